This is an optimization exercise on Yosys and OpenROAD, whose aim is small area, not a production implementation.
Function was checked by simulation only, so behaviour that the tests miss may differ from the original.
Runs are listed by start time; runs that overlapped did not see each other's results, and the first one shown may already differ from the original design.
Not every run is shown, and edits may drop behaviour that the tests do not exercise.
No activity file was given, so power comes from the tool's default toggle rates.

**flow/config.mk**
```make
export PLATFORM = sky130hd
export DESIGN_NAME = weft_rx_lane
export DESIGN_NICKNAME = weft_rx_lane
export VERILOG_FILES = /design/flow/design.v
export SDC_FILE = /design/flow/constraint.sdc
export NUM_CORES = 4
export LEC_CHECK = 0
export CAP_MARGIN = 20
export CORE_MARGIN = 2
export CORE_UTILIZATION = 40
export PLACE_DENSITY = 0.6
export SLEW_MARGIN = 20
```
**flow/constraint.sdc**
```tcl
create_clock -name core_clock -period 12.0 [get_ports {clk}]
set_input_delay 2.4000 -clock core_clock [delete_from_list [all_inputs] [get_ports {clk}]]
set_output_delay 2.4000 -clock core_clock [all_outputs]
set_load 0.01 [all_outputs]
```
**flow/design.v**
```verilog
module weft_rx_lane (
    input  wire        clk,
    input  wire        rst,
    input  wire        rx_valid,
    input  wire [65:0] rx_word,
    input  wire        align_start,
    output reg         out_valid,
    output reg         out_ctrl,
    output reg  [63:0] out_data,
    output wire [2:0]  lane_state,
    output wire        block_lock,
    output wire        frame_lock,
    output reg  [6:0]  slip_count,
    output reg  [7:0]  align_count,
    output reg  [31:0] align_fail_count,
    output reg  [31:0] code_errors,
    output reg  [23:0] frame_seq,
    output reg  [7:0]  lane_index,
    output reg  [7:0]  lane_role
);
    localparam [7:0] T_FRAMING = 8'h1E;
    localparam [7:0] T_STUFF   = 8'h2D;
    localparam [7:0] T_SOAK    = 8'h33;
    localparam [7:0] T_WAKE    = 8'h4B;
    localparam [7:0] T_LINE    = 8'h55;
    localparam [7:0] T_SEGMENT = 8'h66;
    localparam [2:0] S_OFF    = 3'd0;
    localparam [2:0] S_HUNT   = 3'd1;    
    localparam [2:0] S_FRAME1 = 3'd2;    
    localparam [2:0] S_FRAME2 = 3'd3;    
    localparam [2:0] S_UP     = 3'd4;
    localparam [2:0] S_FAULT  = 3'd5;
    reg [2:0]  state;
    reg [65:0] prev_word;
    reg [6:0]  slip;             
    reg [57:0] scr_hist;         
    reg [6:0]  valid_run;        
    reg [1:0]  attempt;          
    reg [9:0]  blk_ctr;          
    reg [23:0] exp_seq;          
    reg        frame_miss;       
    reg [63:0] inv_hist;         
    wire [131:0] window = {rx_word, prev_word};
    wire [65:0]  blk    = window >> slip;
    wire [1:0]  hdr      = {blk[0], blk[1]};
    wire        hdr_data = (hdr == 2'b01);
    wire        hdr_ctrl = (hdr == 2'b10);
    wire        hdr_ok   = hdr_data | hdr_ctrl;
    wire [63:0] scr      = blk[65:2];
    wire [121:0] scr_ext = {scr, scr_hist};
    reg  [63:0]  pay;
    integer i;
    always @(*) begin
        for (i = 0; i < 64; i = i + 1)
            pay[i] = scr_ext[58 + i] ^ scr_ext[19 + i] ^ scr_ext[i];
    end
    wire [7:0]  ctype     = pay[7:0];
    wire [7:0]  f_lane    = pay[15:8];
    wire [23:0] f_seq     = {pay[23:16], pay[31:24], pay[39:32]};
    wire [7:0]  f_role    = pay[47:40];
    wire is_framing = hdr_ctrl && (ctype == T_FRAMING);
    wire is_stuff   = hdr_ctrl && (ctype == T_STUFF);
    wire known_type = (ctype == T_FRAMING) || (ctype == T_STUFF) ||
                      (ctype == T_SOAK)    || (ctype == T_WAKE)  ||
                      (ctype == T_LINE)    || (ctype == T_SEGMENT);
    wire bad_type   = hdr_ctrl && !known_type;
    wire [63:0] inv_win   = {inv_hist[62:0], ~hdr_ok};
    wire [6:0]  inv_count = $countones(inv_win);
    wire blk_in  = rx_valid && !align_start;
    wire in_up   = (state == S_UP);
    wire checkpt = (blk_ctr == 10'd1023);
    wire seq_ok  = is_framing && (f_seq == exp_seq);
    assign lane_state = (state == S_OFF)   ? 3'd0 :
                        (state == S_UP)    ? 3'd2 :
                        (state == S_FAULT) ? 3'd5 : 3'd1;
    assign block_lock = in_up;
    assign frame_lock = in_up;
    always @(posedge clk) begin
        if (rst) begin
            prev_word <= 66'd0;
            scr_hist  <= 58'd0;
        end else if (rx_valid) begin
            prev_word <= rx_word;
            scr_hist  <= scr[63:6];
        end
    end
    always @(posedge clk) begin
        if (rst) begin
            state            <= S_OFF;
            slip             <= 7'd0;
            slip_count       <= 7'd0;
            valid_run        <= 7'd0;
            attempt          <= 2'd0;
            blk_ctr          <= 10'd0;
            exp_seq          <= 24'd0;
            frame_miss       <= 1'b0;
            inv_hist         <= 64'd0;
            align_count      <= 8'd0;
            align_fail_count <= 32'd0;
            code_errors      <= 32'd0;
            frame_seq        <= 24'd0;
            lane_index       <= 8'd0;
            lane_role        <= 8'd0;
        end else if (align_start) begin
            state       <= S_HUNT;
            slip_count  <= 7'd0;
            valid_run   <= 7'd0;
            attempt     <= 2'd0;
            align_count <= align_count + 8'd1;
        end else if (blk_in) begin
            case (state)
                S_HUNT: begin
                    if (hdr_ok) begin
                        if (valid_run == 7'd63) begin
                            state     <= S_FRAME1;
                            blk_ctr   <= 10'd0;
                            valid_run <= 7'd0;
                        end else begin
                            valid_run <= valid_run + 7'd1;
                        end
                    end else begin
                        valid_run <= 7'd0;
                        slip      <= (slip == 7'd65) ? 7'd0 : slip + 7'd1;
                        if (slip_count == 7'd65) begin
                            slip_count <= 7'd0;
                            if (attempt == 2'd2) begin
                                state            <= S_FAULT;
                                align_fail_count <= align_fail_count + 32'd1;
                            end else begin
                                attempt <= attempt + 2'd1;
                            end
                        end else begin
                            slip_count <= slip_count + 7'd1;
                        end
                    end
                end
                S_FRAME1: begin
                    if (is_framing) begin
                        state   <= S_FRAME2;
                        blk_ctr <= 10'd0;
                        exp_seq <= f_seq + 24'd1;
                    end else if (blk_ctr == 10'd1023) begin
                        state      <= (attempt == 2'd2) ? S_FAULT : S_HUNT;
                        attempt    <= attempt + 2'd1;
                        slip_count <= 7'd0;
                        if (attempt == 2'd2)
                            align_fail_count <= align_fail_count + 32'd1;
                    end else begin
                        blk_ctr <= blk_ctr + 10'd1;
                    end
                end
                S_FRAME2: begin
                    blk_ctr <= blk_ctr + 10'd1;
                    if (checkpt) begin
                        if (seq_ok) begin
                            state      <= S_UP;
                            exp_seq    <= f_seq + 24'd1;
                            frame_miss <= 1'b0;
                            inv_hist   <= 64'd0;
                            frame_seq  <= f_seq;
                            lane_index <= f_lane;
                            lane_role  <= f_role;
                        end else begin
                            state      <= (attempt == 2'd2) ? S_FAULT : S_HUNT;
                            attempt    <= attempt + 2'd1;
                            slip_count <= 7'd0;
                            if (attempt == 2'd2)
                                align_fail_count <= align_fail_count + 32'd1;
                        end
                    end
                end
                S_UP: begin
                    blk_ctr  <= blk_ctr + 10'd1;
                    inv_hist <= inv_win;
                    if (!hdr_ok || bad_type)
                        code_errors <= code_errors + 32'd1;
                    if (checkpt) begin
                        exp_seq <= exp_seq + 24'd1;
                        if (seq_ok) begin
                            frame_miss <= 1'b0;
                            frame_seq  <= f_seq;
                            lane_index <= f_lane;
                            lane_role  <= f_role;
                        end else begin
                            frame_miss <= 1'b1;
                        end
                    end
                    if (inv_count >= 7'd16 || (checkpt && !seq_ok && frame_miss)) begin
                        state       <= S_HUNT;
                        slip_count  <= 7'd0;
                        valid_run   <= 7'd0;
                        attempt     <= 2'd0;
                        align_count <= align_count + 8'd1;
                    end
                end
                default: ;
            endcase
        end
    end
    always @(posedge clk) begin
        if (rst) begin
            out_valid <= 1'b0;
            out_ctrl  <= 1'b0;
            out_data  <= 64'd0;
        end else begin
            out_valid <= blk_in && in_up && (hdr_data || (hdr_ctrl && known_type && !is_framing && !is_stuff));
            if (blk_in) begin
                out_ctrl <= hdr_ctrl;
                out_data <= pay;
            end
        end
    end
endmodule
```
**flow/run.sh**
```bash
#!/bin/bash
# synth_recipe.tcl (not shown) runs the flow's synth.tcl, then flattens the netlist and writes it again
# the make line also repeats each setting of config.mk as NAME=value (left out here)
make -C /OpenROAD-flow-scripts/flow DESIGN_CONFIG=/design/flow/config.mk WORK_HOME=/design/flow/orfs CLKGATE_MAP_FILE= SYNTH_SCRIPT=/design/flow/synth_recipe.tcl finish
```
==> metrics.md, run 1 <==
| Metric | Value |
|---|---|
| Data arrival, critical path | 11.85 ns |
| CTS resizes | 0 |
| Setup Viol. Count Final | 0 |
| Placeable Area | 0.0834 mm^2 |
| Fin. max-slew vios | 0 |
| Crit path kind | in -> reg |
| Crit-path most repeated cell | fa_1 |
| Port bufs | 259 |
| Outcome | timing/DRC/antenna clean |
| Remaining Overflow, GRT | 0 |
| Hold slack | 0.449 ns |
| H-tree Lvls | 2 |
| Die Wd | 294 um |
| Syn Area/Cell | 8.55 um^2 |
| Worst EP required | 12.48 ns |
| Power per cell area | 112 mW/mm^2 |
| Layout Nets | 4187 |
| Critical Path Slowest Stage Cell | o41a_1 |
| First-pass GRT wire length | 218000 um |
| # hold bufs at CTS | 0 |
| Tcrit/Tclk final | 94.8% |
| Die Span Y | 294 um |
| Cell variety after synth | 109 |
| Min Tclk post-route | 11.37 ns |
| CTS tree | built |
| CP Capture Type | flip-flop |
| Setup TNS | 0 ns |
| Seq cells post-synth | 426 |
| Rel. slew slack | 9.39% |
| Post-Syn Area | 0.0336 mm^2 |
| Post-synth ARST share | 0% |
| Worst-Margin Slew | 1.35 ns |
| Post-route DRC | 0 |
| Worst vdd ir | 0.108 mV |
| Dominant synthesized flop cell | dfxtp_1 |
| Worst-skew pair later-pin latency | 0.64 ns |
| CTS Buf Count | 52 |
| Worst Path Buf+Inv | 5 |
| Commonest non-fill, non-tap cell in the layout | nor2_1 |
| Total number of vias | 33200 |
| DR pass1 iterations | 6 |
| Antenna Nets Post-Route | 0 |
| Power Total | 4.35 mW |
| Commonest cells after routing, fill and taps aside | 523 x nor2_1, 420 x dfxtp_1, 360 x nand2_1 |
| F_max | 87.9 MHz |
| Fraction of layout cells with a size suffix above 1 | 13.0% |
| Synthesis-to-layout area growth | 15.7% |
| Vias/cell | 6.45 |
| Hpwl dp | 114000 um |
| Number of global-route vias before repair | 30700 |
| Fin. Hold Viols | 0 |
| Post-Syn Instances | 3928 |
| Clk sink count | 426 |
| Worst-path clk slew | 0.06 ns |
| Initial antenna violation count | 4 |
| Clock Tree Buf Depth | 3 |
| Fin util | 46.6% |
| I/O pin total | 260 |
| Post-CTS setup buffer count | 0 |
| CP Max Fanout | 8 |
| FP Rows | 106 |
| RD Place Congestion | 1.10 |
| Leakage | 13.9 nW |
| Max cap viols | 0 |
| Starting Density | 40.2% |
| Ys Warns | 1 |
| CP Launch Type | input pin |
| Die area | 0.0862 mm^2 |
| Tot GR Track Use | 34.1% |
| Crit path max-delay family | adder cells |
| DR WL/cell | 29.4 um |
| Number of enable flip-flop cells after synthesis | 0 |
| Crit-path max cell delay | 0.73 ns |
| Hold Path Class | reg -> reg |
| Root buf cell | clkbuf_16 |
| Sequential fraction of the synthesis area | 25.4% |
| Pin count of the biggest net entering global routing | 196 |
| Unrepaired setup endpoints after global routing | no |
| Final WL | 151000 um |
| Setup Skew | 0.0184 ns |
| Detailed Route Iter0 Violations | 4493 |
| Syn nets | 4080 |
[area by class of cell]
| class | count | area (um^2) |
|---|---|---|
| clock buffer | 64 | 1440 |
| tap | 1080 | 1350 |
| multi-input combinational | 3064 | 23100 |
| fill | 8265 | 44600 |
| antenna | 1 | 2.50 |
| clock inverter | 31 | 472 |
| sequential | 426 | 8550 |
| inverter | 128 | 485 |
| timing repair buffer | 363 | 3450 |
[worst reg2reg max path, delay by kind of cell (launching register included)]
family	cells	cell delay [ns]
adders and majority gates	11	4.66
AOI/OAI and AO/OA	5	2.02
and+or+nand+nor	9	1.26
DFF	1	0.90
muxes	1	0.82
buffers and inverters	4	0.59
xor gates and xnor gates	1	0.17
[routing by layer]
metal / vias to the layer above / global-route usage [%] / routed length (um)
met2: 2002 / 50.3 / 64100
met5: - / 0 / 28
met3: 525 / 9.82 / 16300
met4: 4 / 20.5 / 10900
li1: 14600 / - / -
met1: 16200 / 44.1 / 60000
[logic make-up (layout without fill, tap and decap cells)]
family | after synthesis | after routing | synth area share [%]
xor+xnor | 222 | 222 | 6.04
compound gates | 828 | 828 | 17.1
flops | 426 | 426 | 25.4
other cells | 0 | 1 | 0
simple gates | 1393 | 1393 | 19.2
mux | 539 | 539 | 22.0
fa+ha+maj | 82 | 82 | 4.26
buf+inv | 438 | 586 | 5.96
[worst paths after layout]
kind                            depth (start not counted)  slack [ns]                           to                      start
worst max-delay path                                   31        0.63  align_count[4]$_SDFFE_PP0P_                rx_word[22]
worst min-delay path                                    2        0.45    out_data[49]$_SDFFE_PP0P_  out_data[49]$_SDFFE_PP0P_
worst max register to register                         31        1.45  align_count[4]$_SDFFE_PP0P_       slip[1]$_SDFFE_PP0P_
worst min register to register                          2        0.45    out_data[49]$_SDFFE_PP0P_  out_data[49]$_SDFFE_PP0P_
[cell usage after synthesis (all sizes together) (16+ instances only)]
cell / number / area (um^2)
nor2: 526 / 1970
dfxtp: 426 / 8530
nand2: 361 / 1360
mux2i: 286 / 2890
a21oi: 209 / 1050
clkbuf: 189 / 709
mux4: 146 / 3290
nand3: 130 / 651
xnor2: 130 / 1140
o21ai: 128 / 644
inv: 126 / 473
buf: 121 / 811
mux2: 107 / 1220
a211oi: 105 / 801
nor3: 96 / 502
xor2: 86 / 753
fa: 54 / 1080
and3: 45 / 282
o22ai: 37 / 231
a31oi: 36 / 231
a22oi: 33 / 248
o211ai: 31 / 233
ha: 28 / 350
and2: 26 / 163
nand4: 26 / 178
nor4: 26 / 205
or2: 25 / 159
or3: 24 / 155
nor2b: 22 / 138
nand2b: 20 / 125
o2111ai: 19 / 166
a22o: 17 / 149
nor3b: 17 / 128
a2111oi: 16 / 186
a32oi: 16 / 140
[flip-flops by register name, summed over array words and instances (netlist names), 24 cells and up]
signal / cells
exp_seq: 24
out_data: 64
code_errors: 32
prev_word: 66
frame_seq: 24
align_fail_count: 32
inv_hist: 63
scr_hist: 58
[through the flow]
| step | area, um^2 | instances | worst slack [ns] |
|---|---|---|---|
| 2_1_floorplan | 33600 | 3928 | 1.85 |
| 3_3_place_gp | 36900 | 5060 | 0.316 |
| 3_5_place_dp | 36900 | 5060 | 0.249 |
| 4_1_cts | 38800 | 5155 | 0.876 |
| 5_1_grt | 38800 | 5157 | 0.266 |
| 6_report | 38800 | 5157 | 0.630 |
[where the power goes]
part           leakage [nW]  internal [mW]  total, mW  switching (mW)
clock network         0.914           1.07       1.75           0.685
logic                  9.54          0.387       1.07           0.679
registers              3.47           1.46       1.53          0.0679
total                  13.9           2.92       4.35            1.43
==> run 2, diff against run 1 <==
==> flow/design.v (replaced) <==
module weft_rx_lane (
    input  wire        clk,
    input  wire        rst,
    input  wire        rx_valid,
    input  wire [65:0] rx_word,
    input  wire        align_start,
    output reg         out_valid,
    output reg         out_ctrl,
    output reg  [63:0] out_data,
    output wire [2:0]  lane_state,
    output wire        block_lock,
    output wire        frame_lock,
    output reg  [6:0]  slip_count,
    output reg  [7:0]  align_count,
    output reg  [31:0] align_fail_count,
    output reg  [31:0] code_errors,
    output reg  [23:0] frame_seq,
    output reg  [7:0]  lane_index,
    output reg  [7:0]  lane_role
);
    localparam [7:0] T_FRAMING = 8'h1E;
    localparam [7:0] T_STUFF   = 8'h2D;
    localparam [7:0] T_SOAK    = 8'h33;
    localparam [7:0] T_WAKE    = 8'h4B;
    localparam [7:0] T_LINE    = 8'h55;
    localparam [7:0] T_SEGMENT = 8'h66;
    reg        st_al, st_up, st_ft;
    reg        ph_f1, ph_f2;
    reg [65:0] prev_word;
    reg [6:0]  slip;             
    reg [57:0] scr_hist;         
    reg [9:0]  cnt;              
    reg [1:0]  attempt;          
    reg [23:0] last_seq;         
    reg        frame_miss;       
    reg [62:0] inv_hist;         
    reg [3:0]  inv_cnt;          
    reg        mature;           
    wire [131:0] window = {rx_word, prev_word};
    wire [128:0] sh64 = {window[128:68], slip[6] ? window[131:64] : window[67:0]};
    wire [96:0]  sh32 = slip[5] ? sh64[128:32] : sh64[96:0];
    wire [80:0]  sh16 = slip[4] ? sh32[96:16]  : sh32[80:0];
    wire [72:0]  sh8  = slip[3] ? sh16[80:8]   : sh16[72:0];
    wire [68:0]  sh4  = slip[2] ? sh8[72:4]    : sh8[68:0];
    wire [66:0]  sh2  = slip[1] ? sh4[68:2]    : sh4[66:0];
    wire [65:0]  blk  = slip[0] ? sh2[66:1]    : sh2[65:0];
    wire        hdr_data = ~blk[0] &  blk[1];
    wire        hdr_ctrl =  blk[0] & ~blk[1];
    wire        hdr_ok   =  blk[0] ^  blk[1];
    wire [63:0] scr      = blk[65:2];
    wire [121:0] scr_ext = {scr, scr_hist};
    reg  [63:0]  pay;
    integer i;
    always @(*) begin
        for (i = 0; i < 64; i = i + 1)
            pay[i] = scr_ext[58 + i] ^ scr_ext[19 + i] ^ scr_ext[i];
    end
    wire [7:0]  ctype     = pay[7:0];
    wire [7:0]  f_lane    = pay[15:8];
    wire [23:0] f_seq     = {pay[23:16], pay[31:24], pay[39:32]};
    wire [7:0]  f_role    = pay[47:40];
    wire t_framing  = (ctype == T_FRAMING);
    wire t_deliver  = (ctype == T_SOAK) || (ctype == T_WAKE) ||
                      (ctype == T_LINE) || (ctype == T_SEGMENT);
    wire t_known    = t_framing || (ctype == T_STUFF) || t_deliver;
    wire is_framing = hdr_ctrl & t_framing;
    wire blk_in  = rx_valid & ~align_start;
    wire hunt    = st_al & ~ph_f1 & ~ph_f2;
    wire at63    = (cnt == 10'd63);
    wire [23:0] next_seq = last_seq + 24'd1;
    wire seq_ok  = is_framing & (f_seq == next_seq);
    wire inv        = ~hdr_ok;
    wire win_out    = inv_hist[62] & mature;
    wire loss       = (inv_cnt == 4'd15 && inv) || (at63 && !seq_ok && frame_miss);
    wire f1_fail    = ph_f1 & ~is_framing & at63;
    wire f2_fail    = ph_f2 & at63 & ~seq_ok;
    wire hunt_fail  = hunt & inv & (slip_count == 7'd65);
    wire att_fail   = f1_fail | f2_fail | hunt_fail;
    wire last_att   = attempt[1];
    assign lane_state = {st_ft, st_up, st_al | st_ft};
    assign block_lock = st_up;
    assign frame_lock = st_up;
    always @(posedge clk) begin
        if (rx_valid) begin
            prev_word[65:2] <= rx_word[65:2];
            scr_hist        <= scr[63:6];
            inv_hist        <= {inv_hist[61:0], inv};
        end
    end
    always @(posedge clk) begin
        if (rst)
            prev_word[1:0] <= 2'b00;
        else if (rx_valid)
            prev_word[1:0] <= rx_word[1:0];
    end
    always @(posedge clk) begin
        if (align_start) begin
            cnt     <= 10'd0;
            attempt <= 2'd0;
        end else if (blk_in) begin
            if (hunt) begin
                cnt <= hdr_ok ? cnt + 10'd1 : 10'd0;
            end else if (ph_f1 && is_framing) begin
                cnt <= 10'd64;
            end else if (att_fail || (st_up && loss)) begin
                cnt <= 10'd0;
            end else begin
                cnt <= cnt + 10'd1;
            end
            if (att_fail)
                attempt <= attempt + 2'd1;
            else if (st_up && loss)
                attempt <= 2'd0;
        end
    end
    always @(posedge clk) begin
        if (blk_in) begin
            if (ph_f1 && is_framing)
                last_seq <= f_seq;
            else if (at63)
                last_seq <= next_seq;
            if (ph_f2) begin
                frame_miss <= 1'b0;
                inv_cnt    <= 4'd0;
                mature     <= 1'b0;
            end else begin
                if (at63)
                    frame_miss <= ~seq_ok;
                inv_cnt <= inv_cnt + {3'd0, inv} - {3'd0, win_out};
                if (cnt == 10'd126)
                    mature <= 1'b1;
            end
        end
    end
    always @(posedge clk) begin
        if (rst) begin
            st_al            <= 1'b0;
            st_up            <= 1'b0;
            st_ft            <= 1'b0;
            ph_f1            <= 1'b0;
            ph_f2            <= 1'b0;
            slip             <= 7'd0;
            slip_count       <= 7'd0;
            align_count      <= 8'd0;
            align_fail_count <= 32'd0;
            code_errors      <= 32'd0;
            frame_seq        <= 24'd0;
            lane_index       <= 8'd0;
            lane_role        <= 8'd0;
        end else if (align_start) begin
            st_al       <= 1'b1;
            st_up       <= 1'b0;
            st_ft       <= 1'b0;
            ph_f1       <= 1'b0;
            ph_f2       <= 1'b0;
            slip_count  <= 7'd0;
            align_count <= align_count + 8'd1;
        end else if (blk_in) begin
            if (hunt && inv) begin
                slip       <= (slip == 7'd65) ? 7'd0 : slip + 7'd1;
                slip_count <= (slip_count == 7'd65) ? 7'd0 : slip_count + 7'd1;
            end
            if (hunt && hdr_ok && at63)
                ph_f1 <= 1'b1;
            if (ph_f1 && is_framing) begin
                ph_f1 <= 1'b0;
                ph_f2 <= 1'b1;
            end
            if (att_fail) begin
                ph_f1      <= 1'b0;
                ph_f2      <= 1'b0;
                slip_count <= 7'd0;
                if (last_att) begin
                    st_al            <= 1'b0;
                    st_ft            <= 1'b1;
                    align_fail_count <= align_fail_count + 32'd1;
                end
            end
            if ((ph_f2 | st_up) && at63 && seq_ok) begin
                frame_seq  <= f_seq;
                lane_index <= f_lane;
                lane_role  <= f_role;
            end
            if (ph_f2 && at63 && seq_ok) begin
                ph_f2 <= 1'b0;
                st_al <= 1'b0;
                st_up <= 1'b1;
            end
            if (st_up) begin
                if (inv || (hdr_ctrl && !t_known))
                    code_errors <= code_errors + 32'd1;
                if (loss) begin
                    st_up       <= 1'b0;
                    st_al       <= 1'b1;
                    slip_count  <= 7'd0;
                    align_count <= align_count + 8'd1;
                end
            end
        end
    end
    always @(posedge clk) begin
        if (rst) begin
            out_valid <= 1'b0;
            out_ctrl  <= 1'b0;
            out_data  <= 64'd0;
        end else begin
            out_valid <= blk_in & st_up & (hdr_data | (hdr_ctrl & t_deliver));
            out_ctrl  <= hdr_ctrl;
            out_data  <= pay;
        end
    end
endmodule
==> metrics.md, run 2 <==
| Metric | Value |
|---|---|
| Sw frac | 28.2% (was 32.9%) |
| DR WL/cell | 22.8 um (was 29.4 um) |
| Clock Tree Buf Depth | 3 (unchanged) |
| Hold slack | 0.404 ns (was 0.449 ns) |
| Post-Syn Instances | 2361 (was 3928) |
| Post-route DRC | 0 (unchanged) |
| Die Span Y | 251 um (was 294 um) |
| Detailed Route Iter0 Violations | 1844 (was 4493) |
| Vias/cell | 5.79 (was 6.45) |
| CTS resizes | 0 (unchanged) |
| Largest register FFs | 66 (unchanged) |
| Hold Path Class | reg -> reg (unchanged) |
| Root buf cell | clkbuf_16 (unchanged) |
| Data arrival, critical path | 8.43 ns (was 11.85 ns) |
| First-pass GRT wire length | 116000 um (was 218000 um) |
| Remaining Overflow, GRT | 0 (unchanged) |
| Int Pwr | 2.82 mW (was 2.92 mW) |
| F_max | 126 MHz (was 87.9 MHz) |
| Final WL | 76800 um (was 151000 um) |
| Commonest non-fill, non-tap cell in the layout | clkdlybuf4s50_1 (was nor2_1) |
| Post-synth top area cell | edfxtp_1 (was dfxtp_1) |
| H-tree Lvls | 2 (unchanged) |
| Worst EP required | 12.48 ns (about the same) |
| Antenna Nets Post-Route | 0 (unchanged) |
| Unrepaired setup endpoints after global routing | no (unchanged) |
| CP Capture Type | flip-flop (unchanged) |
| Diode count | 0 (was 1) |
| Outcome | timing/DRC/antenna clean (unchanged) |
| Clk sink count | 426 (unchanged) |
| Clock share of power | 37.3% (was 40.4%) |
| Setup Skew | 0.0450 ns (was 0.0184 ns) |
| Dominant synthesized flop cell | edfxtp_1 (was dfxtp_1) |
| Crit path kind | in -> reg (unchanged) |
| Fin. Hold Viols | 0 (unchanged) |
| Ys Warns | 1 (unchanged) |
| Worst-skew pair later-pin latency | 0.61 ns (was 0.64 ns) |
| Initial antenna violation count | 1 (was 4) |
| Regs by FF count | prev_word x66, out_data x64, inv_hist x63 (unchanged) |
| CP Launch Type | input pin (unchanged) |
| Placed cell count | 3286 (was 5060) |
| Worst-path clk slew | 0.06 ns (about the same) |
| Yosys top cell area share | 26.4% (was 25.4%) |
| Starting Density | 40.5% (was 40.2%) |
| CP Max Fanout | 26 (was 8) |
| Register share of total power | 43.1% (was 35.1%) |
| Fraction of layout cells with a size suffix above 1 | 11.5% (was 13.0%) |
| Number of global-route vias before repair | 18700 (was 30700) |
| Rel. slew slack | 33.1% (was 9.39%) |
| Syn nets | 2449 (was 4080) |
| Layout Nets | 2642 (was 4187) |
| Leakage | 10.6 nW (was 13.9 nW) |
| Min Tclk post-route | 7.95 ns (was 11.37 ns) |
| Syn Area/Cell | 10.4 um^2 (was 8.55 um^2) |
| Top Layer Used | met4 (was met5) |
| Power per cell area | 135 mW/mm^2 (was 112 mW/mm^2) |
| RD Place Congestion | 0.926 (was 1.10) |
| Post-CTS setup buffer count | 0 (unchanged) |
| Register-to-register path setup slack | 4.70 ns (was 1.45 ns) |
| Most common cell in the netlist | nor2_1 (unchanged) |
| Total number of vias | 19500 (was 33200) |
| Port bufs | 259 (unchanged) |
| Setup Viol. Count Final | 0 (unchanged) |
| Max cap viols | 0 (unchanged) |
| Net load switching power | 1.11 mW (was 1.43 mW) |
| M1 WL | 35000 um (was 60000 um) |
| Setup TNS | 0 ns (unchanged) |
| Post-synth ARST share | 0% (unchanged) |
| DR pass1 iterations | 6 (unchanged) |
| CTS Buf Count | 47 (was 52) |
| Cell variety after synth | 93 (was 109) |
| Synth area leaders | edfxtp_1 26%, dfxtp_1 17%, mux2i_1 6.8%, xnor2_1 4.8%, mux4_2 4.5% (was dfxtp_1 25%, mux4_2 9.8%, mux2i_1 8.5%, nor2_1 5.9%, nand2_1 4.0%) |
| Fin. max-slew vios | 0 (unchanged) |
| CTS tree | built (unchanged) |
| Seq cells post-synth | 426 (unchanged) |
| FP Rows | 90 (was 106) |
| Commonest cells after routing, fill and taps aside | 257 x clkdlybuf4s50_1, 228 x nor2_1, 215 x edfxtp_1 (was 523 x nor2_1, 420 x dfxtp_1, 360 x nand2_1) |
| # hold bufs at CTS | 0 (unchanged) |
| Placeable Area | 0.0605 mm^2 (was 0.0834 mm^2) |
| Die Wd | 251 um (was 294 um) |
| Metal2 WL | 35300 um (was 64100 um) |
| Number of enable flip-flop cells after synthesis | 215 (was 0) |
| Hpwl dp | 58300 um (was 114000 um) |
| Tot GR Track Use | 23.8% (was 34.1%) |
| Combinational Power Share | 19.6% (was 24.5%) |
| Tcrit/Tclk final | 66.3% (was 94.8%) |
| Synth cell count leaders | 228 x nor2_1, 215 x edfxtp_1, 211 x dfxtp_1 (was 526 x nor2_1, 426 x dfxtp_1, 361 x nand2_1) |
| Worst vdd ir | 0.112 mV (was 0.108 mV) |
| Top reg by flops | prev_word (unchanged) |
| Fin util | 48.3% (was 46.6%) |
| Synthesis-to-layout area growth | 19.3% (was 15.7%) |
| Sequential fraction of the synthesis area | 43.7% (was 25.4%) |
| Die area | 0.0632 mm^2 (was 0.0862 mm^2) |
| Pin count of the biggest net entering global routing | 105 (was 196) |
| I/O pin total | 260 (unchanged) |
| Worst-Margin Slew | 1.00 ns (was 1.35 ns) |
| WL met3 | 4510 um (was 16300 um) |
| Post-Syn Area | 0.0245 mm^2 (was 0.0336 mm^2) |
| Non-filler cells, final | 3373 (was 5157) |
-- run 2: cell types whose count changed after synthesis, moves of 57 or more --
cell / previous run / this run
nor2_1: 526 / 228
a211oi_1: 104 / 16
mux2i_1: 284 / 165
a21oi_1: 208 / 95
mux4_2: 146 / 49
nand3_1: 130 / 73
edfxtp_1: 0 / 215
nand2_1: 361 / 134
nor3_1: 93 / 35
inv_1: 122 / 48
clkbuf_1: 189 / 78
dfxtp_1: 426 / 211
-- run 2: power groups by stage --
stage	Clock (mW)	Combinational [mW]	Sequential, mW
after floorplan	0	0.413	1.73
after global placement	0	0.759	1.72
after detailed placement	0	0.765	1.73
after CTS	1.50	0.768	1.70
after global routing	1.56	0.822	1.70
final	1.47	0.769	1.70
-- run 2: area by class of cell --
type	count	area (um^2)
Clock buffer	61	1330
Inverter	53	199
Multi-Input combinational cell	1739	12900
Fill cell	5578	31300
Tap cell	782	978
Sequential cell	426	10700
Timing Repair Buffer	287	2810
Clock inverter	25	248
-- run 2: logic make-up after synthesis --
| family | count (synthesis) | synth area share (%) |
|---|---|---|
| AOI/OAI and AO/OA | 407 | 11.3 |
| xor gates and xnor gates | 208 | 7.54 |
| muxes | 333 | 17.0 |
| and+or+nand+nor | 773 | 16.0 |
| buffers and inverters | 196 | 3.48 |
| DFF | 426 | 43.7 |
| adders and majority gates | 18 | 0.951 |
-- run 2: routing by layer --
metal / vias to the layer above / global-route usage, %
met1: 9595 / 33.6
met4: 0 / 6.79
met3: 108 / 3.08
met2: 726 / 38.1
met5: - / 0
li1: 9087 / -
-- run 2: metrics by stage --
step	worst slack (ns)	area (um^2)	power [mW]
finish	4.05	29200	3.93
global route	3.66	29200	4.09
CTS	4.10	29200	3.97
detailed placement	3.48	27600	2.49
global placement	3.63	27600	2.48
floorplan	4.99	24500	2.15
-- run 2: worst max-delay path, cell delays in order --
cell and delay, ns:
clkdlybuf4s50_1 0.48, mux2_2 0.32, mux4_2 0.60, a2111oi_0 0.91, nor3_1 0.18, nor4_4 0.50, xnor2_1 0.27, nor3_1 0.29
nand4bb_1 0.32, nor3b_1 0.44, nand4_4 0.38, a21boi_0 0.88, nor3_1 0.16, mux2_2 0.30
-- run 2: path summary, 6_finish.rpt --
kind,from,end,cells after the start
hold / removal,inv_hist[13]$_DFFE_PP_,inv_hist[14]$_DFFE_PP_,0
setup / recovery,rx_word[12],align_count[7]$_SDFFE_PP0P_,14
hold reg to reg,inv_hist[13]$_DFFE_PP_,inv_hist[14]$_DFFE_PP_,0
setup reg to reg,slip[6]$_SDFFE_PP0P_,align_count[7]$_SDFFE_PP0P_,14
==> run 3, diff against run 2 <==
--- a/flow/config.mk
+++ b/flow/config.mk
@@ -10,2 +10,3 @@
 export CORE_UTILIZATION = 40
+export CTS_BUF_LIST = sky130_fd_sc_hd__clkbuf_4
 export PLACE_DENSITY = 0.6
==> metrics.md, run 3 <==
| Metric | Value |
|---|---|
| Outcome | timing/DRC/antenna clean (unchanged) |
| FP Rows | 90 (unchanged) |
| Reg area | 0.0107 mm^2 (unchanged) |
| CP Capture Type | flip-flop (unchanged) |
| Unrepaired setup endpoints after global routing | no (unchanged) |
| H-tree Lvls | 3 (was 2) |
| Fillers | 5649 (was 5578) |
| Yosys top cell area share | 26.4% (unchanged) |
| FF-to-FF End | align_count[7]$_SDFFE_PP0P_ (unchanged) |
| Post-route DRC | 0 (unchanged) |
| Vias/cell | 5.69 (was 5.79) |
| Starting Density | 40.5% (unchanged) |
| CP Launch Type | input pin (unchanged) |
| Data arrival, critical path | 8.46 ns (was 8.43 ns) |
| Tcrit/Tclk final | 64.0% (was 66.3%) |
| Synth area leaders | edfxtp_1 26%, dfxtp_1 17%, mux2i_1 6.8%, xnor2_1 4.8%, mux4_2 4.5% (unchanged) |
| Post-Syn Area | 0.0245 mm^2 (unchanged) |
| Fraction of layout cells with a size suffix above 1 | 14.8% (was 11.5%) |
| CTS Buf Count | 113 (was 47) |
| Largest register FFs | 66 (unchanged) |
| Worst EP required | 12.79 ns (was 12.48 ns) |
| First-pass GRT wire length | 118000 um (was 116000 um) |
| Post-CTS setup buffer count | 0 (unchanged) |
| Post-synth top area cell | edfxtp_1 (unchanged) |
| Hold Path Class | reg -> reg (unchanged) |
| Crit path to | align_count[7]$_SDFFE_PP0P_ (unchanged) |
| Clk sink count | 426 (unchanged) |
| Sequential fraction of the synthesis area | 43.7% (unchanged) |
| Regs by FF count | prev_word x66, out_data x64, inv_hist x63 (unchanged) |
| Initial antenna violation count | 2 (was 1) |
| Hold slack | 0.371 ns (was 0.404 ns) |
| Final worst slack | 4.32 ns (was 4.05 ns) |
| Worst Path Buf+Inv | 1 (unchanged) |
| Non-filler cells, final | 3506 (was 3373) |
| Reg2Reg Depth | 14 (unchanged) |
| Fin. Hold Viols | 0 (unchanged) |
| Die Span Y | 251 um (unchanged) |
| Worst-Margin Slew | 0.990 ns (was 1.00 ns) |
| Hpwl dp | 58300 um (unchanged) |
| Worst setup slack after placement | 3.48 ns (unchanged) |
| DR pass1 iterations | 6 (unchanged) |
| Dominant synthesized flop cell | edfxtp_1 (unchanged) |
| # hold bufs at CTS | 0 (unchanged) |
| Critical Path Slowest Stage Cell | a2111oi_0 (unchanged) |
| I/O pin total | 260 (unchanged) |
| Commonest cells after routing, fill and taps aside | 257 x clkdlybuf4s50_1, 228 x nor2_1, 215 x edfxtp_1 (unchanged) |
| Remaining Overflow, GRT | 0 (unchanged) |
| Setup Skew | 0.107 ns (was 0.0450 ns) |
| Final WL | 77400 um (was 76800 um) |
| Synth cell count leaders | 228 x nor2_1, 215 x edfxtp_1, 211 x dfxtp_1 (unchanged) |
| DR WL/cell | 22.1 um (was 22.8 um) |
| Ys Warns | 1 (unchanged) |
| Crit-path max cell delay | 0.93 ns (was 0.91 ns) |
| Post-Syn Instances | 2361 (unchanged) |
| Post-synth ARST share | 0% (unchanged) |
| Worst-path clk slew | 0.06 ns (about the same) |
| Cell variety after synth | 93 (unchanged) |
| Power per cell area | 130 mW/mm^2 (was 135 mW/mm^2) |
| Total number of vias | 19900 (was 19500) |
| CTS tree | built (unchanged) |
| Crit path kind | in -> reg (unchanged) |
| Clock Tree Buf Depth | 3 (unchanged) |
| Leakage | 10.8 nW (was 10.6 nW) |
| Register-to-register path setup slack | 4.72 ns (was 4.70 ns) |
| Placeable Area | 0.0605 mm^2 (unchanged) |
| Max cap viols | 0 (unchanged) |
| Seq cells post-synth | 426 (unchanged) |
| Root buf cell | clkbuf_4 (was clkbuf_16) |
| Syn Area/Cell | 10.4 um^2 (unchanged) |
| Antenna Nets Post-Route | 0 (unchanged) |
| Layout Nets | 2708 (was 2642) |
| Detailed Route Iter0 Violations | 1769 (was 1844) |
| Rel. slew slack | 32.3% (was 33.1%) |
| Commonest non-fill, non-tap cell in the layout | clkdlybuf4s50_1 (unchanged) |
| Hold Crit Start | inv_hist[1]$_DFFE_PP_ (was inv_hist[13]$_DFFE_PP_) |
| Pin count of the biggest net entering global routing | 105 (unchanged) |
| Number of enable flip-flop cells after synthesis | 215 (unchanged) |
| CP Max Fanout | 26 (unchanged) |
| Number of global-route vias before repair | 19300 (was 18700) |
| Crit path max-delay family | simple AND/OR/NAND/NOR gates (unchanged) |
| CP Depth | 14 (unchanged) |
| Top reg by flops | prev_word (unchanged) |
| Crit-path most repeated cell | nor3_1 (unchanged) |
| F_max | 130 MHz (was 126 MHz) |
| FF-to-FF Start | slip[5]$_SDFFE_PP0P_ (was slip[6]$_SDFFE_PP0P_) |
| Setup Viol. Count Final | 0 (unchanged) |
| Placed cell count | 3286 (unchanged) |
| Cell Chain, Critical Path | clkdlybuf4s50_1, mux2_2, mux4_2, a2111oi_0, nor3_1, nor4_4, xnor2_1, nor3_1, nand4bb_1, nor3b_1, nand4_4, a21boi_0, nor3_1, mux2_2 (unchanged) |
| Fin util | 48.2% (was 48.3%) |
| Die area | 0.0632 mm^2 (unchanged) |
| Worst-skew pair later-pin latency | 0.95 ns (was 0.61 ns) |
| Synthesis-to-layout area growth | 19.2% (was 19.3%) |
| CTS resizes | 0 (unchanged) |
| Crit path from | rx_word[12] (unchanged) |
| Tot GR Track Use | 24.1% (was 23.8%) |
| Syn nets | 2449 (unchanged) |
| Multi-input gate area | 0.0129 mm^2 (unchanged) |
| Most common cell in the netlist | nor2_1 (unchanged) |
| Min Tclk post-route | 7.68 ns (was 7.95 ns) |
| RD Place Congestion | 0.926 (unchanged) |
| Port bufs | 259 (unchanged) |
| Worst vdd ir | 0.0773 mV (was 0.112 mV) |
| Setup TNS | 0 ns (unchanged) |
| Fin. max-slew vios | 0 (unchanged) |
| Die Wd | 251 um (unchanged) |
run 3: metrics by stage:
step / power, mW / instance area (um^2)
6_report: 3.80 / 29200
5_1_grt: 3.98 / 29200
4_1_cts: 3.85 / 29100
2_1_floorplan: 2.15 / 24500
3_5_place_dp: 2.49 / 27600
3_3_place_gp: 2.48 / 27600
run 3: worst min path at each step:
stage	slack, ns	depth (start not counted)	endpoint
final	0.37	0	inv_hist[2]$_DFFE_PP_
after global routing	0.41	0	inv_hist[8]$_DFFE_PP_
after CTS	0.37	0	inv_hist[2]$_DFFE_PP_
after detailed placement	0.40	0	inv_hist[5]$_DFFE_PP_
after global placement	0.40	0	inv_hist[12]$_DFFE_PP_
after floorplan	0.40	0	inv_hist[10]$_DFFE_PP_
run 3: cell families (layout without fill, tap and decap cells):
| group | after synthesis | in the layout | share of synthesized area, % |
|---|---|---|---|
| other | 0 | 5 | 0 |
| DFF | 426 | 426 | 43.7 |
| muxes | 333 | 333 | 17.0 |
| xor gates and xnor gates | 208 | 208 | 7.54 |
| AOI/OAI and AO/OA | 407 | 407 | 11.3 |
| adders and majority gates | 18 | 18 | 0.951 |
| and+or+nand+nor | 773 | 773 | 16.0 |
| buffers and inverters | 196 | 554 | 3.48 |
run 3: routing by layer:
| metal | vias up | part of all wire, % | wire [um] | global-route usage (%) |
|---|---|---|---|---|
| met3 | 126 | 6.1 | 4690 | 4.08 |
| met1 | 9761 | 45 | 34800 | 33.4 |
| met2 | 766 | 46 | 35800 | 38.5 |
| met5 | - | 0 | 0 | 0 |
| li1 | 9289 | - | - | - |
| met4 | 0 | 2.7 | 2060 | 7.43 |
run 3: worst reg2reg max path, stage by stage (launching register included):
cell and delay [ns]:
dfxtp_4 0.77, buf_4 0.81, mux2_2 0.49, mux4_2 0.50, a2111oi_1 0.74, nor4_1 0.21, or4_1 0.72, xnor2_2 0.28
nand4b_1 0.14, nand4bb_1 0.39, nor3b_1 0.44, nand4_4 0.39, a21boi_0 0.89, nor3_1 0.16, mux2_2 0.30
run 3: area by class of cell:
cell class	count	share of cell area [%]
multi-input cells	1739	44.4
flip-flops and latches	426	36.7
repair buffers	287	9.62
clock buffers	158	4.07
well taps	782	3.35
clock inverters	56	1.21
inverters	53	0.682
diodes	5	0.0429
run 3: report_power, final:
group,internal (mW),switching (mW)
clock,0.688,0.646
sequential,1.64,0.0500
combinational,0.324,0.447
==> run 4, diff against run 3 <==
==> flow/flow/run.sh (new file) <==
#!/bin/bash
# Standard layout, but the port buffers use the smallest buffer cell.
set -euo pipefail
export BUFFER_PORTS_ARGS="-buffer_cell sky130_fd_sc_hd__buf_1"
bash standard.sh > flow.log 2>&1
==> flow/standard.sh (new file) <==
#!/bin/bash
# synth_recipe.tcl (not shown) runs the flow's synth.tcl, then flattens the netlist and writes it again
# the make line also repeats each setting of config.mk as NAME=value (left out here)
make -C /OpenROAD-flow-scripts/flow DESIGN_CONFIG=/design/flow/config.mk WORK_HOME=/design/flow/orfs CLKGATE_MAP_FILE= SYNTH_SCRIPT=/design/flow/synth_recipe.tcl "${@:-finish}"
removed: flow/run.sh
==> metrics.md, run 4 <==
| Metric | Value |
|---|---|
| Outcome | timing/DRC/antenna clean (unchanged) |
| Setup Skew | 0.0904 ns (was 0.107 ns) |
| Port bufs | 259 (unchanged) |
| Post-CTS setup buffer count | 0 (unchanged) |
| Critical Path Slowest Stage Cell | a41oi_4 (was a2111oi_0) |
| Post-route DRC | 0 (unchanged) |
| CTS tree | built (unchanged) |
| Clk sink count | 426 (unchanged) |
| Vias/cell | 5.72 (was 5.69) |
| Int Pwr | 2.57 mW (was 2.66 mW) |
| I/O pin total | 260 (unchanged) |
| Fin util | 45.5% (was 48.2%) |
| Final WL | 78000 um (was 77400 um) |
| Number of global-route vias before repair | 19300 (about the same) |
| Cell variety after synth | 93 (unchanged) |
| Sw frac | 30.5% (was 30.1%) |
| Starting Density | 40.5% (unchanged) |
| Setup Viol. Count Final | 0 (unchanged) |
| Combinational Power Share | 18.9% (was 20.3%) |
| Largest register FFs | 66 (unchanged) |
| RD Place Congestion | 0.971 (was 0.926) |
| Tot GR Track Use | 24.2% (was 24.1%) |
| Antenna Nets Post-Route | 0 (unchanged) |
| Die Span Y | 251 um (unchanged) |
| First-pass GRT wire length | 118000 um (about the same) |
| Ys Warns | 1 (unchanged) |
| DR WL/cell | 22.3 um (was 22.1 um) |
| Synth cell count leaders | 228 x nor2_1, 215 x edfxtp_1, 211 x dfxtp_1 (unchanged) |
| # hold bufs at CTS | 0 (unchanged) |
| FP Rows | 90 (unchanged) |
| Detailed Route Iter0 Violations | 1691 (was 1769) |
| DR pass1 iterations | 6 (unchanged) |
| Fin. Hold Viols | 0 (unchanged) |
| Synthesis-to-layout area growth | 12.4% (was 19.2%) |
| Commonest non-fill, non-tap cell in the layout | buf_1 (was clkdlybuf4s50_1) |
| Yosys top cell area share | 26.4% (unchanged) |
| CTS Buf Count | 116 (was 113) |
| CTS resizes | 0 (unchanged) |
| Hold Path Class | reg -> reg (unchanged) |
| CP Max Fanout | 66 (was 26) |
| Max cap viols | 0 (unchanged) |
| Hpwl dp | 58000 um (was 58300 um) |
| Non-filler cells, final | 3498 (was 3506) |
| Seq cells post-synth | 426 (unchanged) |
| Tcrit/Tclk final | 61.4% (was 64.0%) |
| Synth area leaders | edfxtp_1 26%, dfxtp_1 17%, mux2i_1 6.8%, xnor2_1 4.8%, mux4_2 4.5% (unchanged) |
| Worst-Margin Slew | 1.02 ns (was 0.990 ns) |
| Min Tclk post-route | 7.37 ns (was 7.68 ns) |
| Syn nets | 2449 (unchanged) |
| Fraction of layout cells with a size suffix above 1 | 15.1% (was 14.8%) |
| Worst vdd ir | 0.0692 mV (was 0.0773 mV) |
| Clock share of power | 35.3% (was 35.1%) |
| Reg area | 0.0107 mm^2 (unchanged) |
| Setup TNS | 0 ns (unchanged) |
| Worst EP required | 12.77 ns (was 12.79 ns) |
| Clock Tree Buf Depth | 3 (unchanged) |
| Placed cell count | 3285 (was 3286) |
| Register share of total power | 45.8% (was 44.6%) |
| Net load switching power | 1.13 mW (was 1.14 mW) |
| Data arrival, critical path | 8.14 ns (was 8.46 ns) |
| Commonest cells after routing, fill and taps aside | 257 x buf_1, 228 x nor2_1, 215 x edfxtp_1 (was 257 x clkdlybuf4s50_1, 228 x nor2_1, 215 x edfxtp_1) |
| Crit path kind | reg -> reg (was in -> reg) |
| CP Launch Type | flip-flop (was input pin) |
| Crit-path max cell delay | 0.82 ns (was 0.93 ns) |
| Unrepaired setup endpoints after global routing | no (unchanged) |
| Die Wd | 251 um (unchanged) |
| Post-synth ARST share | 0% (unchanged) |
| CP Capture Type | flip-flop (unchanged) |
| Regs by FF count | prev_word x66, out_data x64, inv_hist x63 (unchanged) |
| Number of enable flip-flop cells after synthesis | 215 (unchanged) |
| Fin. max-slew vios | 0 (unchanged) |
| Root buf cell | clkbuf_4 (unchanged) |
| Total number of vias | 20000 (was 19900) |
| Leakage | 10.1 nW (was 10.8 nW) |
| Rel. slew slack | 30.1% (was 32.3%) |
| Remaining Overflow, GRT | 0 (unchanged) |
| Dominant synthesized flop cell | edfxtp_1 (unchanged) |
| Placeable Area | 0.0605 mm^2 (unchanged) |
| Multi-input gate area | 0.0129 mm^2 (unchanged) |
| Post-Syn Instances | 2361 (unchanged) |
| Sequential fraction of the synthesis area | 43.7% (unchanged) |
| Worst-skew pair later-pin latency | 0.91 ns (was 0.95 ns) |
| H-tree Lvls | 3 (unchanged) |
| Initial antenna violation count | 2 (unchanged) |
| Pin count of the biggest net entering global routing | 180 (was 105) |
| Worst-path clk slew | 0.07 ns (was 0.06 ns) |
| Cell Chain, Critical Path | buf_4, buf_4, mux2_2, mux4_2, a2111oi_1, nor4_1, or4_1, xnor2_2, nand4b_1, nand4bb_1, nor3b_1, nand4_4, a41oi_4, nor4_1, mux2_1 (was clkdlybuf4s50_1, mux2_2, mux4_2, a2111oi_0, nor3_1, nor4_4, xnor2_1, nor3_1, nand4bb_1, nor3b_1, nand4_4, a21boi_0, nor3_1, mux2_2) |
| Die area | 0.0632 mm^2 (unchanged) |
| Post-synth top area cell | edfxtp_1 (unchanged) |
| F_max | 136 MHz (was 130 MHz) |
| Layout Nets | 2710 (was 2708) |
| Post-Syn Area | 0.0245 mm^2 (unchanged) |
| Top reg by flops | prev_word (unchanged) |
| Most common cell in the netlist | nor2_1 (unchanged) |
| Syn Area/Cell | 10.4 um^2 (unchanged) |
| Fillers | 5769 (was 5649) |
| Power per cell area | 135 mW/mm^2 (was 130 mW/mm^2) |
-- run 4: cell counts after synthesis --
No cell type changed its count.
-- run 4: per-layer routing --
| metal | part of all wire [%] | global-route usage, % | vias to the layer above |
|---|---|---|---|
| li1 | - | - | 9282 |
| met1 | 45 | 33.8 | 9830 |
| met2 | 46 | 38.1 | 763 |
| met3 | 7.0 | 4.64 | 123 |
| met4 | 2.3 | 7.18 | 2 |
| met5 | 0.014 | 0 | - |
-- run 4: through the flow --
step / instance area [um^2] / setup slack, ns / hold slack (ns) / power [mW]
3_3_place_gp: 26000 / 4.13 / 0.403 / 2.41
4_1_cts: 27500 / 4.73 / 0.361 / 3.75
6_report: 27500 / 4.63 / 0.371 / 3.70
2_1_floorplan: 24500 / 4.99 / 0.400 / 2.15
3_5_place_dp: 26000 / 3.90 / 0.405 / 2.42
5_1_grt: 27500 / 4.39 / 0.379 / 3.89
-- run 4: logic make-up after synthesis --
| kind of cell | synth area share [%] |
|---|---|
| mux | 17.0 |
| buf+inv | 3.48 |
| fa+ha+maj | 0.951 |
| xor+xnor | 7.54 |
| flops | 43.7 |
| compound gates | 11.3 |
| simple gates | 16.0 |
-- run 4: area by class of cell --
cell class | instances | area share (%)
Inverter | 53 | 0.723
Timing Repair Buffer | 286 | 4.34
Multi-Input combinational cell | 1739 | 47.0
Tap cell | 782 | 3.56
Clock buffer | 177 | 4.83
Clock inverter | 32 | 0.623
Antenna cell | 3 | 0.0273
Sequential cell | 426 | 38.9
-- run 4: worst max-delay path, delay by kind of cell, from the launching register on --
| family | cells | cell delay, ns |
|---|---|---|
| compound gates | 2 | 1.52 |
| xor+xnor | 1 | 0.29 |
| buf+inv | 2 | 1.30 |
| flops | 1 | 0.36 |
| mux | 3 | 1.32 |
| simple gates | 7 | 2.37 |
-- run 4: path summary, 6_finish.rpt --
kind / start / endpoint / slack (ns) / depth (start not counted)
setup / recovery: slip[5]$_SDFFE_PP0P_ / align_fail_count[31]$_SDFFE_PP0P_ / 4.63 / 15
hold / removal: inv_hist[6]$_DFFE_PP_ / inv_hist[7]$_DFFE_PP_ / 0.37 / 0
setup reg to reg: slip[5]$_SDFFE_PP0P_ / align_fail_count[31]$_SDFFE_PP0P_ / 4.63 / 15
hold reg to reg: inv_hist[6]$_DFFE_PP_ / inv_hist[7]$_DFFE_PP_ / 0.37 / 0
-- run 4: power groups by stage --
stage	clock network, mW	registers, mW	logic (mW)
after CTS	1.36	1.70	0.697
after floorplan	0	1.73	0.413
after global routing	1.43	1.70	0.750
after detailed placement	0	1.73	0.694
after global placement	0	1.72	0.686
final	1.31	1.70	0.700
==> run 5, diff against run 4 <==
==> flow/flow/run.sh (replaced) <==
#!/bin/bash
# Standard layout with two changes that only affect cell area:
#  1. after the standard synthesis, the combinational logic between the
#     (untouched) registers is re-mapped with an area-oriented ABC script;
#  2. the port buffers use the smallest buffer cell.
# Each tool's output goes to its own log in this folder.
set -euo pipefail
export BUFFER_PORTS_ARGS="-buffer_cell sky130_fd_sc_hd__buf_1"
R=orfs/results/$FLOW_PLATFORM/weft_rx_lane/base
bash standard.sh synth > synth.log 2>&1
cp $R/1_2_yosys.v std_synth.v
yosys -c flow/resynth.tcl > resynth.log 2>&1
cp resynth.v $R/1_2_yosys.v
rm -f $R/1_synth.odb
bash standard.sh > layout.log 2>&1
==> flow/flow/dont_use.txt (new file) <==
sky130_fd_sc_hd__lpflow_bleeder_1
sky130_fd_sc_hd__lpflow_clkbufkapwr_1
sky130_fd_sc_hd__lpflow_clkbufkapwr_16
sky130_fd_sc_hd__lpflow_clkbufkapwr_2
sky130_fd_sc_hd__lpflow_clkbufkapwr_4
sky130_fd_sc_hd__lpflow_clkbufkapwr_8
sky130_fd_sc_hd__lpflow_clkinvkapwr_1
sky130_fd_sc_hd__lpflow_clkinvkapwr_16
sky130_fd_sc_hd__lpflow_clkinvkapwr_2
sky130_fd_sc_hd__lpflow_clkinvkapwr_4
sky130_fd_sc_hd__lpflow_clkinvkapwr_8
sky130_fd_sc_hd__lpflow_decapkapwr_12
sky130_fd_sc_hd__lpflow_decapkapwr_3
sky130_fd_sc_hd__lpflow_decapkapwr_4
sky130_fd_sc_hd__lpflow_decapkapwr_6
sky130_fd_sc_hd__lpflow_decapkapwr_8
sky130_fd_sc_hd__lpflow_inputiso0n_1
sky130_fd_sc_hd__lpflow_inputiso0p_1
sky130_fd_sc_hd__lpflow_inputiso1n_1
sky130_fd_sc_hd__lpflow_inputiso1p_1
sky130_fd_sc_hd__lpflow_inputisolatch_1
sky130_fd_sc_hd__lpflow_isobufsrc_1
sky130_fd_sc_hd__lpflow_isobufsrc_16
sky130_fd_sc_hd__lpflow_isobufsrc_2
sky130_fd_sc_hd__lpflow_isobufsrc_4
sky130_fd_sc_hd__lpflow_isobufsrc_8
sky130_fd_sc_hd__lpflow_isobufsrckapwr_16
sky130_fd_sc_hd__lpflow_lsbuf_lh_hl_isowell_tap_1
sky130_fd_sc_hd__lpflow_lsbuf_lh_hl_isowell_tap_2
sky130_fd_sc_hd__lpflow_lsbuf_lh_hl_isowell_tap_4
sky130_fd_sc_hd__lpflow_lsbuf_lh_isowell_4
sky130_fd_sc_hd__lpflow_lsbuf_lh_isowell_tap_1
sky130_fd_sc_hd__lpflow_lsbuf_lh_isowell_tap_2
sky130_fd_sc_hd__lpflow_lsbuf_lh_isowell_tap_4
sky130_fd_sc_hd__probe_p_8
sky130_fd_sc_hd__probec_p_8
==> flow/flow/resynth.tcl (new file) <==
# Re-map the combinational logic of the standard synthesis for area.
# Registers are kept as black boxes, so their instances and names stay.
yosys -import
set lib $::env(FLOW_HOME)/platforms/$::env(FLOW_PLATFORM)/lib/sky130_fd_sc_hd__tt_025C_1v80.lib
set du {}
set f [open flow/dont_use.txt]
foreach c [split [read $f] "\n"] { if {$c ne ""} { lappend du -dont_use $c } }
close $f
read_liberty -ignore_miss_func $lib
setattr -mod -set keep_hierarchy 1 sky130_fd_sc_hd__*df* sky130_fd_sc_hd__*dl* sky130_fd_sc_hd__conb_1
read_verilog std_synth.v
hierarchy -top $::env(FLOW_TOP)
flatten
yosys rename -hide w:*.*
opt_clean -purge
abc -liberty $lib {*}$du -script "+strash; dch; amap; topo" $::env(FLOW_TOP)
opt_clean -purge
hilomap -singleton -hicell sky130_fd_sc_hd__conb_1 HI -locell sky130_fd_sc_hd__conb_1 LO
insbuf -buf sky130_fd_sc_hd__buf_1 A X
opt_clean -purge
select $::env(FLOW_TOP)
tee -o resynth_after.txt stat -liberty $lib
check $::env(FLOW_TOP)
write_verilog -noattr -nohex -nodec -selected resynth.v
--- a/flow/config.mk
+++ b/flow/config.mk
@@ -10,3 +10,2 @@
 export CORE_UTILIZATION = 40
-export CTS_BUF_LIST = sky130_fd_sc_hd__clkbuf_4
 export PLACE_DENSITY = 0.6
==> metrics.md, run 5 <==
| Metric | Value |
|---|---|
| Outcome | timing/DRC/antenna clean (unchanged) |
| Largest register FFs | 66 (unchanged) |
| Fillers | 4842 (was 5769) |
| Clock Tree Buf Depth | 3 (unchanged) |
| Detailed Route Iter0 Violations | 2342 (was 1691) |
| Antenna Nets Post-Route | 0 (unchanged) |
| Syn Area/Cell | 9.12 um^2 (was 10.4 um^2) |
| Remaining Overflow, GRT | 0 (unchanged) |
| Min Tclk post-route | 9.80 ns (was 7.37 ns) |
| Crit path from | rx_word[26] (was slip[5]$_SDFFE_PP0P_) |
| Clk sink count | 426 (unchanged) |
| Tot GR Track Use | 27.2% (was 24.2%) |
| Pin count of the biggest net entering global routing | 76 (was 180) |
| # hold bufs at CTS | 0 (unchanged) |
| Top reg by flops | prev_word (unchanged) |
| Post-Syn Area | 0.0203 mm^2 (was 0.0245 mm^2) |
| Diode count | 0 (was 3) |
| FF-to-FF End | align_count[7]$_SDFFE_PP0P_ (was align_fail_count[31]$_SDFFE_PP0P_) |
| Hpwl dp | 53800 um (was 58000 um) |
| RD Place Congestion | 0.960 (was 0.971) |
| DR pass1 iterations | 6 (unchanged) |
| Setup Viol. Count Final | 0 (unchanged) |
| Fraction of layout cells with a size suffix above 1 | 4.41% (was 15.1%) |
| Die area | 0.0526 mm^2 (was 0.0632 mm^2) |
| First-pass GRT wire length | 112000 um (was 118000 um) |
| Setup Skew | 0.0293 ns (was 0.0904 ns) |
| Die Span Y | 229 um (was 251 um) |
| F_max | 102 MHz (was 136 MHz) |
| Power Total | 3.61 mW (was 3.70 mW) |
| DR WL/cell | 22.4 um (was 22.3 um) |
| Vias/cell | 6.11 (was 5.72) |
| Worst-skew pair later-pin latency | 0.60 ns (was 0.91 ns) |
| Root buf cell | clkbuf_16 (was clkbuf_4) |
| Commonest cells after routing, fill and taps aside | 398 x nor2_1, 321 x o22ai_1, 257 x buf_1 (was 257 x buf_1, 228 x nor2_1, 215 x edfxtp_1) |
| CP Launch Type | input pin (was flip-flop) |
| CTS Buf Count | 47 (was 116) |
| Tcrit/Tclk final | 81.7% (was 61.4%) |
| Worst-Margin Slew | 1.17 ns (was 1.02 ns) |
| Worst-path clk slew | 0.06 ns (was 0.07 ns) |
| Starting Density | 40.5% (about the same) |
| Post-CTS setup buffer count | 0 (unchanged) |
| Total number of vias | 20000 (about the same) |
| CTS tree | built (unchanged) |
| Port bufs | 259 (unchanged) |
| Power per cell area | 150 mW/mm^2 (was 135 mW/mm^2) |
| Placeable Area | 0.0502 mm^2 (was 0.0605 mm^2) |
| Post-Syn Instances | 2228 (was 2361) |
| Post-route DRC | 0 (unchanged) |
| I/O pin total | 260 (unchanged) |
| Leakage | 7.72 nW (was 10.1 nW) |
| Data arrival, critical path | 10.29 ns (was 8.14 ns) |
| Regs by FF count | prev_word x66, out_data x64, inv_hist x63 (unchanged) |
| Initial antenna violation count | 0 (was 2) |
| Ys Warns | 1 (unchanged) |
| Unrepaired setup endpoints after global routing | no (unchanged) |
| Worst EP required | 12.49 ns (was 12.77 ns) |
| Crit path to | align_count[7]$_SDFFE_PP0P_ (was align_fail_count[31]$_SDFFE_PP0P_) |
| Syn nets | 2298 (was 2449) |
| FP Rows | 82 (was 90) |
| Worst vdd ir | 0.119 mV (was 0.0692 mV) |
| Layout Nets | 2637 (was 2710) |
| Synthesis-to-layout area growth | 18.3% (was 12.4%) |
| Fin. max-slew vios | 0 (unchanged) |
| Commonest non-fill, non-tap cell in the layout | nor2_1 (was buf_1) |
| Hold Path Class | reg -> reg (unchanged) |
| CP Max Fanout | 4 (was 66) |
| FF-to-FF Start | slip[5]$_SDFFE_PP0P_ (unchanged) |
| CTS resizes | 0 (unchanged) |
| Number of global-route vias before repair | 18200 (was 19300) |
| Rel. slew slack | 21.2% (was 30.1%) |
| Register-to-register path setup slack | 2.44 ns (was 4.63 ns) |
| Setup TNS | 0 ns (unchanged) |
| Fin. Hold Viols | 0 (unchanged) |
| Max cap viols | 0 (unchanged) |
| H-tree Lvls | 2 (was 3) |
| CP Capture Type | flip-flop (unchanged) |
| Reg2Reg Depth | 25 (was 15) |
| Crit path kind | in -> reg (was reg -> reg) |
| Final WL | 73600 um (was 78000 um) |
| Die Wd | 229 um (was 251 um) |
## run 5: through the flow
stage	cells	setup WS [ns]	util, %	hold slack [ns]	cell area [um^2]
3_5_place_dp	3188	2.00	44.6	0.405	22400
4_1_cts	3276	2.56	47.8	0.414	24000
5_1_grt	3278	1.77	47.9	0.421	24000
2_1_floorplan	2228	1.51	-	0.400	20300
6_report	3278	2.20	47.9	0.413	24000
3_3_place_gp	3188	2.07	44.6	0.401	22400
## run 5: cell type report
class	count	area, um^2	share of cell area [%]
clock buffers	70	1430	5.95
clock inverters	18	174	0.724
inverters	201	754	3.14
multi-input cells	1597	8880	37.0
flip-flops and latches	426	10700	44.4
well taps	672	841	3.50
repair buffers	294	1270	5.28
## run 5: per-layer routing
| metal | up-vias | GRT usage (%) | share of wire, % |
|---|---|---|---|
| li1 | 9334 | - | - |
| met4 | 0 | 7.87 | 2.7 |
| met2 | 1015 | 41.8 | 44 |
| met5 | - | 0 | 0 |
| met3 | 130 | 4.32 | 8.2 |
| met1 | 9564 | 39.3 | 45 |
## run 5: worst min-delay path by stage
stage               cells past startpoint                endpoint                   start
finish                                  0   inv_hist[7]$_DFFE_PP_   inv_hist[6]$_DFFE_PP_
global route                            0   inv_hist[7]$_DFFE_PP_   inv_hist[6]$_DFFE_PP_
CTS                                     0   inv_hist[7]$_DFFE_PP_   inv_hist[6]$_DFFE_PP_
detailed placement                      0  inv_hist[57]$_DFFE_PP_  inv_hist[56]$_DFFE_PP_
global placement                        0  inv_hist[23]$_DFFE_PP_  inv_hist[22]$_DFFE_PP_
floorplan                               0  inv_hist[10]$_DFFE_PP_   inv_hist[9]$_DFFE_PP_
## run 5: critical path, cell delays in order
cell,delay (ns)
buf_1,0.13
o22ai_1,0.37
o32a_1,0.20
o221ai_1,0.22
a2111oi_0,1.01
a21oi_1,0.35
a221oi_1,0.89
clkinv_1,0.27
nor2_1,0.16
a21oi_1,0.14
or4_1,0.66
nor3_1,0.48
clkinv_1,0.33
nor4_1,0.86
clkinv_1,0.28
a31oi_1,0.41
nor2_1,0.12
nor2_1,0.23
nor2_1,0.12
and2_0,0.21
and3_1,0.21
a211oi_1,0.24
## run 5: report_power, final
| group | total (mW) | switching (mW) | internal [mW] |
|---|---|---|---|
| Clock | 1.49 | 0.613 | 0.876 |
| Sequential | 1.65 | 0.0348 | 1.62 |
| Combinational | 0.473 | 0.338 | 0.134 |
| Total | 3.61 | 0.986 | 2.63 |
==> run 6, diff against run 5 <==
--- a/flow/config.mk
+++ b/flow/config.mk
@@ -10,2 +10,4 @@
 export CORE_UTILIZATION = 40
+export CTS_CLUSTER_DIAMETER = 100
+export CTS_CLUSTER_SIZE = 30
 export PLACE_DENSITY = 0.6
==> metrics.md, run 6 <==
| Metric | Value |
|---|---|
| Remaining Overflow, GRT | 0 (unchanged) |
| CP Max Fanout | 4 (unchanged) |
| Tcrit/Tclk final | 81.3% (was 81.7%) |
| Setup Viol. Count Final | 0 (unchanged) |
| Worst-path clk slew | 0.11 ns (was 0.06 ns) |
| Final WL | 72600 um (was 73600 um) |
| CTS resizes | 0 (unchanged) |
| Worst setup slack after placement | 2.00 ns (unchanged) |
| Worst-skew pair later-pin latency | 0.57 ns (was 0.60 ns) |
| Port bufs | 259 (unchanged) |
| Fin. max-slew vios | 0 (unchanged) |
| Critical Path Slowest Stage Cell | a2111oi_0 (unchanged) |
| Commonest cells after routing, fill and taps aside | 398 x nor2_1, 321 x o22ai_1, 257 x buf_1 (unchanged) |
| Post-CTS setup buffer count | 0 (unchanged) |
| Number of global-route vias before repair | 17900 (was 18200) |
| CTS tree | built (unchanged) |
| Die Span Y | 229 um (unchanged) |
| Worst EP required | 12.48 ns (was 12.49 ns) |
| Top reg by flops | prev_word (unchanged) |
| Data arrival, critical path | 10.23 ns (was 10.29 ns) |
| DR WL/cell | 22.5 um (was 22.4 um) |
| Placeable Area | 0.0502 mm^2 (unchanged) |
| Worst vdd ir | 0.157 mV (was 0.119 mV) |
| Post-route DRC | 0 (unchanged) |
| Hold depth | 0 (unchanged) |
| Crit path kind | in -> reg (unchanged) |
| Die Wd | 229 um (unchanged) |
| Total number of vias | 19700 (was 20000) |
| DR pass1 iterations | 8 (was 6) |
| Ys Warns | 1 (unchanged) |
| Power per cell area | 129 mW/mm^2 (was 150 mW/mm^2) |
| Pin count of the biggest net entering global routing | 76 (unchanged) |
| Max cap viols | 0 (unchanged) |
| Vias/cell | 6.12 (was 6.11) |
| Setup Skew | 0.0289 ns (was 0.0293 ns) |
| Detailed Route Iter0 Violations | 2306 (was 2342) |
| Starting Density | 40.5% (unchanged) |
| Worst-Margin Slew | 1.13 ns (was 1.17 ns) |
| Syn Area/Cell | 9.12 um^2 (unchanged) |
| Leakage | 7.24 nW (was 7.72 nW) |
| Fillers | 4907 (was 4842) |
| Clk sink count | 426 (unchanged) |
| Root buf cell | clkbuf_16 (unchanged) |
| Syn nets | 2298 (unchanged) |
| Regs by FF count | prev_word x66, out_data x64, inv_hist x63 (unchanged) |
| Rel. slew slack | 24.6% (was 21.2%) |
| Diode count | 0 (unchanged) |
| Post-Syn Area | 0.0203 mm^2 (unchanged) |
| Post-Syn Instances | 2228 (unchanged) |
| I/O pin total | 260 (unchanged) |
| Layout Nets | 2608 (was 2637) |
| # hold bufs at CTS | 0 (unchanged) |
| Largest register FFs | 66 (unchanged) |
| Initial antenna violation count | 0 (unchanged) |
| CP Launch Type | input pin (unchanged) |
| Commonest non-fill, non-tap cell in the layout | nor2_1 (unchanged) |
| RD Place Congestion | 0.960 (unchanged) |
| Hold Path Class | reg -> reg (unchanged) |
| CTS Buf Count | 20 (was 47) |
| Clock Tree Buf Depth | 3 (unchanged) |
| Die area | 0.0526 mm^2 (unchanged) |
| Synthesis-to-layout area growth | 13.5% (was 18.3%) |
| Outcome | timing/DRC/antenna clean (unchanged) |
| Tot GR Track Use | 26.6% (was 27.2%) |
| Cell Chain, Critical Path | buf_1, o22ai_1, o32a_1, o221ai_1, a2111oi_0, a21oi_1, a221oi_1, clkinv_1, nor2_1, a21oi_1, or4_1, nor3_1, clkinv_1, nor4_1, clkinv_1, a31oi_1, nor2_1, nor2_1, nor2_1, and2_0, and3_1, a211oi_1 (unchanged) |
| Register-to-register path setup slack | 2.43 ns (was 2.44 ns) |
| F_max | 103 MHz (was 102 MHz) |
| Fin. Hold Viols | 0 (unchanged) |
| Antenna Nets Post-Route | 0 (unchanged) |
| Placed cell count | 3188 (unchanged) |
| Setup TNS | 0 ns (unchanged) |
| Non-filler cells, final | 3224 (was 3278) |
| Reg2Reg Depth | 25 (unchanged) |
| CP Capture Type | flip-flop (unchanged) |
| H-tree Lvls | 1 (was 2) |
| Min Tclk post-route | 9.75 ns (was 9.80 ns) |
| FP Rows | 82 (unchanged) |
| Crit-path max cell delay | 0.98 ns (was 1.01 ns) |
| Hpwl dp | 53800 um (unchanged) |
| Final worst slack | 2.25 ns (was 2.20 ns) |
| Unrepaired setup endpoints after global routing | no (unchanged) |
| Fraction of layout cells with a size suffix above 1 | 2.74% (was 4.41%) |
| Crit-path most repeated cell | nor2_1 (unchanged) |
| First-pass GRT wire length | 110000 um (was 112000 um) |
## run 6: cell type report
cell class / count / area (um^2) / area share, %
Inverter: 201 / 754 / 3.27
Timing Repair Buffer: 292 / 1230 / 5.32
Clock inverter: 7 / 106 / 0.461
Sequential cell: 426 / 10700 / 46.3
Clock buffer: 29 / 556 / 2.41
Multi-Input combinational cell: 1597 / 8890 / 38.5
Tap cell: 672 / 841 / 3.65
## run 6: critical path: cells and delay by family
family          cells  cell delay (ns)
buf+inv             4             1.05
compound gates      9             3.71
simple gates        9             3.05
## run 6: stage by stage
| stage | util, % | total power, mW | area, um^2 | hold slack [ns] |
|---|---|---|---|---|
| floorplan | - | 1.94 | 20300 | 0.400 |
| global placement | 44.6 | 2.14 | 22400 | 0.401 |
| detailed placement | 44.6 | 2.14 | 22400 | 0.405 |
| CTS | 45.9 | 2.98 | 23100 | 0.431 |
| global route | 45.9 | 3.09 | 23100 | 0.439 |
| finish | 45.9 | 2.97 | 23100 | 0.427 |
## run 6: path summary, 6_finish.rpt
| path | end | startpoint |
|---|---|---|
| setup / recovery | align_count[7]$_SDFFE_PP0P_ | rx_word[26] |
| hold / removal | inv_hist[39]$_DFFE_PP_ | inv_hist[38]$_DFFE_PP_ |
| setup reg to reg | align_count[7]$_SDFFE_PP0P_ | slip[5]$_SDFFE_PP0P_ |
| hold reg to reg | inv_hist[39]$_DFFE_PP_ | inv_hist[38]$_DFFE_PP_ |
## run 6: per-layer routing
metal | wire length (um) | vias to the layer above | global-route usage [%]
met5 | 0 | - | 0
met3 | 6080 | 104 | 3.37
met1 | 32400 | 9348 | 39.2
met2 | 32300 | 1039 | 41.7
met4 | 1900 | 0 | 6.09
li1 | - | 9242 | -
## run 6: report_power, final
| group | internal [mW] | switching, mW |
|---|---|---|
| registers | 1.61 | 0.0347 |
| logic | 0.134 | 0.338 |
| clock network | 0.346 | 0.502 |
==> run 7, diff against run 6 <==
--- a/flow/config.mk
+++ b/flow/config.mk
@@ -7,3 +7,3 @@
 export LEC_CHECK = 0
-export CAP_MARGIN = 20
+export CAP_MARGIN = 0
 export CORE_MARGIN = 2
@@ -11,4 +11,4 @@
 export CTS_CLUSTER_DIAMETER = 100
-export CTS_CLUSTER_SIZE = 30
+export CTS_CLUSTER_SIZE = 25
 export PLACE_DENSITY = 0.6
-export SLEW_MARGIN = 20
+export SLEW_MARGIN = 0
==> metrics.md, run 7 <==
| Metric | Value |
|---|---|
| Crit path from | rx_word[26] (unchanged) |
| Number of global-route vias before repair | 18000 (was 17900) |
| Vias/cell | 6.12 (about the same) |
| Commonest non-fill, non-tap cell in the layout | nor2_1 (unchanged) |
| Total number of vias | 19700 (about the same) |
| Power per cell area | 129 mW/mm^2 (about the same) |
| Tcrit/Tclk final | 81.9% (was 81.3%) |
| Hold Path Class | reg -> reg (unchanged) |
| Max cap viols | 0 (unchanged) |
| Antenna Nets Post-Route | 0 (unchanged) |
| Post-Syn Instances | 2228 (unchanged) |
| Worst-path clk slew | 0.10 ns (was 0.11 ns) |
| CP Capture Type | flip-flop (unchanged) |
| Die Span Y | 229 um (unchanged) |
| Hold Crit Start | inv_hist[46]$_DFFE_PP_ (was inv_hist[38]$_DFFE_PP_) |
| Die area | 0.0526 mm^2 (unchanged) |
| Rel. slew slack | 18.7% (was 24.6%) |
| Register share of total power | 55.3% (was 55.6%) |
| CP Max Fanout | 4 (unchanged) |
| Worst vdd ir | 0.150 mV (was 0.157 mV) |
| Syn nets | 2298 (unchanged) |
| FF-to-FF Start | slip[5]$_SDFFE_PP0P_ (unchanged) |
| Tot GR Track Use | 26.7% (was 26.6%) |
| Detailed Route Iter0 Violations | 2430 (was 2306) |
| H-tree Lvls | 1 (unchanged) |
| Combinational Power Share | 15.8% (was 15.9%) |
| Routing usage on met2 | 41.8% (was 41.7%) |
| Outcome | timing/DRC/antenna clean (unchanged) |
| Largest register FFs | 66 (unchanged) |
| Register-to-register path setup slack | 2.55 ns (was 2.43 ns) |
| CTS Buf Count | 22 (was 20) |
| Placed cell count | 3188 (unchanged) |
| Power Total | 2.98 mW (was 2.97 mW) |
| F_max | 102 MHz (was 103 MHz) |
| Starting Density | 40.5% (unchanged) |
| Crit path max-delay family | compound AO/OA/AOI/OAI gates (unchanged) |
| # hold bufs at CTS | 0 (unchanged) |
| Clock share of power | 29.0% (was 28.5%) |
| Regs by FF count | prev_word x66, out_data x64, inv_hist x63 (unchanged) |
| Cell Chain, Critical Path | buf_1, o22ai_1, o32a_1, o221ai_1, a2111oi_0, a21oi_1, a221oi_1, clkinv_1, nor2_1, a21oi_1, or4_1, nor3_1, clkinv_1, nor4_1, clkinv_1, a31oi_1, nor2_1, nor2_1, nor2_1, and2_0, and3_1, a211oi_1 (unchanged) |
| Commonest cells after routing, fill and taps aside | 398 x nor2_1, 321 x o22ai_1, 257 x buf_1 (unchanged) |
| Syn Area/Cell | 9.12 um^2 (unchanged) |
| CTS resizes | 0 (unchanged) |
| Ys Warns | 1 (unchanged) |
| Post-route cell area | 0.0231 mm^2 (about the same) |
| Synthesis-to-layout area growth | 13.5% (about the same) |
| Setup Skew | 0.0282 ns (was 0.0289 ns) |
| DR WL/cell | 22.5 um (about the same) |
| Net load switching power | 0.865 mW (was 0.874 mW) |
| Sw frac | 29.0% (was 29.4%) |
| Diode count | 0 (unchanged) |
| Met3 global-route usage | 3.46% (was 3.37%) |
| Crit-path max cell delay | 1.08 ns (was 0.98 ns) |
| Int Pwr | 2.12 mW (was 2.10 mW) |
| Post-CTS setup buffer count | 0 (unchanged) |
| Worst Path Buf+Inv | 4 (unchanged) |
| DR pass1 iterations | 7 (was 8) |
| Fin. max-slew vios | 0 (unchanged) |
| Hpwl dp | 53800 um (unchanged) |
| Placeable Area | 0.0502 mm^2 (unchanged) |
| Root buf cell | clkbuf_16 (unchanged) |
| Crit-path most repeated cell | nor2_1 (unchanged) |
| I/O pin total | 260 (unchanged) |
| First-pass GRT wire length | 110000 um (about the same) |
| Post-Syn Area | 0.0203 mm^2 (unchanged) |
| Leakage | 7.25 nW (was 7.24 nW) |
| Crit path kind | in -> reg (unchanged) |
| Data arrival, critical path | 10.30 ns (was 10.23 ns) |
| Critical Path Slowest Stage Cell | a2111oi_0 (unchanged) |
| FP Rows | 82 (unchanged) |
| CTS tree | built (unchanged) |
| Min Tclk post-route | 9.82 ns (was 9.75 ns) |
| Die Wd | 229 um (unchanged) |
| Setup TNS | 0 ns (unchanged) |
| Worst-Margin Slew | 1.22 ns (was 1.13 ns) |
| Most crowded layer after global routing | met2 (unchanged) |
| Port bufs | 259 (unchanged) |
| Pin count of the biggest net entering global routing | 76 (unchanged) |
| Setup Viol. Count Final | 0 (unchanged) |
| Unrepaired setup endpoints after global routing | no (unchanged) |
| Layout Nets | 2610 (was 2608) |
| Fraction of layout cells with a size suffix above 1 | 2.70% (was 2.74%) |
| Worst EP required | 12.47 ns (was 12.48 ns) |
| Initial antenna violation count | 0 (unchanged) |
| Post-route DRC | 0 (unchanged) |
| Remaining Overflow, GRT | 0 (unchanged) |
| Final WL | 72600 um (about the same) |
| CP Launch Type | input pin (unchanged) |
| Met1 usage | 39.2% (about the same) |
| RD Place Congestion | 0.960 (unchanged) |
| Clk sink count | 426 (unchanged) |
| Clock Tree Buf Depth | 3 (unchanged) |
| Non-filler cells, final | 3228 (was 3224) |
| Worst-skew pair later-pin latency | 0.57 ns (about the same) |
| Fin. Hold Viols | 0 (unchanged) |
| Placed Area | 0.0224 mm^2 (unchanged) |
| Top reg by flops | prev_word (unchanged) |
[run 7: path summary, 6_finish.rpt]
path,end,cells past startpoint
max,align_count[7]$_SDFFE_PP0P_,22
min,inv_hist[47]$_DFFE_PP_,0
max reg2reg,align_count[7]$_SDFFE_PP0P_,25
min reg2reg,inv_hist[47]$_DFFE_PP_,0
[run 7: stage by stage]
| stage | hold slack [ns] | setup slack [ns] | utilization, % |
|---|---|---|---|
| 2_1_floorplan | 0.400 | 1.51 | - |
| 3_3_place_gp | 0.401 | 2.07 | 44.6 |
| 3_5_place_dp | 0.405 | 2.00 | 44.6 |
| 4_1_cts | 0.428 | 2.54 | 46.0 |
| 5_1_grt | 0.432 | 1.81 | 46.0 |
| 6_report | 0.425 | 2.18 | 46.0 |
[run 7: power groups by stage]
stage,Sequential (mW),Combinational [mW],Clock [mW]
3_3_place_gp,1.68,0.461,0
3_5_place_dp,1.68,0.462,0
5_1_grt,1.66,0.511,0.940
6_report,1.65,0.471,0.864
2_1_floorplan,1.69,0.251,0
4_1_cts,1.65,0.464,0.891
[run 7: metal layers]
metal  vias up  wire [um]  share of wire (%)
met5         -          0                  0
met4         0       1940                2.7
met3        97       5820                8.0
met2       972      32400                 45
met1      9424      32400                 45
li1       9251          -                  -
[run 7: layout make-up]
class                           instances  area [um^2]
Multi-Input combinational cell       1597         8880
Clock buffer                           35          621
Timing Repair Buffer                  292         1230
Inverter                              201          754
Sequential cell                       426        10700
Tap cell                              672          841
Clock inverter                          5         58.8
Fill cell                            4910        27100
==> run 8, diff against run 7 <==
--- a/flow/flow/resynth.tcl
+++ b/flow/flow/resynth.tcl
@@ -15,3 +15,3 @@
 opt_clean -purge
-abc -liberty $lib {*}$du -script "+strash; dch; amap; topo" $::env(FLOW_TOP)
+abc -liberty $lib {*}$du -script "+strash; dch; amap -F 10 -A 50; topo" $::env(FLOW_TOP)
 opt_clean -purge
--- a/flow/config.mk
+++ b/flow/config.mk
@@ -7,3 +7,3 @@
 export LEC_CHECK = 0
-export CAP_MARGIN = 0
+export CAP_MARGIN = 20
 export CORE_MARGIN = 2
@@ -13,2 +13,2 @@
 export PLACE_DENSITY = 0.6
-export SLEW_MARGIN = 0
+export SLEW_MARGIN = 20
==> metrics.md, run 8 <==
| Metric | Value |
|---|---|
| Register share of total power | 54.8% (was 55.3%) |
| FF-to-FF End | code_errors[25]$_SDFFE_PP0P_ (was align_count[7]$_SDFFE_PP0P_) |
| Outcome | timing/DRC/antenna clean (unchanged) |
| Placeable Area | 0.0498 mm^2 (was 0.0502 mm^2) |
| Starting Density | 40.3% (was 40.5%) |
| Tcrit/Tclk final | 78.0% (was 81.9%) |
| Power Total | 3.01 mW (was 2.98 mW) |
| Setup Skew | 0.0251 ns (was 0.0282 ns) |
| Worst-skew pair later-pin latency | 0.59 ns (was 0.57 ns) |
| Crit-path max cell delay | 0.79 ns (was 1.08 ns) |
| Unrepaired setup endpoints after global routing | no (unchanged) |
| Fin. max-slew vios | 0 (unchanged) |
| Regs by FF count | prev_word x66, out_data x64, inv_hist x63 (unchanged) |
| Leakage | 7.34 nW (was 7.25 nW) |
| Number of global-route vias before repair | 18000 (about the same) |
| Final WL | 72100 um (was 72600 um) |
| Total number of vias | 19200 (was 19700) |
| Max cap viols | 0 (unchanged) |
| Setup TNS | 0 ns (unchanged) |
| Clock share of power | 29.7% (was 29.0%) |
| Detailed Route Iter0 Violations | 2787 (was 2430) |
| Worst-Margin Slew | 1.06 ns (was 1.22 ns) |
| Int Pwr | 2.13 mW (was 2.12 mW) |
| Port bufs | 259 (unchanged) |
| Min Tclk post-route | 9.36 ns (was 9.82 ns) |
| Clock Tree Buf Depth | 3 (unchanged) |
| Commonest non-fill, non-tap cell in the layout | nor2_1 (unchanged) |
| Hpwl dp | 53500 um (was 53800 um) |
| FF-to-FF Start | slip[6]$_SDFFE_PP0P_ (was slip[5]$_SDFFE_PP0P_) |
| First-pass GRT wire length | 110000 um (about the same) |
| Power per cell area | 132 mW/mm^2 (was 129 mW/mm^2) |
| Die Wd | 228 um (was 229 um) |
| Worst Hold Endpoint | inv_hist[2]$_DFFE_PP_ (was inv_hist[47]$_DFFE_PP_) |
| CTS resizes | 0 (unchanged) |
| Hold depth | 0 (unchanged) |
| Layout Nets | 2505 (was 2610) |
| Placed cell count | 3082 (was 3188) |
| Remaining Overflow, GRT | 0 (unchanged) |
| Die area | 0.0519 mm^2 (was 0.0526 mm^2) |
| Hold Crit Start | inv_hist[1]$_DFFE_PP_ (was inv_hist[46]$_DFFE_PP_) |
| Post-Syn Area | 0.0200 mm^2 (was 0.0203 mm^2) |
| CP Launch Type | input pin (unchanged) |
| Fraction of layout cells with a size suffix above 1 | 3.43% (was 2.70%) |
| F_max | 107 MHz (was 102 MHz) |
| Data arrival, critical path | 9.85 ns (was 10.30 ns) |
| Syn nets | 2182 (was 2298) |
| Worst Path Buf+Inv | 7 (was 4) |
| CTS tree | built (unchanged) |
| Net load switching power | 0.885 mW (was 0.865 mW) |
| Worst vdd ir | 0.100 mV (was 0.150 mV) |
| Initial antenna violation count | 0 (unchanged) |
| Combinational Power Share | 15.5% (was 15.8%) |
| RD Place Congestion | 1.00 (was 0.960) |
| Hold Path Class | reg -> reg (unchanged) |
| Placed Area | 0.0222 mm^2 (was 0.0224 mm^2) |
| Diode count | 0 (unchanged) |
| Crit path max-delay family | compound AO/OA/AOI/OAI gates (unchanged) |
| Post-route cell area | 0.0229 mm^2 (was 0.0231 mm^2) |
| Post-Syn Instances | 2112 (was 2228) |
| Fin util | 46.0% (about the same) |
| Post-route DRC | 0 (unchanged) |
| Root buf cell | clkbuf_16 (unchanged) |
| H-tree Lvls | 1 (unchanged) |
| Pin count of the biggest net entering global routing | 66 (was 76) |
| Ys Warns | 1 (unchanged) |
| Worst EP required | 12.48 ns (was 12.47 ns) |
| Rel. slew slack | 29.4% (was 18.7%) |
| CP Max Fanout | 10 (was 4) |
| Register-to-register path setup slack | 2.83 ns (was 2.55 ns) |
| Worst-path clk slew | 0.10 ns (about the same) |
| Commonest cells after routing, fill and taps aside | 296 x nor2_1, 257 x buf_1, 240 x o22ai_1 (was 398 x nor2_1, 321 x o22ai_1, 257 x buf_1) |
| DR pass1 iterations | 10 (was 7) |
| Non-filler cells, final | 3124 (was 3228) |
| Die Span Y | 228 um (was 229 um) |
| Sw frac | 29.4% (was 29.0%) |
| CP Capture Type | flip-flop (unchanged) |
| DR WL/cell | 23.1 um (was 22.5 um) |
| CTS Buf Count | 23 (was 22) |
| # hold bufs at CTS | 0 (unchanged) |
| Top reg by flops | prev_word (unchanged) |
| Synthesis-to-layout area growth | 14.4% (was 13.5%) |
| Post-CTS setup buffer count | 0 (unchanged) |
| FP Rows | 82 (unchanged) |
| Largest register FFs | 66 (unchanged) |
| Vias/cell | 6.14 (was 6.12) |
| Crit path kind | in -> reg (unchanged) |
| Critical Path Slowest Stage Cell | a221oi_1 (was a2111oi_0) |
| Syn Area/Cell | 9.49 um^2 (was 9.12 um^2) |
| Tot GR Track Use | 26.8% (was 26.7%) |
| Antenna Nets Post-Route | 0 (unchanged) |
| Clk sink count | 426 (unchanged) |
| I/O pin total | 260 (unchanged) |
| Reg2Reg Depth | 33 (was 25) |
| Setup Viol. Count Final | 0 (unchanged) |
| Fin. Hold Viols | 0 (unchanged) |
## run 8: power by group through the flow
stage               logic [mW]  clock network, mW  registers (mW)
detailed placement       0.457                  0            1.68
global route             0.503              0.964            1.66
floorplan                0.241                  0            1.69
finish                   0.466              0.894            1.65
CTS                      0.459              0.921            1.65
global placement         0.455                  0            1.68
## run 8: worst max-delay path by stage
stage | from | end | slack (ns) | depth (start not counted)
after global placement | rx_word[13] | code_errors[25]$_SDFFE_PP0P_ | 2.45 | 33
after detailed placement | rx_word[16] | code_errors[25]$_SDFFE_PP0P_ | 2.25 | 31
after floorplan | slip[5]$_SDFFE_PP0P_ | last_seq[0]$_DFFE_PP_ | 0.99 | 17
after global routing | slip[6]$_SDFFE_PP0P_ | code_errors[25]$_SDFFE_PP0P_ | 1.93 | 33
final | rx_word[13] | code_errors[25]$_SDFFE_PP0P_ | 2.64 | 33
after CTS | rx_word[16] | code_errors[25]$_SDFFE_PP0P_ | 2.84 | 31
## run 8: layer usage
metal / global-route usage, % / vias up / wire length (um) / share of wire [%]
met4: 9.44 / 0 / 2850 / 4.0
met5: 0 / - / 0 / 0
li1: - / 8951 / - / -
met1: 37.8 / 9034 / 31400 / 44
met3: 4.04 / 179 / 6120 / 8.5
met2: 42.1 / 1020 / 31700 / 44
## run 8: layout make-up
class / instances / area (um^2)
multi-input combinational: 1471 / 8570
inverter: 211 / 792
clock inverter: 7 / 92.6
tap: 672 / 841
fill: 4842 / 26800
timing repair buffer: 302 / 1320
clock buffer: 35 / 622
sequential: 426 / 10700
## run 8: metrics by stage
stage | setup slack (ns) | hold WS [ns]
after floorplan | 0.987 | 0.400
after global placement | 2.45 | 0.403
after detailed placement | 2.25 | 0.405
after CTS | 2.84 | 0.423
after global routing | 1.93 | 0.422
final | 2.64 | 0.421
==> run 9, diff against run 8 <==
--- a/flow/config.mk
+++ b/flow/config.mk
@@ -9,6 +9,6 @@
 export CORE_MARGIN = 2
-export CORE_UTILIZATION = 40
+export CORE_UTILIZATION = 60
 export CTS_CLUSTER_DIAMETER = 100
 export CTS_CLUSTER_SIZE = 25
-export PLACE_DENSITY = 0.6
+export PLACE_DENSITY = 0.8
 export SLEW_MARGIN = 20
==> metrics.md, run 9 <==
| Metric | Value |
|---|---|
| Outcome | timing/DRC/antenna clean (unchanged) |
| Top reg by flops | prev_word (unchanged) |
| Post-Syn Area | 0.0200 mm^2 (unchanged) |
| Post-CTS setup buffer count | 0 (unchanged) |
| Final WL | 66600 um (was 72100 um) |
| Post-route DRC | 0 (unchanged) |
| Layout Nets | 2501 (was 2505) |
| Die Span Y | 187 um (was 228 um) |
| CTS tree | built (unchanged) |
| Worst-path clk slew | 0.10 ns (about the same) |
| DR pass1 iterations | 14 (was 10) |
| Hold slack | 0.424 ns (was 0.421 ns) |
| CP Max Fanout | 10 (unchanged) |
| Hold Path Class | reg -> reg (unchanged) |
| FP Rows | 66 (was 82) |
| Ys Warns | 1 (unchanged) |
| DR WL/cell | 23.1 um (about the same) |
| Clk sink count | 426 (unchanged) |
| Worst-Margin Slew | 1.08 ns (was 1.06 ns) |
| Detailed Route Iter0 Violations | 3144 (was 2787) |
| I/O pin total | 260 (unchanged) |
| H-tree Lvls | 1 (unchanged) |
| Tcrit/Tclk final | 77.8% (was 78.0%) |
| Die area | 0.0349 mm^2 (was 0.0519 mm^2) |
| Worst vdd ir | 0.127 mV (was 0.100 mV) |
| Commonest non-fill, non-tap cell in the layout | nor2_1 (unchanged) |
| Syn nets | 2182 (unchanged) |
| Setup Skew | 0.0222 ns (was 0.0251 ns) |
| Crit-path max cell delay | 0.62 ns (was 0.79 ns) |
| Power per cell area | 129 mW/mm^2 (was 132 mW/mm^2) |
| Fin. Hold Viols | 0 (unchanged) |
| Syn Area/Cell | 9.49 um^2 (unchanged) |
| Setup Viol. Count Final | 0 (unchanged) |
| Initial antenna violation count | 0 (unchanged) |
| Post-route cell area | 0.0225 mm^2 (was 0.0229 mm^2) |
| Synthesis-to-layout area growth | 12.3% (was 14.4%) |
| Fin util | 68.8% (was 46.0%) |
| Leakage | 7.27 nW (was 7.34 nW) |
| Vias/cell | 6.86 (was 6.14) |
| Number of global-route vias before repair | 18300 (was 18000) |
| Rel. slew slack | 26.9% (was 29.4%) |
| Setup TNS | 0 ns (unchanged) |
| RD Place Congestion | 1.09 (was 1.00) |
| Clock Tree Buf Depth | 3 (unchanged) |
| First-pass GRT wire length | 104000 um (was 110000 um) |
| Commonest cells after routing, fill and taps aside | 297 x nor2_1, 257 x buf_1, 240 x o22ai_1 (was 296 x nor2_1, 257 x buf_1, 240 x o22ai_1) |
| Critical Path Slowest Stage Cell | a222oi_1 (was a221oi_1) |
| Fraction of layout cells with a size suffix above 1 | 3.03% (was 3.43%) |
| Regs by FF count | prev_word x66, out_data x64, inv_hist x63 (unchanged) |
| Crit path kind | in -> reg (unchanged) |
| Pin count of the biggest net entering global routing | 73 (was 66) |
| Unrepaired setup endpoints after global routing | no (unchanged) |
| Starting Density | 61.3% (was 40.3%) |
| CTS Buf Count | 21 (was 23) |
| Worst-skew pair later-pin latency | 0.56 ns (was 0.59 ns) |
| Die Wd | 187 um (was 228 um) |
| Total number of vias | 19800 (was 19200) |
| Fin. max-slew vios | 0 (unchanged) |
| Placeable Area | 0.0327 mm^2 (was 0.0498 mm^2) |
| Root buf cell | clkbuf_16 (unchanged) |
| Hold depth | 0 (unchanged) |
| Port bufs | 259 (unchanged) |
| Min Tclk post-route | 9.33 ns (was 9.36 ns) |
| Tot GR Track Use | 37.1% (was 26.8%) |
| Power Total | 2.91 mW (was 3.01 mW) |
| Hpwl dp | 48500 um (was 53500 um) |
| # hold bufs at CTS | 0 (unchanged) |
| Remaining Overflow, GRT | 0 (unchanged) |
| CP Capture Type | flip-flop (unchanged) |
| Worst EP required | 12.45 ns (was 12.48 ns) |
| Max cap viols | 0 (unchanged) |
| Placed Area | 0.0219 mm^2 (was 0.0222 mm^2) |
| Largest register FFs | 66 (unchanged) |
| Reg2Reg Depth | 35 (was 33) |
| CP Launch Type | input pin (unchanged) |
| Post-Syn Instances | 2112 (unchanged) |
| Data arrival, critical path | 9.78 ns (was 9.85 ns) |
| Antenna Nets Post-Route | 0 (unchanged) |
| Diode count | 0 (unchanged) |
| F_max | 107 MHz (about the same) |
| CTS resizes | 0 (unchanged) |
## run 9: layer usage
metal | track usage (%) | wire length [um]
met3 | 6.51 | 7550
met5 | 0 | 0
met1 | 50.5 | 26100
met2 | 59.7 | 30000
met4 | 13.8 | 2870
## run 9: area by class of cell
type	count	area (um^2)
Multi-Input combinational cell	1471	8570
Fill cell	2620	10200
Clock inverter	3	41.3
Sequential cell	426	10700
Timing Repair Buffer	300	1290
Clock buffer	35	578
Tap cell	442	553
Inverter	211	792
## run 9: metrics by stage
step                instances  worst slack, ns
floorplan                2112            0.987
global placement         2850             2.74
detailed placement       2850             2.36
CTS                      2888             2.86
global route             2888             1.87
finish                   2888             2.67
## run 9: path summary, 6_finish.rpt
check | to | from | slack, ns
worst max-delay path | code_errors[25]$_SDFFE_PP0P_ | rx_word[6] | 2.67
worst max register to register | code_errors[25]$_SDFFE_PP0P_ | slip[4]$_SDFFE_PP0P_ | 2.71
worst min-delay path | inv_hist[52]$_DFFE_PP_ | inv_hist[51]$_DFFE_PP_ | 0.42
worst min register to register | inv_hist[52]$_DFFE_PP_ | inv_hist[51]$_DFFE_PP_ | 0.42
## run 9: report_power, final
| part | internal, mW | switching (mW) | total [mW] |
|---|---|---|---|
| logic | 0.134 | 0.318 | 0.452 |
| clock network | 0.340 | 0.465 | 0.806 |
| registers | 1.62 | 0.0391 | 1.65 |
## run 9: critical path, delay by kind of cell
kind | cells | cell delay (ns)
AO/OA/AOI/OAI | 13 | 3.27
AND/OR/NAND/NOR | 14 | 3.08
buffers and inverters | 7 | 0.99
==> run 10, diff against run 9 <==
--- a/flow/config.mk
+++ b/flow/config.mk
@@ -9,6 +9,7 @@
 export CORE_MARGIN = 2
-export CORE_UTILIZATION = 60
+export CORE_UTILIZATION = 40
 export CTS_CLUSTER_DIAMETER = 100
 export CTS_CLUSTER_SIZE = 25
-export PLACE_DENSITY = 0.8
+export GPL_TIMING_DRIVEN = 0
+export PLACE_DENSITY = 0.6
 export SLEW_MARGIN = 20
==> metrics.md, run 10 <==
| Metric | Value |
|---|---|
| Outcome | timing/DRC/antenna clean (unchanged) |
| Regs by FF count | prev_word x66, out_data x64, inv_hist x63 (unchanged) |
| Fin. Hold Viols | 0 (unchanged) |
| Worst-skew pair later-pin latency | 0.58 ns (was 0.56 ns) |
| Pin count of the biggest net entering global routing | 66 (was 73) |
| FP Rows | 82 (was 66) |
| FF-to-FF Start | slip[4]$_SDFFE_PP0P_ (unchanged) |
| Post-CTS setup buffer count | 0 (unchanged) |
| Post-route DRC | 0 (unchanged) |
| Setup TNS | 0 ns (unchanged) |
| Layout Nets | 2485 (was 2501) |
| Clock Tree Buf Depth | 3 (unchanged) |
| Max cap viols | 0 (unchanged) |
| Diode count | 0 (unchanged) |
| Fraction of layout cells with a size suffix above 1 | 3.29% (was 3.03%) |
| # hold bufs at CTS | 0 (unchanged) |
| Worst EP required | 12.47 ns (was 12.45 ns) |
| CP Max Fanout | 40 (was 10) |
| Syn Area/Cell | 9.49 um^2 (unchanged) |
| Initial antenna violation count | 0 (unchanged) |
| Hold Path Class | reg -> reg (unchanged) |
| Post-route cell area | 0.0230 mm^2 (was 0.0225 mm^2) |
| Remaining Overflow, GRT | 0 (unchanged) |
| Setup Viol. Count Final | 0 (unchanged) |
| Worst setup slack after placement | 1.48 ns (was 2.36 ns) |
| Power Total | 2.98 mW (was 2.91 mW) |
| Fillers | 4788 (was 2620) |
| Hpwl dp | 51100 um (was 48500 um) |
| Post-Syn Area | 0.0200 mm^2 (unchanged) |
| Total number of vias | 19100 (was 19800) |
| Post-Syn Instances | 2112 (unchanged) |
| DR pass1 iterations | 12 (was 14) |
| Unrepaired setup endpoints after global routing | no (unchanged) |
| Tot GR Track Use | 25.4% (was 37.1%) |
| Data arrival, critical path | 11.37 ns (was 9.78 ns) |
| Worst-path clk slew | 0.10 ns (about the same) |
| Detailed Route Iter0 Violations | 2573 (was 3144) |
| Syn nets | 2182 (unchanged) |
| Fin. max-slew vios | 0 (unchanged) |
| Port bufs | 259 (unchanged) |
| Commonest cells after routing, fill and taps aside | 286 x nor2_1, 261 x buf_1, 240 x o22ai_1 (was 297 x nor2_1, 257 x buf_1, 240 x o22ai_1) |
| DR WL/cell | 22.1 um (was 23.1 um) |
| CP Capture Type | flip-flop (unchanged) |
| RD Place Congestion | 1.01 (was 1.09) |
| I/O pin total | 260 (unchanged) |
| Power per cell area | 130 mW/mm^2 (was 129 mW/mm^2) |
| F_max | 91.7 MHz (was 107 MHz) |
| Ys Warns | 1 (unchanged) |
| Hold Crit Start | inv_hist[21]$_DFFE_PP_ (was inv_hist[51]$_DFFE_PP_) |
| Leakage | 7.30 nW (was 7.27 nW) |
| Antenna Nets Post-Route | 0 (unchanged) |
| CTS Buf Count | 22 (was 21) |
| Number of global-route vias before repair | 17600 (was 18300) |
| Starting Density | 40.3% (was 61.3%) |
| Multi-input gate area | 0.00862 mm^2 (was 0.00857 mm^2) |
| Min Tclk post-route | 10.90 ns (was 9.33 ns) |
| Setup Skew | 0.0283 ns (was 0.0222 ns) |
| CP Launch Type | flip-flop (was input pin) |
| Crit path kind | reg -> reg (was in -> reg) |
| Rel. slew slack | 21.3% (was 26.9%) |
| Fin util | 46.2% (was 68.8%) |
| Worst-Margin Slew | 1.18 ns (was 1.08 ns) |
| Synthesis-to-layout area growth | 14.9% (was 12.3%) |
| Die area | 0.0519 mm^2 (was 0.0349 mm^2) |
| Crit path from | slip[4]$_SDFFE_PP0P_ (was rx_word[6]) |
| Final worst slack | 1.10 ns (was 2.67 ns) |
| Clk sink count | 426 (unchanged) |
| CTS tree | built (unchanged) |
| Commonest non-fill, non-tap cell in the layout | nor2_1 (unchanged) |
| Largest register FFs | 66 (unchanged) |
| Placed Area | 0.0223 mm^2 (was 0.0219 mm^2) |
| Tcrit/Tclk final | 90.8% (was 77.8%) |
| Die Span Y | 228 um (was 187 um) |
| Top reg by flops | prev_word (unchanged) |
| CTS resizes | 0 (unchanged) |
| Vias/cell | 6.16 (was 6.86) |
| Reg area | 0.0107 mm^2 (about the same) |
| Root buf cell | clkbuf_16 (unchanged) |
| Die Wd | 228 um (was 187 um) |
| Worst vdd ir | 0.106 mV (was 0.127 mV) |
| Placeable Area | 0.0498 mm^2 (was 0.0327 mm^2) |
| H-tree Lvls | 1 (unchanged) |
| Final WL | 68700 um (was 66600 um) |
| First-pass GRT wire length | 105000 um (was 104000 um) |
-- run 10: cell types whose count changed in the layout (fill, tap and decap cells not counted), sizes merged --
cell and change:
buf -15, inv +1, clkbuf -2
-- run 10: path summary, 6_finish.rpt --
kind,end,slack (ns),depth (start not counted)
max reg2reg,align_count[7]$_SDFFE_PP0P_,1.10,25
min,inv_hist[22]$_DFFE_PP_,0.41,0
max,align_count[7]$_SDFFE_PP0P_,1.10,25
min reg2reg,inv_hist[22]$_DFFE_PP_,0.41,0
-- run 10: worst max-delay path, cell delays in order, from the launching register on --
cell,delay (ns)
dfxtp_2,0.91
clkinv_1,0.98
nor2_2,1.06
clkinv_1,0.86
o221ai_1,0.63
clkinv_1,0.16
a222oi_1,0.33
o21ai_0,0.25
o21ai_0,0.39
a222oi_1,0.26
o21ai_0,0.74
a21oi_1,0.18
or3_1,0.32
or3_1,0.29
or3_1,0.29
or4_1,0.44
nor4_2,0.76
clkinv_1,0.42
a41oi_1,0.35
nor2_1,0.10
nor2_1,0.25
nor3b_1,0.13
and2_0,0.23
and3_1,0.21
o21ai_0,0.16
a21oi_1,0.06
-- run 10: stage by stage --
| step | hold WS, ns | cells |
|---|---|---|
| after CTS | 0.420 | 3101 |
| after global routing | 0.431 | 3102 |
| after detailed placement | 0.405 | 3062 |
| after global placement | 0.404 | 3043 |
| after floorplan | 0.400 | 2112 |
| final | 0.414 | 3102 |
-- run 10: power breakdown --
group	leakage [nW]	switching, mW	internal, mW
Clock	0.334	0.489	0.381
Combinational	3.16	0.323	0.137
Sequential	3.80	0.0371	1.61
-- run 10: metal layers --
layer  share of wire [%]  up-vias  GRT usage (%)
met2                  44     1035           39.9
met5                   0        -              0
met3                 8.7      173           3.95
met1                  43     8976           35.6
met4                 3.9        0           8.70
li1                    -     8917              -
-- run 10: area by class of cell --
cell class,instances,area share (%)
buffer,4,0.0652
clock buffer,35,2.79
clock inverter,4,0.250
inverter,211,3.47
multi-input combinational,1471,37.5
sequential,426,46.5
tap,672,3.65
timing repair buffer,279,5.85
==> run 11, diff against run 10 <==
--- a/flow/config.mk
+++ b/flow/config.mk
@@ -9,3 +9,3 @@
 export CORE_MARGIN = 2
-export CORE_UTILIZATION = 40
+export CORE_UTILIZATION = 50
 export CTS_CLUSTER_DIAMETER = 100
@@ -13,3 +13,3 @@
 export GPL_TIMING_DRIVEN = 0
-export PLACE_DENSITY = 0.6
+export PLACE_DENSITY = 0.7
 export SLEW_MARGIN = 20
==> metrics.md, run 11 <==
| Metric | Value |
|---|---|
| Initial antenna violation count | 0 (unchanged) |
| Fin. Hold Viols | 0 (unchanged) |
| Remaining Overflow, GRT | 0 (unchanged) |
| Clk sink count | 426 (unchanged) |
| Fraction of layout cells with a size suffix above 1 | 3.17% (was 3.29%) |
| Root buf cell | clkbuf_16 (unchanged) |
| Tot GR Track Use | 30.5% (was 25.4%) |
| Crit path max-delay family | simple AND/OR/NAND/NOR gates (unchanged) |
| Syn nets | 2182 (unchanged) |
| DR WL/cell | 22.3 um (was 22.1 um) |
| Layout Nets | 2485 (unchanged) |
| Vias/cell | 6.45 (was 6.16) |
| Ys Warns | 1 (unchanged) |
| Setup TNS | 0 ns (unchanged) |
| I/O pin total | 260 (unchanged) |
| Crit path kind | reg -> reg (unchanged) |
| Port bufs | 259 (unchanged) |
| Net load switching power | 0.812 mW (was 0.849 mW) |
| Outcome | timing/DRC/antenna clean (unchanged) |
| Placeable Area | 0.0396 mm^2 (was 0.0498 mm^2) |
| Worst-Margin Slew | 1.17 ns (was 1.18 ns) |
| Clock share of power | 27.4% (was 29.2%) |
| Commonest cells after routing, fill and taps aside | 285 x nor2_1, 261 x buf_1, 240 x o22ai_1 (was 286 x nor2_1, 261 x buf_1, 240 x o22ai_1) |
| Worst Path Buf+Inv | 7 (was 4) |
| CP Max Fanout | 40 (unchanged) |
| Data arrival, critical path | 11.18 ns (was 11.37 ns) |
| F_max | 93.2 MHz (was 91.7 MHz) |
| Commonest non-fill, non-tap cell in the layout | nor2_1 (unchanged) |
| Synthesis-to-layout area growth | 13.5% (was 14.9%) |
| Pin count of the biggest net entering global routing | 66 (unchanged) |
| CP Launch Type | flip-flop (unchanged) |
| Post-route DRC | 0 (unchanged) |
| Hold Path Class | reg -> reg (unchanged) |
| Fillers | 3617 (was 4788) |
| Die Wd | 204 um (was 228 um) |
| RD Place Congestion | 1.01 (about the same) |
| Final worst slack | 1.27 ns (was 1.10 ns) |
| Antenna Nets Post-Route | 0 (unchanged) |
| Reg area | 0.0107 mm^2 (unchanged) |
| Rel. slew slack | 22.0% (was 21.3%) |
| CTS Buf Count | 21 (was 22) |
| Fin util | 57.4% (was 46.2%) |
| First-pass GRT wire length | 100000 um (was 105000 um) |
| Hpwl dp | 49000 um (was 51100 um) |
| CTS tree | built (unchanged) |
| Worst-path clk slew | 0.10 ns (about the same) |
| Diode count | 0 (unchanged) |
| Leakage | 7.26 nW (was 7.30 nW) |
| Worst setup slack after placement | 1.66 ns (was 1.48 ns) |
| H-tree Lvls | 1 (unchanged) |
| Worst EP required | 12.45 ns (was 12.47 ns) |
| Combinational Power Share | 15.7% (was 15.5%) |
| DR pass1 iterations | 9 (was 12) |
| Top reg by flops | prev_word (unchanged) |
| Routing usage on met2 | 47.7% (was 39.9%) |
| Total number of vias | 19000 (was 19100) |
| Critical Path Slowest Stage Cell | nor2_2 (unchanged) |
| Post-Syn Area | 0.0200 mm^2 (unchanged) |
| Met1 usage | 43.4% (was 35.6%) |
| Crit-path max cell delay | 1.00 ns (was 1.06 ns) |
| Min Tclk post-route | 10.73 ns (was 10.90 ns) |
| Tcrit/Tclk final | 89.4% (was 90.8%) |
| Unrepaired setup endpoints after global routing | no (unchanged) |
| Detailed Route Iter0 Violations | 2524 (was 2573) |
| Non-filler cells, final | 2953 (was 3102) |
| Int Pwr | 2.09 mW (was 2.13 mW) |
| Crit-path most repeated cell | clkinv_1 |
| Most crowded layer after global routing | met2 (unchanged) |
| Number of global-route vias before repair | 17300 (was 17600) |
| Power per cell area | 128 mW/mm^2 (was 130 mW/mm^2) |
| Sw frac | 28.0% (was 28.5%) |
| Post-CTS setup buffer count | 0 (unchanged) |
| Syn Area/Cell | 9.49 um^2 (unchanged) |
| Hold slack | 0.423 ns (was 0.414 ns) |
| # hold bufs at CTS | 0 (unchanged) |
| CTS resizes | 0 (unchanged) |
| Register share of total power | 56.9% (was 55.4%) |
| Met3 global-route usage | 4.38% (was 3.95%) |
| CP Capture Type | flip-flop (unchanged) |
| Starting Density | 50.5% (was 40.3%) |
| Regs by FF count | prev_word x66, out_data x64, inv_hist x63 (unchanged) |
| Clock Tree Buf Depth | 3 (unchanged) |
| Setup Viol. Count Final | 0 (unchanged) |
| Max cap viols | 0 (unchanged) |
| Die area | 0.0417 mm^2 (was 0.0519 mm^2) |
| Fin. max-slew vios | 0 (unchanged) |
| Multi-input gate area | 0.00862 mm^2 (about the same) |
| FP Rows | 73 (was 82) |
| Final WL | 65800 um (was 68700 um) |
| Largest register FFs | 66 (unchanged) |
| Post-Syn Instances | 2112 (unchanged) |
| Placed cell count | 2916 (was 3062) |
| Setup Skew | 0.0234 ns (was 0.0283 ns) |
| Die Span Y | 204 um (was 228 um) |
| Worst-skew pair later-pin latency | 0.56 ns (was 0.58 ns) |
| Worst vdd ir | 0.134 mV (was 0.106 mV) |
[run 11: routing by layer]
| layer | routed length [um] | vias to the layer above |
|---|---|---|
| met5 | 0 | - |
| met4 | 2550 | 0 |
| met3 | 5700 | 161 |
| met2 | 29200 | 985 |
| met1 | 28400 | 8965 |
| li1 | - | 8922 |
[run 11: path summary, 6_finish.rpt]
| kind | endpoint | from | slack (ns) | depth (start not counted) |
|---|---|---|---|---|
| setup / recovery | code_errors[25]$_SDFFE_PP0P_ | slip[4]$_SDFFE_PP0P_ | 1.27 | 33 |
| hold / removal | inv_hist[13]$_DFFE_PP_ | inv_hist[12]$_DFFE_PP_ | 0.42 | 0 |
| setup reg to reg | code_errors[25]$_SDFFE_PP0P_ | slip[4]$_SDFFE_PP0P_ | 1.27 | 33 |
| hold reg to reg | inv_hist[13]$_DFFE_PP_ | inv_hist[12]$_DFFE_PP_ | 0.42 | 0 |
[run 11: power groups by stage]
stage | logic (mW) | clock network (mW) | registers [mW]
final | 0.454 | 0.796 | 1.65
after global routing | 0.491 | 0.861 | 1.66
after CTS | 0.445 | 0.818 | 1.65
after detailed placement | 0.442 | 0 | 1.68
after global placement | 0.428 | 0 | 1.69
after floorplan | 0.241 | 0 | 1.69
[run 11: per-stage QoR]
stage               total power [mW]  cell area, um^2
finish                          2.90            22700
global route                    3.01            22700
CTS                             2.91            22700
detailed placement              2.13            22100
global placement                2.12            21700
floorplan                       1.93            20000
[run 11: layout make-up]
class | instances | area share, %
clock inverter | 2 | 0.127
clock buffer | 34 | 2.52
sequential | 426 | 47.0
buffer | 4 | 0.0660
timing repair buffer | 280 | 6.00
tap | 525 | 2.89
multi-input combinational | 1471 | 37.9
inverter | 211 | 3.51
==> run 12, diff against run 11 <==
--- a/flow/design.v
+++ b/flow/design.v
@@ -207,3 +207,3 @@
             out_valid <= blk_in & st_up & (hdr_data | (hdr_ctrl & t_deliver));
-            out_ctrl  <= hdr_ctrl;
+            out_ctrl  <= blk[0];         
             out_data  <= pay;
--- a/flow/flow/run.sh
+++ b/flow/flow/run.sh
@@ -11,3 +11,7 @@
 cp $R/1_2_yosys.v std_synth.v
-yosys -c flow/resynth.tcl > resynth.log 2>&1
+# Area mapping with ABC's don't-care optimisation; if ABC fails on it,
+# the same mapping without that step.
+if ! RESYNTH_ABC="strash; dch; amap -F 10 -A 50; mfs3 -ae; topo" yosys -c flow/resynth.tcl > resynth.log 2>&1; then
+  RESYNTH_ABC="strash; dch; amap -F 10 -A 50; topo" yosys -c flow/resynth.tcl > resynth_fallback.log 2>&1
+fi
 cp resynth.v $R/1_2_yosys.v
--- a/flow/flow/resynth.tcl
+++ b/flow/flow/resynth.tcl
@@ -15,3 +15,3 @@
 opt_clean -purge
-abc -liberty $lib {*}$du -script "+strash; dch; amap -F 10 -A 50; topo" $::env(FLOW_TOP)
+abc -liberty $lib {*}$du -script "+$::env(RESYNTH_ABC)" $::env(FLOW_TOP)
 opt_clean -purge
--- a/flow/config.mk
+++ b/flow/config.mk
@@ -9,7 +9,6 @@
 export CORE_MARGIN = 2
-export CORE_UTILIZATION = 50
+export CORE_UTILIZATION = 40
 export CTS_CLUSTER_DIAMETER = 100
 export CTS_CLUSTER_SIZE = 25
-export GPL_TIMING_DRIVEN = 0
-export PLACE_DENSITY = 0.7
+export PLACE_DENSITY = 0.6
 export SLEW_MARGIN = 20
==> metrics.md, run 12 <==
| Metric | Value |
|---|---|
| Placeable Area | 0.0491 mm^2 (was 0.0396 mm^2) |
| CP Max Fanout | 6 (was 40) |
| H-tree Lvls | 1 (unchanged) |
| Register share of total power | 55.7% (was 56.9%) |
| RD Place Congestion | 0.994 (was 1.01) |
| Diode count | 0 (unchanged) |
| CTS Buf Count | 22 (was 21) |
| Die Wd | 227 um (was 204 um) |
| Post-Syn Instances | 2106 (was 2112) |
| Commonest non-fill, non-tap cell in the layout | nor2_1 (unchanged) |
| Post-Syn Area | 0.0199 mm^2 (was 0.0200 mm^2) |
| DR WL/cell | 23.0 um (was 22.3 um) |
| Worst setup slack after placement | 1.04 ns (was 1.66 ns) |
| Fin. max-slew vios | 0 (unchanged) |
| Port bufs | 259 (unchanged) |
| Worst Path Buf+Inv | 7 (unchanged) |
| Post-route DRC | 0 (unchanged) |
| Worst-path clk slew | 0.10 ns (about the same) |
| Detailed Route Iter0 Violations | 2988 (was 2524) |
| Commonest cells after routing, fill and taps aside | 320 x nor2_1, 257 x buf_1, 222 x o22ai_1 (was 285 x nor2_1, 261 x buf_1, 240 x o22ai_1) |
| Syn nets | 2176 (was 2182) |
| Crit-path max cell delay | 0.65 ns (was 1.00 ns) |
| Post-CTS setup buffer count | 0 (unchanged) |
| Regs by FF count | prev_word x66, out_data x64, inv_hist x63 (unchanged) |
| Ys Warns | 1 (unchanged) |
| Net load switching power | 0.838 mW (was 0.812 mW) |
| Outcome | timing/DRC/antenna clean (unchanged) |
| Clock share of power | 29.4% (was 27.4%) |
| Clk sink count | 426 (unchanged) |
| Register-to-register path setup slack | 1.66 ns (was 1.27 ns) |
| F_max | 94.1 MHz (was 93.2 MHz) |
| Fraction of layout cells with a size suffix above 1 | 3.36% (was 3.17%) |
| Fin. Hold Viols | 0 (unchanged) |
| Crit path max-delay family | simple AND/OR/NAND/NOR gates (unchanged) |
| Unrepaired setup endpoints after global routing | no (unchanged) |
| Total number of vias | 19100 (was 19000) |
| Largest register FFs | 66 (unchanged) |
| Die Span Y | 227 um (was 204 um) |
| Leakage | 7.23 nW (was 7.26 nW) |
| CP Launch Type | input pin (was flip-flop) |
| Setup TNS | 0 ns (unchanged) |
| Top reg by flops | prev_word (unchanged) |
| Combinational Power Share | 14.9% (was 15.7%) |
| Setup Viol. Count Final | 0 (unchanged) |
| CP Capture Type | flip-flop (unchanged) |
| Power per cell area | 130 mW/mm^2 (was 128 mW/mm^2) |
| Hold Path Class | reg -> reg (unchanged) |
| CTS tree | built (unchanged) |
| CTS resizes | 0 (unchanged) |
| # hold bufs at CTS | 0 (unchanged) |
| Starting Density | 40.6% (was 50.5%) |
| Layout Nets | 2498 (was 2485) |
| Initial antenna violation count | 0 (unchanged) |
| Die area | 0.0516 mm^2 (was 0.0417 mm^2) |
| Tot GR Track Use | 27.0% (was 30.5%) |
| Worst-Margin Slew | 1.08 ns (was 1.17 ns) |
| I/O pin total | 260 (unchanged) |
| Clock Tree Buf Depth | 3 (unchanged) |
| Worst vdd ir | 0.109 mV (was 0.134 mV) |
| Syn Area/Cell | 9.46 um^2 (was 9.49 um^2) |
| Int Pwr | 2.12 mW (was 2.09 mW) |
| Tcrit/Tclk final | 88.6% (was 89.4%) |
| Data arrival, critical path | 11.14 ns (was 11.18 ns) |
| Hpwl dp | 53300 um (was 49000 um) |
| Root buf cell | clkbuf_16 (unchanged) |
| Placed cell count | 3068 (was 2916) |
| Worst EP required | 12.51 ns (was 12.45 ns) |
| Non-filler cells, final | 3106 (was 2953) |
| Min Tclk post-route | 10.63 ns (was 10.73 ns) |
| Final WL | 71500 um (was 65800 um) |
| Setup Skew | 0.0228 ns (was 0.0234 ns) |
| Sw frac | 28.3% (was 28.0%) |
| Fillers | 4835 (was 3617) |
| Worst-skew pair later-pin latency | 0.58 ns (was 0.56 ns) |
| FP Rows | 81 (was 73) |
| Crit path kind | in -> reg (was reg -> reg) |
| Final worst slack | 1.37 ns (was 1.27 ns) |
| Antenna Nets Post-Route | 0 (unchanged) |
| First-pass GRT wire length | 107000 um (was 100000 um) |
| Vias/cell | 6.16 (was 6.45) |
| DR pass1 iterations | 10 (was 9) |
| Max cap viols | 0 (unchanged) |
| Rel. slew slack | 27.5% (was 22.0%) |
| Number of global-route vias before repair | 17500 (was 17300) |
| Pin count of the biggest net entering global routing | 82 (was 66) |
| Critical Path Slowest Stage Cell | o21ai_0 (was nor2_2) |
| Synthesis-to-layout area growth | 14.3% (was 13.5%) |
| Remaining Overflow, GRT | 0 (unchanged) |
[run 12: worst reg2reg max path: cells and delay by family (launching register included)]
family | cells | cell delay [ns]
compound gates | 10 | 3.29
buf+inv | 7 | 1.71
flops | 1 | 0.56
simple gates | 26 | 4.70
[run 12: area by class of cell]
cell class	count	area, um^2	area share [%]
well taps	664	831	3.65
multi-input cells	1497	8590	37.7
repair buffers	301	1290	5.69
clock buffers	33	634	2.79
flip-flops and latches	426	10700	46.9
clock inverters	5	66.3	0.291
inverters	180	676	2.97
[run 12: power groups by stage]
| stage | Clock, mW | Combinational, mW | Sequential (mW) |
|---|---|---|---|
| 2_1_floorplan | 0 | 0.234 | 1.69 |
| 3_3_place_gp | 0 | 0.432 | 1.68 |
| 3_5_place_dp | 0 | 0.433 | 1.68 |
| 4_1_cts | 0.894 | 0.435 | 1.65 |
| 5_1_grt | 0.939 | 0.479 | 1.66 |
| 6_report | 0.871 | 0.440 | 1.65 |
[run 12: metrics by stage]
step	util [%]	area, um^2	power (mW)	hold WS, ns
3_3_place_gp	45.0	22100	2.11	0.404
3_5_place_dp	45.0	22100	2.12	0.405
4_1_cts	46.4	22800	2.98	0.426
2_1_floorplan	-	19900	1.92	0.400
6_report	46.4	22800	2.96	0.417
5_1_grt	46.4	22800	3.08	0.428
[run 12: final timing paths]
path	startpoint	to	cells after the start
max	rx_word[14]	code_errors[31]$_SDFFE_PP0P_	46
min	inv_hist[24]$_DFFE_PP_	inv_hist[25]$_DFFE_PP_	0
min reg2reg	inv_hist[24]$_DFFE_PP_	inv_hist[25]$_DFFE_PP_	0
max reg2reg	slip[6]$_SDFFE_PP0P_	code_errors[31]$_SDFFE_PP0P_	43
[run 12: per-layer routing]
| metal | track usage, % | share of wire, % | vias to the layer above |
|---|---|---|---|
| li1 | - | - | 8903 |
| met1 | 38.5 | 43 | 9108 |
| met2 | 42.0 | 45 | 977 |
| met3 | 4.23 | 8.6 | 147 |
| met4 | 8.62 | 3.2 | 0 |
| met5 | 0 | 0 | - |
==> run 13, diff against run 12 <==
--- a/flow/config.mk
+++ b/flow/config.mk
@@ -9,6 +9,6 @@
 export CORE_MARGIN = 2
-export CORE_UTILIZATION = 40
+export CORE_UTILIZATION = 50
 export CTS_CLUSTER_DIAMETER = 100
 export CTS_CLUSTER_SIZE = 25
-export PLACE_DENSITY = 0.6
+export PLACE_DENSITY = 0.7
 export SLEW_MARGIN = 20
==> metrics.md, run 13 <==
| Metric | Value |
|---|---|
| Power per cell area | 128 mW/mm^2 (was 130 mW/mm^2) |
| # hold bufs at CTS | 0 (unchanged) |
| Register-to-register path setup slack | 1.77 ns (was 1.66 ns) |
| Tot GR Track Use | 32.1% (was 27.0%) |
| Worst EP required | 12.50 ns (was 12.51 ns) |
| Remaining Overflow, GRT | 0 (unchanged) |
| Hpwl dp | 50900 um (was 53300 um) |
| Post-route DRC | 0 (unchanged) |
| Int Pwr | 2.08 mW (was 2.12 mW) |
| Unrepaired setup endpoints after global routing | no (unchanged) |
| Worst vdd ir | 0.119 mV (was 0.109 mV) |
| Ys Warns | 1 (unchanged) |
| Clk sink count | 426 (unchanged) |
| Min Tclk post-route | 10.23 ns (was 10.63 ns) |
| Post-CTS setup buffer count | 0 (unchanged) |
| Vias/cell | 6.46 (was 6.16) |
| CTS Buf Count | 21 (was 22) |
| Commonest non-fill, non-tap cell in the layout | nor2_1 (unchanged) |
| Commonest cells after routing, fill and taps aside | 320 x nor2_1, 257 x buf_1, 222 x o22ai_1 (unchanged) |
| Fin. Hold Viols | 0 (unchanged) |
| Synthesis-to-layout area growth | 13.2% (was 14.3%) |
| Clock share of power | 27.9% (was 29.4%) |
| Syn nets | 2176 (unchanged) |
| DR pass1 iterations | 11 (was 10) |
| Die area | 0.0415 mm^2 (was 0.0516 mm^2) |
| Die Wd | 204 um (was 227 um) |
| Setup Viol. Count Final | 0 (unchanged) |
| Crit-path most repeated cell | nor2_1 |
| First-pass GRT wire length | 103000 um (was 107000 um) |
| Antenna Nets Post-Route | 0 (unchanged) |
| FP Rows | 73 (was 81) |
| Setup Skew | 0.0299 ns (was 0.0228 ns) |
| Outcome | timing/DRC/antenna clean (unchanged) |
| Post-Syn Instances | 2106 (unchanged) |
| RD Place Congestion | 1.01 (was 0.994) |
| Net load switching power | 0.815 mW (was 0.838 mW) |
| Combinational Power Share | 15.1% (was 14.9%) |
| Post-Syn Area | 0.0199 mm^2 (unchanged) |
| CP Max Fanout | 22 (was 6) |
| Worst-Margin Slew | 1.11 ns (was 1.08 ns) |
| Power Total | 2.90 mW (was 2.96 mW) |
| Regs by FF count | prev_word x66, out_data x64, inv_hist x63 (unchanged) |
| CTS resizes | 0 (unchanged) |
| Diode count | 0 (unchanged) |
| Initial antenna violation count | 0 (unchanged) |
| Port bufs | 259 (unchanged) |
| Data arrival, critical path | 10.73 ns (was 11.14 ns) |
| Rel. slew slack | 25.8% (was 27.5%) |
| Worst-skew pair later-pin latency | 0.58 ns (about the same) |
| Fin util | 57.0% (was 46.4%) |
| DR WL/cell | 23.0 um (about the same) |
| Die Span Y | 204 um (was 227 um) |
| CTS tree | built (unchanged) |
| Detailed Route Iter0 Violations | 2680 (was 2988) |
| H-tree Lvls | 1 (unchanged) |
| Top reg by flops | prev_word (unchanged) |
| Tcrit/Tclk final | 85.3% (was 88.6%) |
| Pin count of the biggest net entering global routing | 83 (was 82) |
| Hold Path Class | reg -> reg (unchanged) |
| Starting Density | 50.4% (was 40.6%) |
| Clock Tree Buf Depth | 3 (unchanged) |
| Number of global-route vias before repair | 17600 (was 17500) |
| Fin. max-slew vios | 0 (unchanged) |
| Leakage | 7.20 nW (was 7.23 nW) |
| I/O pin total | 260 (unchanged) |
| Worst-path clk slew | 0.11 ns (was 0.10 ns) |
| Critical Path Slowest Stage Cell | dfxtp_1 (was o21ai_0) |
| CP Capture Type | flip-flop (unchanged) |
| Register share of total power | 56.9% (was 55.7%) |
| Largest register FFs | 66 (unchanged) |
| Max cap viols | 0 (unchanged) |
| Total number of vias | 19200 (was 19100) |
| F_max | 97.8 MHz (was 94.1 MHz) |
| Crit path kind | reg -> reg (was in -> reg) |
| Setup TNS | 0 ns (unchanged) |
| Placeable Area | 0.0395 mm^2 (was 0.0491 mm^2) |
| Final WL | 68200 um (was 71500 um) |
| Syn Area/Cell | 9.46 um^2 (unchanged) |
| Root buf cell | clkbuf_16 (unchanged) |
| CP Launch Type | flip-flop (was input pin) |
| Fillers | 3558 (was 4835) |
| Fraction of layout cells with a size suffix above 1 | 3.27% (was 3.36%) |
| Sw frac | 28.2% (was 28.3%) |
| Crit-path max cell delay | 0.97 ns (was 0.65 ns) |
| Layout Nets | 2499 (was 2498) |
## run 13: power by group through the flow
stage	Sequential, mW	Combinational [mW]	Clock [mW]
floorplan	1.69	0.234	0
global placement	1.68	0.424	0
detailed placement	1.68	0.429	0
CTS	1.65	0.431	0.826
global route	1.66	0.476	0.873
finish	1.65	0.439	0.809
## run 13: worst max-delay path: cells and delay by family, from the launching register on
family	cells	cell delay, ns
AND/OR/NAND/NOR	30	5.01
buffers and inverters	7	1.80
flip-flops	1	0.97
AO/OA/AOI/OAI	9	2.33
## run 13: final cells by class
| cell class | count | area (um^2) | share of cell area, % |
|---|---|---|---|
| clock buffers | 34 | 574 | 2.55 |
| clock inverters | 4 | 40.0 | 0.178 |
| inverters | 180 | 676 | 3.00 |
| multi-input cells | 1497 | 8590 | 38.1 |
| flip-flops and latches | 426 | 10700 | 47.4 |
| well taps | 525 | 657 | 2.91 |
| repair buffers | 303 | 1330 | 5.90 |
## run 13: through the flow
stage | cells | hold slack [ns] | instance area, um^2 | setup slack, ns
2_1_floorplan | 2106 | 0.400 | 19900 | 1.39
3_3_place_gp | 2930 | 0.404 | 21900 | 1.80
3_5_place_dp | 2931 | 0.405 | 21900 | 1.45
4_1_cts | 2969 | 0.403 | 22600 | 2.03
5_1_grt | 2969 | 0.423 | 22600 | 0.457
6_report | 2969 | 0.403 | 22600 | 1.77
## run 13: path summary, 6_finish.rpt
check                               from                           end  depth (start not counted)
setup reg to reg    slip[4]$_SDFFE_PP0P_  code_errors[31]$_SDFFE_PP0P_                         46
hold reg to reg   inv_hist[31]$_DFFE_PP_        inv_hist[32]$_DFFE_PP_                          0
hold / removal    inv_hist[31]$_DFFE_PP_        inv_hist[32]$_DFFE_PP_                          0
setup / recovery    slip[4]$_SDFFE_PP0P_  code_errors[31]$_SDFFE_PP0P_                         46
## run 13: metal layers
metal / vias to the layer above / GRT usage (%) / wire, um
met5: - / 0 / 0
met4: 0 / 8.94 / 2050
met3: 142 / 4.83 / 6400
met2: 972 / 50.5 / 30900
met1: 9144 / 46.0 / 28900
li1: 8926 / - / -

==> afterwards: timing with drivers on the ports <==
No port has a modelled driver above. Below, the same layouts with a new extraction and two added sets of constraints.
Step 1: set_driving_cell puts a clkbuf_16 on clk and a buf_2 on each other input, an assumption about the parent block.
Step 2 adds t to the input delays and takes it off the output delays; t is the mean of the earliest and latest rising clock arrival at the registers after step 1. Input paths then give back, and output paths get back, about the clock's delay inside the block.
Slacks: ideal ports / drivers / drivers and shift; pairs: ideal ports / drivers.
run | shift t [ns] | setup WS [ns] | clock arrival spread, ns | cell pins on the clock port's net
run 1 | 0.708 | 0.630 / 0.681 / -0.026 | 0.018 / 0.019 | 1
run 2 | 0.641 | 4.050 / 4.080 / 3.439 | 0.046 / 0.046 | 1
run 3 | 0.952 | 4.321 / 4.351 / 3.400 | 0.111 / 0.111 | 1
run 4 | 0.917 | 4.634 / 4.634 / 3.774 | 0.096 / 0.096 | 1
run 5 | 0.645 | 2.201 / 2.244 / 1.600 | 0.029 / 0.029 | 1
run 6 | 0.611 | 2.250 / 2.288 / 1.678 | 0.028 / 0.029 | 1
run 7 | 0.615 | 2.175 / 2.217 / 1.602 | 0.029 / 0.028 | 1
run 8 | 0.641 | 2.636 / 2.675 / 2.035 | 0.025 / 0.025 | 1
run 9 | 0.599 | 2.667 / 2.684 / 2.085 | 0.022 / 0.023 | 1
run 10 | 0.625 | 1.099 / 1.099 / 1.099 | 0.028 / 0.028 | 1
run 11 | 0.607 | 1.272 / 1.272 / 1.272 | 0.026 / 0.026 | 1
run 12 | 0.631 | 1.368 / 1.396 / 0.764 | 0.023 / 0.023 | 1
run 13 | 0.627 | 1.770 / 1.770 / 1.231 | 0.032 / 0.031 | 1
With both steps, setup timing fails in run 1, where it was met with ideal ports. The setup slack of run 3, which loses most, moves by +0.030 ns with the drivers and by -0.921 ns with both steps.
